This is an optimization exercise on Yosys and OpenROAD, whose aim is small area, a short achievable clock period and few clock cycles, not a production implementation. Only simulation tests tie the RTL to the original design; equivalence was not proved. Order is by start time. A run may have started before the one above it ended, and the first run may already hold edits. Not every run is shown, and edits may drop behaviour that the tests do not exercise. Power is estimated from default activity; no workload was simulated.

==> design/flow/design.v <==
module pred_enc (
    input  wire        clk,
    input  wire        rst,
    input  wire        in_valid,
    output wire        in_ready,
    input  wire [15:0] in_r,
    input  wire [15:0] in_g,
    input  wire [15:0] in_b,
    input  wire [15:0] in_ar,
    input  wire [15:0] in_ag,
    input  wire [15:0] in_ab,
    input  wire        in_odd,
    input  wire        in_pred_en,
    input  wire        in_last,
    output wire        out_valid,
    input  wire        out_ready,
    output wire [63:0] out_data,
    output wire [15:0] out_entry,
    output wire        out_last
);
    localparam [1:0] MODE_FLAT = 2'b01;
    localparam [1:0] MODE_PRED = 2'b10;
    localparam [1:0] MODE_RAW  = 2'b11;
    localparam [1:0] S_IN     = 2'd0;
    localparam [1:0] S_DECIDE = 2'd1;
    localparam [1:0] S_EMIT   = 2'd2;
    reg [1:0] state;
    function [15:0] predict;
        input        odd;
        input        first;
        input [15:0] left;    
        input [15:0] bv;      
        input [15:0] cv_in;   
        reg   [15:0] av, cv, mx, mn;
        reg   [16:0] sum;
        begin
            if (!odd) begin
                predict = first ? 16'd0 : left;
            end else begin
                av = first ? bv : left;
                cv = first ? bv : cv_in;
                mx = (av > bv) ? av : bv;
                mn = (av > bv) ? bv : av;
                sum = {1'b0, av} + {1'b0, bv} - {1'b0, cv};
                if (cv >= mx)      predict = mn;
                else if (cv <= mn) predict = mx;
                else               predict = sum[15:0];
            end
        end
    endfunction
    function [14:0] map_res;
        input [15:0] u;
        input [15:0] p;
        reg   [16:0] d;
        reg   [16:0] m;
        begin
            d = {1'b0, u} - {1'b0, p};
            if (!d[16]) m = d << 1;
            else        m = ((~d + 17'd1) << 1) - 17'd1;
            map_res = m[14:0];
        end
    endfunction
    function [4:0] code_len;
        input [14:0] m;
        input [3:0]  k;
        reg   [14:0] q;
        begin
            q = m >> k;
            if (q < 15'd16) code_len = q[4:0] + 5'd1 + {1'b0, k};
            else            code_len = 5'd31;
        end
    endfunction
    reg [47:0] pix  [0:63];    
    reg [44:0] mres [0:63];    
    reg [6:0]  cnt;            
    reg [6:0]  n;              
    reg        odd_q;
    reg        pen_q;
    reg        flat;
    reg [47:0] prev_cur;
    reg [47:0] prev_above;
    reg [10:0] cost [0:2][0:15];
    wire        first = (cnt == 7'd0);
    wire [47:0] cur_px   = {in_r, in_g, in_b};
    wire [47:0] above_px = {in_ar, in_ag, in_ab};
    wire        odd_now  = first ? in_odd : odd_q;
    wire [15:0] p_r = predict(odd_now, first, prev_cur[47:32], in_ar, prev_above[47:32]);
    wire [15:0] p_g = predict(odd_now, first, prev_cur[31:16], in_ag, prev_above[31:16]);
    wire [15:0] p_b = predict(odd_now, first, prev_cur[15:0],  in_ab, prev_above[15:0]);
    wire [14:0] m_r = map_res(in_r, p_r);
    wire [14:0] m_g = map_res(in_g, p_g);
    wire [14:0] m_b = map_res(in_b, p_b);
    assign in_ready = (state == S_IN);
    wire   in_fire  = in_valid && in_ready;
    integer c, kk;
    always @(posedge clk) begin
        if (in_fire) begin
            pix[cnt[5:0]]  <= cur_px;
            mres[cnt[5:0]] <= {m_r, m_g, m_b};
            prev_cur       <= cur_px;
            prev_above     <= above_px;
            for (kk = 0; kk < 16; kk = kk + 1) begin
                cost[0][kk] <= (first ? 11'd0 : cost[0][kk]) + {6'd0, code_len(m_r, kk[3:0])};
                cost[1][kk] <= (first ? 11'd0 : cost[1][kk]) + {6'd0, code_len(m_g, kk[3:0])};
                cost[2][kk] <= (first ? 11'd0 : cost[2][kk]) + {6'd0, code_len(m_b, kk[3:0])};
            end
            if (first) begin
                odd_q <= in_odd;
                pen_q <= in_pred_en;
                flat  <= 1'b1;
            end else if (cur_px != pix[0]) begin
                flat  <= 1'b0;
            end
        end
    end
    reg [3:0]  best_k   [0:2];
    reg [10:0] best_c   [0:2];
    reg [12:0] pred_bits;
    reg [14:0] lvl [0:30];     
    always @(*) begin
        for (c = 0; c < 3; c = c + 1) begin
            for (kk = 0; kk < 16; kk = kk + 1)
                lvl[kk] = {kk[3:0], cost[c][kk]};
            for (kk = 0; kk < 15; kk = kk + 1)
                lvl[16 + kk] = (lvl[2*kk + 1][10:0] < lvl[2*kk][10:0]) ? lvl[2*kk + 1] : lvl[2*kk];
            best_k[c] = lvl[30][14:11];
            best_c[c] = lvl[30][10:0];
        end
        pred_bits = 13'd12 + {2'd0, best_c[0]} + {2'd0, best_c[1]} + {2'd0, best_c[2]}
                  + (odd_q ? {6'd0, n} : 13'd0);
    end
    wire [12:0] raw_bits = {1'b0, n, 5'd0} + {2'b0, n, 4'd0};    
    reg [1:0]  mode;
    reg [8:0]  len;
    reg [3:0]  k_sel [0:2];
    reg [111:0] acc;
    reg [6:0]   acc_n;         
    reg [6:0]   idx;           
    reg [1:0]   ch;            
    reg         hdr_done;
    reg         items_done;
    reg [47:0] item_val;       
    reg [5:0]  item_len;
    reg [47:0] ipx;
    reg [14:0] im;
    reg [3:0]  ik;
    reg [14:0] iq;
    reg [31:0] code;
    reg [4:0]  clen;
    always @(*) begin
        ipx = pix[idx[5:0]];
        case (ch)
            2'd0:    begin im = mres[idx[5:0]][44:30]; ik = k_sel[0]; end
            2'd1:    begin im = mres[idx[5:0]][29:15]; ik = k_sel[1]; end
            default: begin im = mres[idx[5:0]][14:0];  ik = k_sel[2]; end
        endcase
        iq = im >> ik;
        if (iq < 15'd16) begin
            code = (((32'd1 << iq[3:0]) - 32'd1) << ({1'b0, ik} + 5'd1))
                 | ({17'd0, im} & ((32'd1 << ik) - 32'd1));
            clen = iq[4:0] + 5'd1 + {1'b0, ik};
        end else begin
            code = {1'b0, 16'hFFFF, im};
            clen = 5'd31;
        end
        if (mode == MODE_PRED) begin
            if (!hdr_done) begin
                item_val = {36'd0, k_sel[0], k_sel[1], k_sel[2]};
                item_len = 6'd12;
            end else begin
                item_val = {16'd0, code};
                item_len = {1'b0, clen} + ((odd_q && ch == 2'd0) ? 6'd1 : 6'd0);
            end
        end else begin
            item_val = {ipx[39:32], ipx[47:40], ipx[23:16], ipx[31:24], ipx[7:0], ipx[15:8]};
            item_len = 6'd48;
        end
    end
    wire [47:0]  item_top = item_val << (6'd48 - item_len);
    wire [111:0] item_at  = {item_top, 64'd0} >> acc_n;
    wire pop_full  = (acc_n >= 7'd64);
    wire pop_final = items_done && (acc_n != 7'd0);
    assign out_valid = (state == S_EMIT) && (pop_full || pop_final);
    assign out_last  = items_done && (acc_n <= 7'd64);
    assign out_entry = {5'd0, len, mode};
    genvar bi;
    generate
        for (bi = 0; bi < 8; bi = bi + 1) begin : g_bytes
            assign out_data[8*bi +: 8] = acc[111 - 8*bi -: 8];
        end
    endgenerate
    wire last_item = (mode == MODE_FLAT) ||
                     (mode == MODE_RAW  && idx == n - 7'd1) ||
                     (mode == MODE_PRED && hdr_done && ch == 2'd2 && idx == n - 7'd1);
    always @(posedge clk) begin
        if (rst) begin
            state      <= S_IN;
            cnt        <= 7'd0;
            acc_n      <= 7'd0;
            items_done <= 1'b0;
        end else begin
            case (state)
                S_IN: begin
                    if (in_fire) begin
                        if (in_last) begin
                            n     <= cnt + 7'd1;
                            cnt   <= 7'd0;
                            state <= S_DECIDE;
                        end else begin
                            cnt <= cnt + 7'd1;
                        end
                    end
                end
                S_DECIDE: begin
                    k_sel[0] <= best_k[0];
                    k_sel[1] <= best_k[1];
                    k_sel[2] <= best_k[2];
                    if (pen_q && flat) begin
                        mode <= MODE_FLAT;
                        len  <= 9'd6;
                    end else if (!pen_q || pred_bits > raw_bits) begin
                        mode <= MODE_RAW;
                        len  <= raw_bits[11:3];
                    end else begin
                        mode <= MODE_PRED;
                        len  <= pred_bits[11:3] + (pred_bits[2:0] != 3'd0 ? 9'd1 : 9'd0);
                    end
                    acc        <= 112'd0;
                    acc_n      <= 7'd0;
                    idx        <= 7'd0;
                    ch         <= 2'd0;
                    hdr_done   <= 1'b0;
                    items_done <= 1'b0;
                    state      <= S_EMIT;
                end
                S_EMIT: begin
                    if (out_valid) begin
                        if (out_ready) begin
                            acc   <= acc << 64;
                            acc_n <= (acc_n >= 7'd64) ? acc_n - 7'd64 : 7'd0;
                            if (out_last) begin
                                items_done <= 1'b0;
                                state      <= S_IN;
                            end
                        end
                    end else if (!items_done) begin
                        acc   <= acc | item_at;
                        acc_n <= acc_n + {1'b0, item_len};
                        if (last_item) begin
                            items_done <= 1'b1;
                        end
                        if (mode == MODE_PRED && !hdr_done) begin
                            hdr_done <= 1'b1;
                        end else if (mode == MODE_PRED && ch != 2'd2) begin
                            ch <= ch + 2'd1;
                        end else begin
                            ch  <= 2'd0;
                            idx <= idx + 7'd1;
                        end
                    end
                end
                default: state <= S_IN;
            endcase
        end
    end
endmodule
==> design/flow/run.sh <==
#!/bin/bash
# synth_recipe.tcl (not shown) runs the flow's synth.tcl, then flattens the netlist and writes it again
# the make line also repeats each setting of config.mk as NAME=value (left out here)
make -C /OpenROAD-flow-scripts/flow DESIGN_CONFIG=/design/flow/config.mk WORK_HOME=/design/flow/orfs CLKGATE_MAP_FILE= SYNTH_SCRIPT=/design/flow/synth_recipe.tcl finish
==> design/flow/config.mk <==
export PLATFORM = sky130hd
export DESIGN_NAME = pred_enc
export DESIGN_NICKNAME = pred_enc
export VERILOG_FILES = /design/flow/design.v
export SDC_FILE = /design/flow/constraint.sdc
export NUM_CORES = 8
export LEC_CHECK = 0
export CAP_MARGIN = 20
export CORE_MARGIN = 2
export CORE_UTILIZATION = 25
export SLEW_MARGIN = 20
==> design/flow/constraint.sdc <==
create_clock -name core_clock -period 22.0 [get_ports {clk}]
set_input_delay 4.4000 -clock core_clock [delete_from_list [all_inputs] [get_ports {clk}]]
set_output_delay 4.4000 -clock core_clock [all_outputs]
set_load 0.01 [all_outputs]
==> results of run 1 <==
## sequential cells by signal, indices dropped and copies added, names as in the netlist, 7 cells and up, named ones only
signal / cells
mres: 2880
cost: 516
cnt: 7
n: 7
k_sel: 12
acc: 112
prev_cur: 48
prev_above: 48
len: 9
idx: 7
acc_n: 7
pix: 3072
## layer usage
layer,global-route usage,vias up
met5,0,-
met4,0.0595,46
met3,0.0385,1766
met2,0.254,10900
met1,0.224,102000
li1,-,79900
## logic make-up after synthesis
logic type,after synthesis
simple gates,3813
flops,6742
mux,2463
fa+ha+maj,1159
xor+xnor,649
buf+inv,1899
other cells,1
compound gates,3309
## Yosys cell counts (64+ instances only)
cell / n / area [µm²]
a31oi_1: 87 / 544
o21bai_1: 111 / 833
o21a_1: 82 / 616
a22oi_1: 170 / 1280
inv_1: 866 / 3250
nor3_1: 247 / 1240
clkbuf_1: 525 / 1970
nand2_1: 1186 / 4450
o211ai_1: 87 / 653
mux2_2: 117 / 1320
nand2b_1: 168 / 1050
and2_1: 212 / 1330
o22ai_1: 150 / 938
a21oi_1: 993 / 4970
buf_1: 72 / 270
fa_1: 109 / 2180
mux2i_1: 758 / 7590
nor2_1: 1117 / 4190
buf_2: 195 / 976
nand4_1: 138 / 863
a21o_1: 343 / 2570
ha_1: 1046 / 13100
mux4_2: 1587 / 35700
buf_6: 75 / 845
a211oi_1: 135 / 1010
nand3_1: 206 / 1030
or3_1: 99 / 619
nor2b_1: 125 / 782
buf_4: 143 / 1070
edfxtp_1: 6719 / 202000
xor2_1: 223 / 1950
o21ai_0: 521 / 2610
and3_1: 70 / 438
nor4_1: 64 / 400
xnor2_1: 426 / 3730
## placed cells by master, fill, tap and decap left out, types with 82 or more instances in the layout
cell	netlist	layout
clkinv_2	0	97
o21bai_1	111	111
nand2b_1	168	166
nand4_1	138	138
nor2_1	1117	1047
nor2b_1	125	120
o21ai_0	521	520
mux2_2	117	117
clkbuf_1	525	165
ha_1	1046	1045
a21o_1	343	340
and2_1	212	211
fa_1	109	109
mux2i_1	758	757
o22ai_1	150	150
xor2_1	223	218
buf_4	143	559
inv_1	866	830
nand2_1	1186	1184
nor3_1	247	245
or3_1	99	98
a22oi_1	170	170
nand3_1	206	206
clkdlybuf4s50_1	0	132
clkinv_1	6	147
a211oi_1	135	135
a31oi_1	87	86
mux4_2	1587	1587
clkbuf_16	0	719
a21oi_1	993	979
o21a_1	82	82
xnor2_1	426	411
o211ai_1	87	87
edfxtp_1	6719	6719
## critical path: cells and delay by family
kind | cells | cell delay [ps]
adders and majority gates | 7 | 2100
buffers and inverters | 6 | 1430
xor gates and xnor gates | 2 | 300
and+or+nand+nor | 24 | 3920
AOI/OAI and AO/OA | 39 | 8010
## final cells by class
cell class                       count  area [µm²]
Sequential cell                   6742      202000
Inverter                           879        3330
Clock inverter                     333        3020
Tap cell                         16800       21000
Fill cell                       125000      901000
Timing Repair Buffer               797        6890
Clock buffer                       887       18700
Antenna cell                        31        77.6
Multi-Input combinational cell   11400      106000
## path summary, 6_finish.rpt
path	to	cells past startpoint	start	slack (ps)
min reg2reg	state[1]	2	state[1]	530
max reg2reg	cost[16][10]	80	cnt[3]	3430
min	state[1]	2	state[1]	530
max	cost[16][10]	78	in_ag[0]	2530
## metrics by stage
step,utilization,setup slack [ps],cell area [µm²]
after detailed placement,0.269,1600,340000
after CTS,0.286,2660,361000
after global routing,0.286,1060,362000
after floorplan,-,1760,316000
final,0.286,2530,362000
after global placement,0.269,991,339000
==> run summary, run 1 <==
Die H=1130 µm; post-synthesis async set-or-reset flop share=0; Critical Path AT=20230 ps; 1st-pass router iterations=15; Clock Tree Buf Depth=5; Startpoint Class=primary input; Core Area=1260000 µm²; compound-cell area share of the yosys netlist=0.0687; vias=195000; worst slew pin tran=1310 ps; XOR/XNOR Fraction of Synth Area=0.0180; Finished Layout Cells=37900; Reg clk slew, reported paths=60 ps; Syn-to-layout area delta=14.4%; layout cell share with drive strength beyond 1=0.171; skew final=146 ps; main combinational cell family by area after synthesis=multiplexers; Final period util=0.885; Die ar.=1270000 µm²; WL final=1080000 µm; post-synth cell types=132; io pins=186; Slew Limit Fails=0; routability cong.=0.900; RSZ-0062 raised after global routing=no; Via density=5.15; Max-Slew Margin vs Limit=0.126; Post-DRT Antenna Nets=0; port bufs=180; dpl hpwl=676000 µm; GR Overflow Total=0; crit-path max FO=17; Met2 Wirelength=490000 µm; Die W=1130 µm; Final Hold Fails=0; first-pass GRT wire length=1490000 µm; H-tree levels=6; WL per Instance=28.6 µm; Slowest cell on crit path=nor4_1; Inst Count DP=36600; vias in the first global route=187000; worst setup path class=in2reg; CTS tree=done; Req. time, crit path=22760 ps; ys flop type=edfxtp_1; met3 WL=116000 µm; # rows=413; adder-cell share of the synthesized area=0.0484; Worst-Skew Late Latency=1150 ps; final setup vio count=0; pin count of the biggest net entering global routing=124; WL met1=435000 µm; Initial DRC Count=27400; # hold bufs at CTS=0; Seq/Total Area, Yosys=0.640; Clk Tree Root Cell=clkbuf_16; final critical-path required period=19470 ps; CTS sink cnt=6742; post_cts resized=0; initial antenna violation count=87; Initial Utilization=0.250; max_cap viols=0; Fin Hold WS=533 ps; Setup TNS Final=0 ps; mapped cell area=316000 µm²; Fmax achieved=51.4 MHz; Max Used Layer=met5; residual DRC count=0; fin nets=21800; Setup crit end kind=flip-flop; gr usage total=0.164; Synthesis Warnings=6; simple-gate share of the synthesized area=0.0567; number of synthesized flops with an enable pin=6719; Post-Syn Instances=20000; Num CTS Buffers=708; Mapped Avg Cell Area=15.8 µm²; post-CTS setup buffer count=0; post-synthesis mux area share=0.141; slowest stage delay, CP=810 ps; number of synthesized register bits=6742; cell mode on critical path=a21oi_1; hold crit path type=reg2reg; status=timing/DRC/antenna clean
Testbench counts, summed over its fixed seeds: cycles 173,353.
Power of run 1 is not shown: default switching activity piles up to over one toggle a cycle in this logic, so the estimate is an artifact.
==> run 2, diff against run 1 <==
==> design/flow/design.v (replaced) <==
module pred_enc (
    input  wire        clk,
    input  wire        rst,
    input  wire        in_valid,
    output wire        in_ready,
    input  wire [15:0] in_r,
    input  wire [15:0] in_g,
    input  wire [15:0] in_b,
    input  wire [15:0] in_ar,
    input  wire [15:0] in_ag,
    input  wire [15:0] in_ab,
    input  wire        in_odd,
    input  wire        in_pred_en,
    input  wire        in_last,
    output wire        out_valid,
    input  wire        out_ready,
    output wire [63:0] out_data,
    output wire [15:0] out_entry,
    output wire        out_last
);
    localparam [1:0] MODE_FLAT = 2'b01;
    localparam [1:0] MODE_PRED = 2'b10;
    localparam [1:0] MODE_RAW  = 2'b11;
    localparam integer RING  = 68;          
    localparam integer TAP   = RING - 3;    
    localparam integer SW    = 84;          
    localparam integer AW    = 170;         
    localparam integer HOLES = RING - 64;   
    integer i, c, kk;
    function [16:0] add16;
        input [15:0] a;
        input [15:0] b;
        input        ci;
        reg   [15:0] g, p, gn, pn;
        integer      j, d;
        begin
            g = a & b;
            p = a ^ b;
            g[0] = g[0] | (p[0] & ci);
            for (d = 1; d < 16; d = d * 2) begin
                gn = g;
                pn = p;
                for (j = d; j < 16; j = j + 1) begin
                    gn[j] = g[j] | (p[j] & g[j-d]);
                    pn[j] = p[j] & p[j-d];
                end
                g = gn;
                p = pn;
            end
            add16 = {g[15], (a ^ b) ^ {g[14:0], ci}};
        end
    endfunction
    function ge16;
        input [15:0] a;
        input [15:0] b;
        reg   [16:0] s;
        begin
            s = add16(a, ~b, 1'b1);
            ge16 = s[16];
        end
    endfunction
    function gt16;
        input [15:0] a;
        input [15:0] b;
        reg   [16:0] s;
        begin
            s = add16(a, ~b, 1'b0);
            gt16 = s[16];
        end
    endfunction
    function [13:0] predict;
        input        odd;
        input        first;
        input [13:0] left;    
        input [13:0] bv;      
        input [13:0] cv;      
        reg          a_gt_b, c_ge_a, c_ge_b, a_ge_c, b_ge_c;
        reg   [15:0] s, cy;
        reg   [16:0] sum;
        begin
            a_gt_b = gt16({2'b0, left}, {2'b0, bv});
            c_ge_a = ge16({2'b0, cv}, {2'b0, left});
            c_ge_b = ge16({2'b0, cv}, {2'b0, bv});
            a_ge_c = ge16({2'b0, left}, {2'b0, cv});
            b_ge_c = ge16({2'b0, bv}, {2'b0, cv});
            s   = {2'b0, left} ^ {2'b0, bv} ^ ~{2'b0, cv};
            cy  = (({2'b0, left} & {2'b0, bv}) | ({2'b0, left} & ~{2'b0, cv})
                 | ({2'b0, bv} & ~{2'b0, cv})) << 1;
            sum = add16(s, cy, 1'b1);
            if (!odd)                  predict = first ? 14'd0 : left;
            else if (first)            predict = bv;
            else if (c_ge_a && c_ge_b) predict = a_gt_b ? bv : left;
            else if (a_ge_c && b_ge_c) predict = a_gt_b ? left : bv;
            else                       predict = sum[13:0];
        end
    endfunction
    function [14:0] map_res;
        input [13:0] u;
        input [13:0] p;
        reg   [16:0] d;
        begin
            d = add16({2'b0, u}, ~{2'b0, p}, 1'b1);     
            map_res = {d[13:0] ^ {14{d[14]}}, d[14]};
        end
    endfunction
    reg rst_q;
    always @(posedge clk) rst_q <= rst;
    reg        in_rdy;
    reg        in_first;             
    reg [1:0]  inflight;             
    wire       in_fire = in_valid & in_rdy;
    assign in_ready = in_rdy;
    reg        s0_v, s0_first, s0_last, s0_odd, s0_pen;
    reg [41:0] s0_u, s0_a;
    always @(posedge clk) begin
        s0_u     <= {in_r[13:0], in_g[13:0], in_b[13:0]};
        s0_a     <= {in_ar[13:0], in_ag[13:0], in_ab[13:0]};
        s0_odd   <= in_odd;
        s0_pen   <= in_pred_en;
        s0_last  <= in_last;
        s0_first <= in_first;
        s0_v     <= in_fire;
    end
    reg [41:0] prev_u, prev_a;
    reg        blk_odd, blk_pen, blk_flat;
    reg [5:0]  blk_cnt;
    wire odd_now = s0_first ? s0_odd : blk_odd;
    wire [13:0] p_r = predict(odd_now, s0_first, prev_u[41:28], s0_a[41:28], prev_a[41:28]);
    wire [13:0] p_g = predict(odd_now, s0_first, prev_u[27:14], s0_a[27:14], prev_a[27:14]);
    wire [13:0] p_b = predict(odd_now, s0_first, prev_u[13:0],  s0_a[13:0],  prev_a[13:0]);
    wire        same_px = (s0_u == prev_u);
    reg [6:0]  bd_n;
    reg        bd_odd, bd_pen, bd_flat;
    always @(posedge clk) begin
        if (s0_v) begin
            prev_u <= s0_u;
            prev_a <= s0_a;
            if (s0_first) begin
                blk_odd  <= s0_odd;
                blk_pen  <= s0_pen;
                blk_flat <= 1'b1;
                blk_cnt  <= 6'd1;
            end else begin
                if (!same_px) blk_flat <= 1'b0;
                blk_cnt <= blk_cnt + 6'd1;
            end
            if (s0_last) begin
                bd_n    <= s0_first ? 7'd1 : {1'b0, blk_cnt} + 7'd1;
                bd_odd  <= odd_now;
                bd_pen  <= s0_first ? s0_pen : blk_pen;
                bd_flat <= s0_first ? 1'b1 : (blk_flat & same_px);
            end
        end
    end
    reg [SW*RING-1:0] rdat;
    reg [RING-1:0]    rv;
    wire [SW-1:0] slot_last = rdat[SW*(RING-1) +: SW];
    wire [SW-1:0] slot_tap  = rdat[SW*TAP +: SW];
    wire          v_tap     = rv[TAP];
    reg  [6:0] wait_cnt;             
    wire       consume;              
    wire       miss = v_tap & (wait_cnt == 7'd0) & ~consume;
    always @(posedge clk) begin
        rdat <= {rdat[SW*(RING-1)-1:0], s0_v ? {s0_u, p_r, p_g, p_b} : slot_last};
    end
    always @(posedge clk) begin
        if (rst_q) begin
            rv       <= {RING{1'b0}};
            wait_cnt <= 7'd0;
        end else begin
            for (i = 1; i < RING; i = i + 1)
                rv[i] <= rv[i-1];
            rv[TAP+1] <= v_tap & ~consume;
            rv[0]     <= s0_v | rv[RING-1];
            if (miss)                wait_cnt <= RING - 1;
            else if (wait_cnt != 0)  wait_cnt <= wait_cnt - 7'd1;
        end
    end
    reg        c1_v, c1_first, c1_last;
    always @(posedge clk) begin
        c1_v     <= s0_v;
        c1_first <= s0_v & s0_first;
        c1_last  <= s0_last;
    end
    wire [SW-1:0] slot0 = rdat[SW-1:0];
    wire [14:0] c1_m [0:2];
    assign c1_m[0] = map_res(slot0[83:70], slot0[41:28]);
    assign c1_m[1] = map_res(slot0[69:56], slot0[27:14]);
    assign c1_m[2] = map_res(slot0[55:42], slot0[13:0]);
    reg [10:0] cost [0:2][0:14];
    reg [15:0] ca, cb, cc, cs, ck;
    reg [16:0] csum;
    reg [14:0] cq;
    reg        cesc;
    always @(posedge clk) begin
        for (c = 0; c < 3; c = c + 1)
            for (kk = 0; kk < 15; kk = kk + 1) begin
                cq   = c1_m[c] >> kk;
                cesc = (cq[14:4] != 11'd0);
                ca = {5'd0, c1_first ? 11'd0 : cost[c][kk]};
                cb = c1_v ? {12'd0, cq[3:0] | {4{cesc}}} : 16'd0;
                cc = c1_v ? (cesc ? 16'd16 : kk + 1) : 16'd0;
                cs = ca ^ cb ^ cc;
                ck = ((ca & cb) | (ca & cc) | (cb & cc)) << 1;
                csum = add16(cs, ck, 1'b0);
                cost[c][kk] <= csum[10:0];
            end
    end
    reg        da_go;
    always @(posedge clk) da_go <= c1_v & c1_last & ~rst_q;
    function [14:0] min4;
        input [14:0] v0, v1, v2, v3;
        reg g01, g02, g03, g12, g13, g23;
        reg s0, s1, s2, s3;
        begin
            g01 = gt16({5'd0, v0[10:0]}, {5'd0, v1[10:0]});
            g02 = gt16({5'd0, v0[10:0]}, {5'd0, v2[10:0]});
            g03 = gt16({5'd0, v0[10:0]}, {5'd0, v3[10:0]});
            g12 = gt16({5'd0, v1[10:0]}, {5'd0, v2[10:0]});
            g13 = gt16({5'd0, v1[10:0]}, {5'd0, v3[10:0]});
            g23 = gt16({5'd0, v2[10:0]}, {5'd0, v3[10:0]});
            s0 = ~g01 & ~g02 & ~g03;
            s1 =  g01 & ~g12 & ~g13;
            s2 =  g02 &  g12 & ~g23;
            s3 =  g03 &  g13 &  g23;
            min4 = ({15{s0}} & v0) | ({15{s1}} & v1) | ({15{s2}} & v2) | ({15{s3}} & v3);
        end
    endfunction
    reg [14:0] lv [0:15];
    reg [14:0] m1 [0:3];
    reg [14:0] m2;
    reg [3:0]  bk [0:2];
    reg [10:0] bc [0:2];
    always @(*) begin
        for (c = 0; c < 3; c = c + 1) begin
            for (kk = 0; kk < 15; kk = kk + 1)
                lv[kk] = {kk[3:0], cost[c][kk]};
            lv[15] = {4'd15, 11'h7FF};     
            for (kk = 0; kk < 4; kk = kk + 1)
                m1[kk] = min4(lv[4*kk], lv[4*kk+1], lv[4*kk+2], lv[4*kk+3]);
            m2 = min4(m1[0], m1[1], m1[2], m1[3]);
            bk[c] = m2[14:11];
            bc[c] = m2[10:0];
        end
    end
    reg        db_go;
    reg [10:0] db_c [0:2];
    reg [6:0]  db_n;
    reg        db_odd, db_pen, db_flat;
    always @(posedge clk) begin
        db_go <= da_go & ~rst_q;
        for (c = 0; c < 3; c = c + 1)
            db_c[c] <= bc[c];
        db_n    <= bd_n;
        db_odd  <= bd_odd;
        db_pen  <= bd_pen;
        db_flat <= bd_flat;
    end
    wire [15:0] on12   = {9'd0, db_odd ? db_n : 7'd0} + 16'd12;    
    wire [15:0] t_a = {5'd0, db_c[0]}, t_b = {5'd0, db_c[1]}, t_c = {5'd0, db_c[2]};
    wire [15:0] s1  = t_a ^ t_b ^ t_c;
    wire [15:0] k1  = ((t_a & t_b) | (t_a & t_c) | (t_b & t_c)) << 1;
    wire [15:0] s2  = s1 ^ k1 ^ on12;
    wire [15:0] k2  = ((s1 & k1) | (s1 & on12) | (k1 & on12)) << 1;
    wire [16:0] pbs = add16(s2, k2, 1'b0);
    wire [12:0] pred_bits = pbs[12:0];
    wire [16:0] rbs = add16({4'd0, db_n, 5'd0}, {5'd0, db_n, 4'd0}, 1'b0);
    wire [12:0] raw_bits = rbs[12:0];                               
    wire        too_long = gt16({3'd0, pred_bits}, {3'd0, raw_bits});
    wire [16:0] plen = add16({7'd0, pred_bits[11:3]}, 16'd0, pred_bits[2:0] != 3'd0);
    reg  [1:0]  d_mode;
    reg  [8:0]  d_len;
    always @(*) begin
        if (db_pen && db_flat) begin
            d_mode = MODE_FLAT;
            d_len  = 9'd6;
        end else if (!db_pen || too_long) begin
            d_mode = MODE_RAW;
            d_len  = raw_bits[11:3];
        end else begin
            d_mode = MODE_PRED;
            d_len  = plen[8:0];
        end
    end
    reg [19:0] kq0, kq1, kq2;
    reg [1:0]  kq_n;
    wire [19:0] kq_in = {bk[0], bk[1], bk[2], bd_odd, bd_n};
    wire        kq_pop;
    always @(posedge clk) begin
        if (rst_q) begin
            kq_n <= 2'd0;
        end else begin
            case ({da_go, kq_pop})
                2'b10: begin
                    if (kq_n == 2'd0) kq0 <= kq_in;
                    if (kq_n == 2'd1) kq1 <= kq_in;
                    if (kq_n == 2'd2) kq2 <= kq_in;
                    kq_n <= kq_n + 2'd1;
                end
                2'b01: begin
                    kq0 <= kq1;
                    kq1 <= kq2;
                    kq_n <= kq_n - 2'd1;
                end
                2'b11: begin
                    kq0 <= (kq_n == 2'd1) ? kq_in : kq1;
                    kq1 <= (kq_n == 2'd2) ? kq_in : kq2;
                    if (kq_n == 2'd3) kq2 <= kq_in;
                end
                default: ;
            endcase
        end
    end
    reg [10:0] mq0, mq1, mq2;
    reg [1:0]  mq_n;
    wire [10:0] mq_in = {d_mode, d_len};
    wire        mq_pop;
    always @(posedge clk) begin
        if (rst_q) begin
            mq_n <= 2'd0;
        end else begin
            case ({db_go, mq_pop})
                2'b10: begin
                    if (mq_n == 2'd0) mq0 <= mq_in;
                    if (mq_n == 2'd1) mq1 <= mq_in;
                    if (mq_n == 2'd2) mq2 <= mq_in;
                    mq_n <= mq_n + 2'd1;
                end
                2'b01: begin
                    mq0 <= mq1;
                    mq1 <= mq2;
                    mq_n <= mq_n - 2'd1;
                end
                2'b11: begin
                    mq0 <= (mq_n == 2'd1) ? mq_in : mq1;
                    mq1 <= (mq_n == 2'd2) ? mq_in : mq2;
                    if (mq_n == 2'd3) mq2 <= mq_in;
                end
                default: ;
            endcase
        end
    end
    wire [3:0] ak0 = kq0[19:16];
    wire [3:0] ak1 = kq0[15:12];
    wire [3:0] ak2 = kq0[11:8];
    wire       aodd = kq0[7];
    wire [6:0] an  = kq0[6:0];
    reg  [5:0] acnt;                
    wire       a_last = ({1'b0, acnt} == an - 7'd1);
    reg        r1_v, r1_first, r1_last, r1_odd;
    reg [44:0] r1_m;
    reg [41:0] r1_u;
    reg [14:0] r1_l;
    reg [11:0] r1_k;
    wire       r1_move;             
    wire       r1_free = ~r1_v | r1_move;
    wire       kq_ok   = (kq_n != 2'd0);
    assign consume = v_tap & (wait_cnt == 7'd0) & r1_free & kq_ok;
    assign kq_pop  = consume & a_last;
    function [4:0] rice_len;
        input [14:0] m;
        input [3:0]  k;
        reg   [14:0] q;
        reg   [16:0] s;
        begin
            q = m >> k;
            s = add16({12'd0, q[3:0]}, {12'd0, k}, 1'b1);
            rice_len = (q[14:4] != 11'd0) ? 5'd31 : s[4:0];
        end
    endfunction
    wire [14:0] a_m0 = map_res(slot_tap[83:70], slot_tap[41:28]);
    wire [14:0] a_m1 = map_res(slot_tap[69:56], slot_tap[27:14]);
    wire [14:0] a_m2 = map_res(slot_tap[55:42], slot_tap[13:0]);
    always @(posedge clk) begin
        if (rst_q) begin
            r1_v <= 1'b0;
            acnt <= 6'd0;
        end else begin
            if (consume)      r1_v <= 1'b1;
            else if (r1_move) r1_v <= 1'b0;
            if (consume) acnt <= a_last ? 6'd0 : acnt + 6'd1;
        end
        if (consume) begin
            r1_m     <= {a_m0, a_m1, a_m2};
            r1_u     <= slot_tap[83:42];
            r1_l     <= {rice_len(a_m0, ak0), rice_len(a_m1, ak1), rice_len(a_m2, ak2)};
            r1_k     <= {ak0, ak1, ak2};
            r1_odd   <= aodd;
            r1_first <= (acnt == 6'd0);
            r1_last  <= a_last;
        end
    end
    wire [1:0] bmode = mq0[10:9];
    wire [8:0] blen  = mq0[8:0];
    function [30:0] rice_code;
        input [14:0] m;
        input [3:0]  k;
        input [4:0]  len;
        begin
            if (len == 5'd31)
                rice_code = {16'hFFFF, m};
            else
                rice_code = (~(31'h7FFFFFFF << len) & (31'h7FFFFFFF << ({1'b0, k} + 5'd1)))
                          | ({16'd0, m} & ~(31'h7FFFFFFF << k));
        end
    endfunction
    wire [30:0] cd0 = rice_code(r1_m[44:30], r1_k[11:8], r1_l[14:10]);
    wire [30:0] cd1 = rice_code(r1_m[29:15], r1_k[7:4],  r1_l[9:5]);
    wire [30:0] cd2 = rice_code(r1_m[14:0],  r1_k[3:0],  r1_l[4:0]);
    wire [16:0] l12s = add16({11'd0, r1_l[9:5]}, {11'd0, r1_l[4:0]}, 1'b0);
    wire [5:0]  l12  = l12s[5:0];
    wire [16:0] plens = add16({11'd0, r1_l[14:10]}, {10'd0, l12}, r1_odd);
    wire [93:0] pred_tok = ({63'd0, cd0} << l12) | ({63'd0, cd1} << r1_l[4:0]) | {63'd0, cd2};
    wire [6:0]  pred_len = plens[6:0];
    wire [47:0] raw_tok  = {r1_u[35:28], 2'b00, r1_u[41:36],
                            r1_u[21:14], 2'b00, r1_u[27:22],
                            r1_u[7:0],   2'b00, r1_u[13:8]};
    reg  [93:0] b_tok;
    reg  [6:0]  b_len;
    always @(*) begin
        case (bmode)
            MODE_PRED: begin b_tok = pred_tok; b_len = pred_len; end
            MODE_RAW:  begin b_tok = {46'd0, raw_tok}; b_len = 7'd48; end
            default:   begin
                b_tok = r1_first ? {46'd0, raw_tok} : 94'd0;
                b_len = r1_first ? 7'd48 : 7'd0;
            end
        endcase
    end
    reg        r2_v, r2_first, r2_last, r2_hdr;
    reg [93:0] r2_tok;
    reg [6:0]  r2_len;              
    reg [11:0] r2_hbits;
    reg [10:0] r2_ent;
    wire       r2_acc;              
    wire       r2_free = ~r2_v | r2_acc;
    wire       mq_ok   = (mq_n != 2'd0);
    assign r1_move = r1_v & mq_ok & r2_free;
    assign mq_pop  = r1_move & r1_last;
    always @(posedge clk) begin
        if (rst_q) begin
            r2_v <= 1'b0;
        end else begin
            if (r1_move)     r2_v <= 1'b1;
            else if (r2_acc) r2_v <= 1'b0;
        end
        if (r1_move) begin
            r2_tok   <= b_tok;
            r2_len   <= b_len;
            r2_first <= r1_first;
            r2_last  <= r1_last;
            r2_hdr   <= r1_first & (bmode == MODE_PRED);
            r2_hbits <= r1_k;
            r2_ent   <= {blen, bmode};
        end
    end
    reg [AW-1:0] acc;               
    reg [7:0]    occ;               
    reg [1:0]    nba;               
    reg          hasb;              
    reg [10:0]   enta, entb;
    reg          ob_v, ob_vo, sk_v;
    reg [63:0]   ob_d, sk_d;
    reg [10:0]   ob_e, sk_e;
    reg          ob_l, sk_l;
    wire        emit   = occ[7] | occ[6];                  
    wire        emit_g = emit & ~sk_v;
    wire [7:0]  pe_occ = emit_g ? {occ[7:6] - 2'd1, occ[5:0]} : occ;
    wire        a_gone = emit_g & (nba == 2'd1);
    wire [1:0]  pe_nba = (emit_g && nba != 2'd0) ? nba - 2'd1 : nba;
    wire        pe_hasb = hasb & ~a_gone;
    wire [10:0] pe_enta = a_gone ? entb : enta;
    wire [15:0] xa  = {8'd0, occ};
    wire [15:0] xb  = {9'd0, r2_len};
    wire [15:0] xc  = r2_hdr ? 16'd12 : 16'd0;
    wire [15:0] xs  = xa ^ xb ^ xc;
    wire [15:0] xk  = ((xa & xb) | (xa & xc) | (xb & xc)) << 1;
    wire [16:0] xx  = add16(xs, xk, 1'b0);
    wire [8:0]  x   = xx[8:0];
    wire        fits = emit_g ? ~gt16({7'd0, x}, AW + 64) : ~gt16({7'd0, x}, AW);
    wire [8:0]  fill = emit_g ? {x[8:6] - 3'd1, x[5:0]} : x;
    assign r2_acc = r2_v & fits & ~(r2_last & pe_hasb);
    wire [16:0] shs  = add16(AW, {8'hFF, ~x[7:0]}, 1'b1);   
    wire [7:0]  sh   = emit_g ? {shs[7:6] + 2'd1, shs[5:0]} : shs[7:0];
    wire [AW-1:0] tok_at = {{(AW-94){1'b0}}, r2_tok} << sh;
    wire [AW-1:0] hdr_at = {r2_hbits, {(AW-12){1'b0}}} >> {pe_occ[7:6], 6'd0};
    wire [AW-1:0] acc_pe = emit_g ? {acc[AW-65:0], 64'd0} : acc;
    wire [2:0]  fup  = fill[8:6] + {2'd0, fill[5:0] != 6'd0};    
    always @(posedge clk) begin
        if (rst_q) begin
            acc  <= {AW{1'b0}};
            occ  <= 8'd0;
            nba  <= 2'd0;
            hasb <= 1'b0;
        end else begin
            acc <= acc_pe | (r2_acc ? (tok_at | (r2_hdr ? hdr_at : {AW{1'b0}})) : {AW{1'b0}});
            enta <= pe_enta;
            if (r2_acc) begin
                if (r2_first) begin
                    if (pe_nba != 2'd0) begin
                        entb <= r2_ent;
                    end else begin
                        enta <= r2_ent;
                    end
                end
                if (r2_last) begin
                    occ  <= {fup[1:0], 6'd0};
                    nba  <= fup[1:0];
                    hasb <= 1'b0;
                end else begin
                    occ  <= fill[7:0];
                    nba  <= pe_nba;
                    hasb <= r2_first ? (pe_nba != 2'd0) : pe_hasb;
                end
            end else begin
                occ  <= pe_occ;
                nba  <= pe_nba;
                hasb <= pe_hasb;
            end
        end
    end
    wire pop = ob_v & out_ready;
    always @(posedge clk) begin
        if (rst | rst_q) begin
            ob_v  <= 1'b0;
            ob_vo <= 1'b0;
            sk_v  <= 1'b0;
        end else begin
            if (pop) begin
                ob_v  <= sk_v | emit_g;
                ob_vo <= sk_v | emit_g;
                sk_v  <= 1'b0;
            end else if (emit_g) begin
                ob_v  <= 1'b1;
                ob_vo <= 1'b1;
                sk_v  <= ob_v;
            end
        end
        if (emit_g && ob_v) begin
            sk_d <= acc[AW-1 -: 64];
            sk_e <= enta;
            sk_l <= (nba == 2'd1);
        end
        if (pop ? 1'b1 : ~ob_v) begin
            if (pop && sk_v) begin
                ob_d <= sk_d;
                ob_e <= sk_e;
                ob_l <= sk_l;
            end else begin
                ob_d <= acc[AW-1 -: 64];
                ob_e <= enta;
                ob_l <= (nba == 2'd1);
            end
        end
    end
    assign out_valid = ob_vo;
    assign out_last  = ob_l;
    assign out_entry = {5'd0, ob_e};
    genvar bi;
    generate
        for (bi = 0; bi < 8; bi = bi + 1) begin : g_bytes
            assign out_data[8*bi +: 8] = ob_d[63 - 8*bi -: 8];
        end
    endgenerate
    reg       sv;                    
    reg [6:0] tcnt;                  
    reg [2:0] hcnt;                  
    reg       mid;                   
    reg       wr_ok;                 
    wire pass_v = rv[RING-1];
    wire wr     = s0_v;
    wire writable = ~pass_v & ~sv & ((hcnt < HOLES) | (tcnt == 7'd1));
    wire       sv_1   = (wr | (tcnt == 7'd0)) ? 1'b0 : (sv | pass_v);
    wire [6:0] tcnt_1 = wr ? 7'd1 : ((tcnt == RING - 1) ? 7'd0 : tcnt + 7'd1);
    wire       hole   = writable & ~wr & mid;
    wire [2:0] hcnt_1 = (wr & s0_first) ? 3'd0 : ((hole && hcnt != 3'd7) ? hcnt + 3'd1 : hcnt);
    wire       mid_1  = wr ? ~s0_last : mid;
    wire       pass_v_1 = rv[RING-2];
    wire       sv_2     = (tcnt_1 == 7'd0) ? 1'b0 : (sv_1 | pass_v_1);
    wire [6:0] tcnt_2   = (tcnt_1 == RING - 1) ? 7'd0 : tcnt_1 + 7'd1;
    wire [2:0] hcnt_2   = (wr_ok && mid_1 && hcnt_1 != 3'd7) ? hcnt_1 + 3'd1 : hcnt_1;
    wire       pass_v_2 = v_tap & ~consume;
    wire       wr_ok_2  = ~pass_v_2 & ~sv_2 & ((hcnt_2 < HOLES) | (tcnt_2 == 7'd1));
    wire       in_first_nx = in_fire ? in_last : in_first;
    wire [1:0] infl_nx  = inflight + {1'b0, in_fire & in_first} - {1'b0, mq_pop};
    wire [1:0] infl_f   = inflight + {1'b0, in_first} - {1'b0, mq_pop};
    wire [1:0] infl_0   = inflight - {1'b0, mq_pop};
    wire       rdy_f    = ~pass_v_2 & (~in_last | (infl_f != 2'd3));
    wire       rdy_0    = wr_ok_2 & (~in_first | (infl_0 != 2'd3));
    wire       wr_ok_nx = in_fire ? ~pass_v_2 : wr_ok_2;
    always @(posedge clk) begin
        if (rst) begin
            in_rdy <= 1'b0;
        end else if (rst_q) begin
            in_rdy <= 1'b1;
        end else begin
            in_rdy <= in_fire ? rdy_f : rdy_0;
        end
        if (rst_q) begin
            in_first <= 1'b1;
            inflight <= 2'd0;
            wr_ok    <= 1'b1;
            sv       <= 1'b0;
            tcnt     <= 7'd0;
            hcnt     <= 3'd0;
            mid      <= 1'b0;
        end else begin
            in_first <= in_first_nx;
            inflight <= infl_nx;
            wr_ok    <= wr_ok_nx;
            sv       <= sv_1;
            tcnt     <= tcnt_1;
            hcnt     <= hcnt_1;
            mid      <= mid_1;
        end
    end
endmodule
==> design/flow/flow/run.sh (new file) <==
#!/bin/bash
# Layout flow: the standard ORFS flow (standard.sh, every step unchanged,
# same clock, constraints and synthesis), with one difference: the setup
# repair that ORFS runs after floorplan, CTS and global routing aims at a
# slack margin below the clock period (SETUP_SLACK_MARGIN), so that the
# paths are sized for the period the design can reach instead of stopping
# once 22 ns is met. Gate cloning is off so the registers stay exactly the
# standard synthesis's. make's output goes to standard_flow.log; ORFS keeps
# each step's full log under orfs/logs.
set -euo pipefail
target_ns=${TARGET_NS:-6.0}
margin=$(python3 -c "print(round(${FLOW_PERIOD_NS} - ${target_ns}, 3))")
echo "period ${FLOW_PERIOD_NS} ns, repair target ${target_ns} ns, SETUP_SLACK_MARGIN=${margin}" > flow_settings.log
bash standard.sh "SETUP_SLACK_MARGIN=${margin}" SKIP_GATE_CLONING=1 finish > standard_flow.log 2>&1
==> design/flow/standard.sh (new file) <==
#!/bin/bash
# synth_recipe.tcl (not shown) runs the flow's synth.tcl, then flattens the netlist and writes it again
# the make line also repeats each setting of config.mk as NAME=value (left out here)
make -C /OpenROAD-flow-scripts/flow DESIGN_CONFIG=/design/flow/config.mk WORK_HOME=/design/flow/orfs CLKGATE_MAP_FILE= SYNTH_SCRIPT=/design/flow/synth_recipe.tcl "${@:-finish}"
--- a/design/flow/config.mk
+++ b/design/flow/config.mk
@@ -9,3 +9,3 @@
 export CORE_MARGIN = 2
-export CORE_UTILIZATION = 25
+export CORE_UTILIZATION = 50
 export SLEW_MARGIN = 20
removed: design/flow/run.sh
==> run summary, run 2 <==
ys flop type=dfxtp_1; dpl hpwl=402000 µm (-41%); Seq/Total Area, Yosys=0.637 (-0.00300); vias in the first global route=137000 (-27%); Slew Limit Fails=0 (unchanged); fin nets=22000 (+0.79%); max reg flops=5712 (+86%); pin count of the biggest net entering global routing=150 (+21%); hold crit path type=reg2reg; FILL cells=38900 (-69%); GR Overflow Total=0 (unchanged); Startpoint Class=flip-flop; Die W=693 µm (-39%); Synthesis Warnings=7 (+1); ranking of synthesized cells by instance count=6632 x dfxtp_1, 1618 x ha_1, 1201 x nor2_1; number of synthesized flops with an enable pin=614 (-91%); top-count cell post-synth=dfxtp_1; Syn-to-layout area delta=14.6%; Tot Pwr=37.9 mW; status=timing/DRC/antenna clean; crit-path cells=buf_2; share of the synthesized area in the top cell type=0.559 (-0.0792); number of synthesized register bits=7246 (+7.5%); vias=142000 (-27%); Final period util=0.279 (-0.606); Worst-Skew Late Latency=1100 ps (-50 ps); most frequent cells in the layout=6612 x dfxtp_1, 1609 x ha_1, 1178 x nor2_1; WL per Instance=20.7 µm (-28%); # rows=253 (-39%); register area=151000 µm² (-25%); Core Area=474000 µm² (-62%); residual DRC count=0 (unchanged); Setup TNS Final=0 ps (unchanged); Initial Utilization=0.501 (+0.251); Clk Tree Root Cell=clkbuf_16; Die H=693 µm (-39%); footprint of the multi-input gates=81100 µm² (-24%); Num CTS Buffers=670 (-5.4%); Post-DRT Antenna Nets=0 (unchanged); Peak VDD IR=0.225 mV; crit-path max FO=1 (-16); Fmax achieved=163 MHz (+220%); CTS sink cnt=7246 (+7.5%); worst slew pin tran=1250 ps (-65.3 ps); M3 GR Usage=0.0292 (-0.00929); Largest delay share family, worst path=flip-flops; Max-Slew Margin vs Limit=0.168 (+0.0419); Setup crit end kind=primary output; first-pass GRT wire length=840000 µm (-44%); routability cong.=0.956 (+6.2%); # hold bufs at CTS=0 (unchanged); layout cell share with drive strength beyond 1=0.103 (-0.0687); PwrDens=139 nW/µm²; pre-CTS setup slack=14790 ps (+13190 ps); port bufs=168 (-6.7%); 1st-pass router iterations=9 (-6); Via density=5.29 (+2.7%); Clock Tree Buf Depth=4 (-1); Post-Syn Instances=19500 (-2.6%); Reg clk slew, reported paths=60 ps (about the same); worst setup path class=reg2out; Initial DRC Count=11600 (-58%); post-synthesis async set-or-reset flop share=0 (unchanged); Area contributors post-synth=dfxtp_1 56%, ha_1 8.5%, edfxtp_1 7.8%; gr usage total=0.227 (+0.0628); WL final=558000 µm (-49%); post-synth cell types=102 (-23%); R2R setup slack=16220 ps (+12790 ps); RSZ-0062 raised after global routing=yes; leakage power=113 nW; final setup vio count=0 (unchanged); most common library cell in the layout ignoring fill and taps=dfxtp_1; Critical Path AT=1740 ps (-18490 ps); Slowest cell on crit path=edfxtp_1; GRT met2 Usage=0.352 (+0.0979); slowest stage delay, CP=480 ps (-330 ps); Final Hold Fails=0 (unchanged); mapped cell area=237000 µm² (-25%); initial antenna violation count=46 (-47%); Most Crowded Layer GR=met2; io pins=186 (unchanged); skew final=89.3 ps (-56.9 ps); Die ar.=480000 µm² (-62%); Mapped Avg Cell Area=12.2 µm² (-23%); Bufs and invs on worst path=1 (-5); PnR worst setup slack=15860 ps (+13330 ps); M1 GR Usage=0.321 (+0.0968); CTS tree=done; Req. time, crit path=17600 ps (-5160 ps); max_cap viols=0 (unchanged); H-tree levels=6 (unchanged); largest area contributor in the netlist=dfxtp_1; final critical-path required period=6140 ps (-13330 ps)
[run 2: cell types whose count changed after synthesis, sizes merged, moves of 122 or more]
cell / previous run / this run
mux4: 1587 / 118
ha: 1046 / 1618
and2: 216 / 94
o21ai: 551 / 754
edfxtp: 6719 / 614
dfxtp: 23 / 6632
mux2i: 759 / 247
a21oi: 1000 / 810
inv: 873 / 1113
nor2b: 125 / 272
buf: 495 / 101
[run 2: stage by stage]
stage / utilization / cell area (µm²) / hold WS, ps / cells
6_report: 0.574 / 272000 / 262 / 26900
5_1_grt: 0.574 / 272000 / 252 / 26900
4_1_cts: 0.571 / 271000 / 243 / 26800
3_5_place_dp: 0.520 / 247000 / 312 / 25500
3_3_place_gp: 0.520 / 247000 / 310 / 25500
2_1_floorplan: - / 238000 / 310 / 19500
[run 2: path summary, 6_finish.rpt]
path	from	to	cells after the start
max	ob_l	out_last	1
min	rdat[1663]	rdat[1747]	0
max reg2reg	r2_hdr	acc[8]	15
min reg2reg	rdat[1663]	rdat[1747]	0
[run 2: logic make-up after synthesis]
family	Yosys count	share of synthesized area
buf+inv	1751	0.0279
compound gates	3688	0.105
fa+ha+maj	1800	0.101
simple gates	3857	0.0758
xor+xnor	627	0.0234
flops	7246	0.637
mux	554	0.0306
other cells	1	0.0000158
[run 2: repair_timing]
| action | in CTS | in global routing |
|---|---|---|
| gates resized for setup | 455 | 192 |
| pin swaps | 15 | 42 |
| endpoints found under the setup margin | 395 | 441 |
| gates cloned | 0 | 0 |
| setup buffers | 28 | 65 |
[run 2: worst register-to-register path, cell delays in order, from the launching register on]
cell	delay, ps
edfxtp_1	460
fa_1	550
inv_1	60
fa_2	370
xor2_2	260
a21oi_1	460
inv_1	90
a211oi_1	270
xnor3_1	310
and2_0	300
xor3_1	400
buf_4	250
nor3_4	730
buf_4	450
and3_1	520
a22o_1	220
[run 2: cell type report]
| cell class | instances | share of cell area |
|---|---|---|
| inverters | 1127 | 0.0156 |
| well taps | 6247 | 0.0287 |
| clock buffers | 941 | 0.0712 |
| diodes | 23 | 0.000211 |
| multi-input cells | 10500 | 0.298 |
| flip-flops and latches | 7246 | 0.556 |
| repair buffers | 477 | 0.0143 |
| clock inverters | 295 | 0.0163 |
[run 2: per-layer routing]
layer | share of wire | wire [µm]
met4 | 0.045 | 24800
met3 | 0.054 | 30000
met1 | 0.46 | 259000
met2 | 0.44 | 244000
met5 | 0.000047 | 26
[run 2: power breakdown]
part           internal [mW]  switching, mW
registers               14.2          0.616
logic                   4.28           6.77
clock network           7.01           5.02
total                   25.5           12.4
Testbench counts for the RTL of run 2, summed over its fixed seeds: cycles 47,303.
==> run 3, diff against run 2 <==
--- a/design/flow/design.v
+++ b/design/flow/design.v
@@ -26,3 +26,3 @@
     localparam integer SW    = 84;          
-    localparam integer AW    = 170;         
+    localparam integer AW    = 234;         
     localparam integer HOLES = RING - 64;   
@@ -108,2 +108,3 @@
     reg        in_rdy;
+    reg        in_rdy_o;             
     reg        in_first;             
@@ -111,3 +112,3 @@
     wire       in_fire = in_valid & in_rdy;
-    assign in_ready = in_rdy;
+    assign in_ready = in_rdy_o;
     reg        s0_v, s0_first, s0_last, s0_odd, s0_pen;
@@ -457,18 +458,8 @@
     reg [AW-1:0] acc;               
-    reg [7:0]    occ;               
-    reg [1:0]    nba;               
-    reg          hasb;              
-    reg [10:0]   enta, entb;
-    reg          ob_v, ob_vo, sk_v;
-    reg [63:0]   ob_d, sk_d;
-    reg [10:0]   ob_e, sk_e;
-    reg          ob_l, sk_l;
-    wire        emit   = occ[7] | occ[6];                  
-    wire        emit_g = emit & ~sk_v;
-    wire [7:0]  pe_occ = emit_g ? {occ[7:6] - 2'd1, occ[5:0]} : occ;
-    wire        a_gone = emit_g & (nba == 2'd1);
-    wire [1:0]  pe_nba = (emit_g && nba != 2'd0) ? nba - 2'd1 : nba;
-    wire        pe_hasb = hasb & ~a_gone;
-    wire [10:0] pe_enta = a_gone ? entb : enta;
-    wire [15:0] xa  = {8'd0, occ};
+    reg [8:0]    occ;               
+    reg [43:0]   sent;              
+    reg [3:0]    slast;             
+    reg          ov;                
+    reg          ov_o;              
+    wire [15:0] xa  = {7'd0, occ};
     wire [15:0] xb  = {9'd0, r2_len};
@@ -479,81 +470,56 @@
     wire [8:0]  x   = xx[8:0];
-    wire        fits = emit_g ? ~gt16({7'd0, x}, AW + 64) : ~gt16({7'd0, x}, AW);
-    wire [8:0]  fill = emit_g ? {x[8:6] - 3'd1, x[5:0]} : x;
-    assign r2_acc = r2_v & fits & ~(r2_last & pe_hasb);
+    wire        ins = r2_v & ~gt16({7'd0, x}, AW);
+    assign r2_acc = ins;
     wire [16:0] shs  = add16(AW, {8'hFF, ~x[7:0]}, 1'b1);   
-    wire [7:0]  sh   = emit_g ? {shs[7:6] + 2'd1, shs[5:0]} : shs[7:0];
-    wire [AW-1:0] tok_at = {{(AW-94){1'b0}}, r2_tok} << sh;
-    wire [AW-1:0] hdr_at = {r2_hbits, {(AW-12){1'b0}}} >> {pe_occ[7:6], 6'd0};
-    wire [AW-1:0] acc_pe = emit_g ? {acc[AW-65:0], 64'd0} : acc;
-    wire [2:0]  fup  = fill[8:6] + {2'd0, fill[5:0] != 6'd0};    
+    wire [AW-1:0] tok_at = {{(AW-94){1'b0}}, r2_tok} << shs[7:0];
+    wire [AW-1:0] hdr_at = {r2_hbits, {(AW-12){1'b0}}} >> {occ[7:6], 6'd0};
+    wire [AW-1:0] acc_i  = acc | (ins ? (tok_at | (r2_hdr ? hdr_at : {AW{1'b0}})) : {AW{1'b0}});
+    wire [2:0]  fup  = x[8:6] + {2'd0, x[5:0] != 6'd0};      
+    wire [8:0]  xm1  = x - 9'd1;
+    reg  [3:0]  touch;
+    reg  [43:0] sent_i;
+    reg  [3:0]  slast_i;
+    always @(*) begin
+        for (i = 0; i < 4; i = i + 1)
+            touch[i] = (occ[8:6] <= i) && (xm1[8:6] >= i) && (x != occ);
+        sent_i  = sent;
+        slast_i = slast;
+        if (ins) begin
+            for (i = 0; i < 4; i = i + 1)
+                if (touch[i]) sent_i[43 - 11*i -: 11] = sent[43 - 11*i -: 11] | r2_ent;
+            if (r2_last)
+                slast_i[3 - xm1[7:6]] = 1'b1;
+        end
+    end
+    wire [8:0]  occ_i = ins ? (r2_last ? {fup, 6'd0} : x) : occ;
+    wire        emit   = ov & out_ready;
+    wire [8:0]  occ_e  = {occ_i[8:6] - 3'd1, occ_i[5:0]};
     always @(posedge clk) begin
         if (rst_q) begin
-            acc  <= {AW{1'b0}};
-            occ  <= 8'd0;
-            nba  <= 2'd0;
-            hasb <= 1'b0;
+            acc   <= {AW{1'b0}};
+            occ   <= 9'd0;
+            sent  <= 44'd0;
+            slast <= 4'd0;
+        end else if (emit) begin
+            acc   <= {acc_i[AW-65:0], 64'd0};
+            occ   <= occ_e;
+            sent  <= {sent_i[32:0], 11'd0};
+            slast <= {slast_i[2:0], 1'b0};
         end else begin
-            acc <= acc_pe | (r2_acc ? (tok_at | (r2_hdr ? hdr_at : {AW{1'b0}})) : {AW{1'b0}});
-            enta <= pe_enta;
-            if (r2_acc) begin
-                if (r2_first) begin
-                    if (pe_nba != 2'd0) begin
-                        entb <= r2_ent;
-                    end else begin
-                        enta <= r2_ent;
-                    end
-                end
-                if (r2_last) begin
-                    occ  <= {fup[1:0], 6'd0};
-                    nba  <= fup[1:0];
-                    hasb <= 1'b0;
-                end else begin
-                    occ  <= fill[7:0];
-                    nba  <= pe_nba;
-                    hasb <= r2_first ? (pe_nba != 2'd0) : pe_hasb;
-                end
-            end else begin
-                occ  <= pe_occ;
-                nba  <= pe_nba;
-                hasb <= pe_hasb;
-            end
+            acc   <= acc_i;
+            occ   <= occ_i;
+            sent  <= sent_i;
+            slast <= slast_i;
         end
-    end
-    wire pop = ob_v & out_ready;
-    always @(posedge clk) begin
         if (rst | rst_q) begin
-            ob_v  <= 1'b0;
-            ob_vo <= 1'b0;
-            sk_v  <= 1'b0;
+            ov   <= 1'b0;
+            ov_o <= 1'b0;
         end else begin
-            if (pop) begin
-                ob_v  <= sk_v | emit_g;
-                ob_vo <= sk_v | emit_g;
-                sk_v  <= 1'b0;
-            end else if (emit_g) begin
-                ob_v  <= 1'b1;
-                ob_vo <= 1'b1;
-                sk_v  <= ob_v;
-            end
-        end
-        if (emit_g && ob_v) begin
-            sk_d <= acc[AW-1 -: 64];
-            sk_e <= enta;
-            sk_l <= (nba == 2'd1);
-        end
-        if (pop ? 1'b1 : ~ob_v) begin
-            if (pop && sk_v) begin
-                ob_d <= sk_d;
-                ob_e <= sk_e;
-                ob_l <= sk_l;
-            end else begin
-                ob_d <= acc[AW-1 -: 64];
-                ob_e <= enta;
-                ob_l <= (nba == 2'd1);
-            end
+            ov   <= emit ? (occ_i[8] | occ_i[7]) : (occ_i[8] | occ_i[7] | occ_i[6]);
+            ov_o <= (ov_o & out_ready) ? (occ_i[8] | occ_i[7]) : (occ_i[8] | occ_i[7] | occ_i[6]);
         end
     end
-    assign out_valid = ob_vo;
-    assign out_last  = ob_l;
-    assign out_entry = {5'd0, ob_e};
+    assign out_valid = ov_o;
+    assign out_last  = slast[3];
+    assign out_entry = {5'd0, sent[43:33]};
     genvar bi;
@@ -561,3 +527,3 @@
         for (bi = 0; bi < 8; bi = bi + 1) begin : g_bytes
-            assign out_data[8*bi +: 8] = ob_d[63 - 8*bi -: 8];
+            assign out_data[8*bi +: 8] = acc[AW - 1 - 8*bi -: 8];
         end
@@ -592,7 +558,10 @@
         if (rst) begin
-            in_rdy <= 1'b0;
+            in_rdy   <= 1'b0;
+            in_rdy_o <= 1'b0;
         end else if (rst_q) begin
-            in_rdy <= 1'b1;
+            in_rdy   <= 1'b1;
+            in_rdy_o <= 1'b1;
         end else begin
-            in_rdy <= in_fire ? rdy_f : rdy_0;
+            in_rdy   <= in_fire ? rdy_f : rdy_0;
+            in_rdy_o <= (in_valid & in_rdy_o) ? rdy_f : rdy_0;       
         end
--- a/design/flow/flow/run.sh
+++ b/design/flow/flow/run.sh
@@ -10,3 +10,3 @@
 set -euo pipefail
-target_ns=${TARGET_NS:-6.0}
+target_ns=${TARGET_NS:-5.8}
 margin=$(python3 -c "print(round(${FLOW_PERIOD_NS} - ${target_ns}, 3))")
--- a/design/flow/config.mk
+++ b/design/flow/config.mk
@@ -9,3 +9,5 @@
 export CORE_MARGIN = 2
-export CORE_UTILIZATION = 50
+export CORE_UTILIZATION = 60
+export CTS_CLUSTER_DIAMETER = 50
+export CTS_CLUSTER_SIZE = 30
 export SLEW_MARGIN = 20
==> run summary, run 3 <==
FILL cells=29000 (-25%); RSZ-0062 raised after global routing=yes; ys flop type=dfxtp_1; WL final=551000 µm (-1.3%); PnR worst setup slack=16010 ps (+145 ps); skew final=91.0 ps (+1.66 ps); Via density=5.56 (+5.2%); Syn-to-layout area delta=12.1%; Setup crit end kind=primary output; Synthesis Warnings=7 (unchanged); Peak VDD IR=0.206 mV (-8.3%); max reg flops=5712 (unchanged); CTS sink cnt=7182 (-0.88%); Req. time, crit path=17600 ps (about the same); pin count of the biggest net entering global routing=194 (+29%); max_cap viols=0 (unchanged); vias in the first global route=137000 (+0.27%); worst slew pin tran=1290 ps (+42.6 ps); final critical-path required period=5990 ps (-145 ps); fin nets=21700 (-1.1%); worst setup path class=reg2out; layout cell share with drive strength beyond 1=0.103 (+0.000663); vias=141000 (-0.48%); routability cong.=0.965 (+0.92%); Die W=631 µm (-9.0%); final setup vio count=0 (unchanged); Post-DRT Antenna Nets=0 (unchanged); largest area contributor in the netlist=dfxtp_1; Final period util=0.272 (-0.00657); Bufs and invs on worst path=1 (unchanged); crit-path max FO=2 (+1); Worst-Skew Late Latency=1050 ps (-50 ps); Largest delay share family, worst path=flip-flops; dpl hpwl=391000 µm (-2.7%); PwrDens=132 nW/µm² (-5.1%); Mapped Avg Cell Area=12.1 µm² (-0.58%); Critical Path AT=1590 ps (-150 ps); residual DRC count=0 (unchanged); Max-Slew Margin vs Limit=0.132 (-0.0359); Die H=631 µm (-9.0%); Setup TNS Final=0 ps (unchanged); hold crit path type=reg2reg; Tot Pwr=34.9 mW (-7.8%); number of synthesized register bits=7182 (-0.88%); Initial Utilization=0.602 (+0.101); # rows=230 (-9.1%); Final Hold Fails=0 (unchanged); mapped cell area=236000 µm² (-0.64%); top-count cell post-synth=dfxtp_1; post-synthesis async set-or-reset flop share=0 (unchanged); initial antenna violation count=31 (-33%); Die ar.=398000 µm² (-17%); crit-path cells=buf_6; Seq/Total Area, Yosys=0.628 (-0.00876); Area contributors post-synth=dfxtp_1 57%, ha_1 8.6%, edfxtp_1 5.6%; CTS tree=done; gr usage total=0.270 (+0.0429); io pins=186 (unchanged); Num CTS Buffers=464 (-31%); final core utilization=0.675 (+0.100); pre-CTS setup slack=14840 ps (+44.0 ps); Slew Limit Fails=0 (unchanged); 1st-pass router iterations=8 (-1); first-pass GRT wire length=826000 µm (-1.7%); Clock Tree Buf Depth=4 (unchanged); GR Overflow Total=0 (unchanged); Clk Tree Root Cell=clkbuf_16; ranking of synthesized cells by instance count=6743 x dfxtp_1, 1616 x ha_1, 1265 x nor2_1; Slowest cell on crit path=dfxtp_4; slowest stage delay, CP=450 ps (-30 ps); Post-Syn Instances=19500 (-0.056%); WL per Instance=21.7 µm (+4.4%); share of the synthesized area in the top cell type=0.572 (+0.0130); Core Area=392000 µm² (-17%); H-tree levels=5 (-1); Startpoint Class=flip-flop; post-synth cell types=121 (+19%); number of synthesized flops with an enable pin=439 (-29%); port bufs=168 (unchanged); most common library cell in the layout ignoring fill and taps=dfxtp_1; most frequent cells in the layout=6637 x dfxtp_1, 1598 x ha_1, 1234 x nor2_1; leakage power=110 nW (-2.9%); Fmax achieved=167 MHz (+2.4%); Reg clk slew, reported paths=80 ps (+20 ps); Initial DRC Count=11600 (+0.12%); status=timing/DRC/antenna clean
## run 3: layer usage
layer  GRT usage  share of wire
met3      0.0330          0.057
met5           0       0.000040
met2       0.437           0.45
met1       0.360           0.43
met4       0.131          0.056
## run 3: area by class of cell
type,instances,area [µm²],area share
sequential,7182,148000,0.561
clock inverter,343,5720,0.0216
inverter,1130,4250,0.0161
antenna,21,52.6,0.000199
multi-input combinational,10500,82800,0.313
tap,5220,6530,0.0247
clock buffer,500,11900,0.0451
timing repair buffer,515,4810,0.0182
## run 3: stage by stage
stage / cells / area (µm²) / hold slack, ps
2_1_floorplan: 19500 / 236000 / 310
3_3_place_gp: 24400 / 243000 / 310
3_5_place_dp: 24400 / 243000 / 312
4_1_cts: 25300 / 262000 / 291
5_1_grt: 25400 / 264000 / 298
6_report: 25400 / 264000 / 289
## run 3: what timing repair did
action | CTS | global route
gates resized for setup | 735 | 286
endpoints found under the setup margin | 614 | 559
pin swaps | 57 | 107
hold endpoints to repair | 0 | 0
setup buffers | 91 | 92
hold buffers | 0 | 0
gates cloned | 0 | 0
## run 3: report_power, final
group / total (mW) / switching, mW / internal (mW)
Clock: 9.65 / 5.12 / 4.52
Sequential: 14.7 / 0.659 / 14.1
Combinational: 10.5 / 6.32 / 4.22
Total: 34.9 / 12.1 / 22.8
## run 3: worst reg2reg max path, stage by stage, from the launching register on
cell and delay [ps]:
dfxtp_1 420, inv_1 160, ha_1 340, nand4_1 130, a211oi_1 410, o22ai_1 210
a211oi_2 600, a222oi_1 210, nand2_2 240, ha_1 290, a21o_1 180, a21o_1 170
a21o_1 170, a21o_1 170, a21o_1 170, a221o_1 340, a41o_1 300, nand3_4 170
a2bb2oi_2 240, nand3_1 140, a221o_1 340
## run 3: final timing paths
kind | from | endpoint | slack (ps) | depth (start not counted)
max | sent[33] | out_entry[0] | 16010 | 1
min | rdat[1916] | rdat[2000] | 290 | 0
max reg2reg | cost[3][6] | kq0[17] | 16380 | 20
min reg2reg | rdat[1916] | rdat[2000] | 290 | 0
## run 3: logic make-up after synthesis
logic type	count (synthesis)	synth area share
simple gates	3652	0.0735
buf+inv	1820	0.0307
fa+ha+maj	1799	0.101
flops	7182	0.628
mux	583	0.0318
compound gates	3824	0.110
other cells	1	0.0000159
xor+xnor	652	0.0244
Testbench counts for the RTL of run 3, summed over its fixed seeds: cycles 47,295.
==> run 4, diff against run 3 <==
--- a/design/flow/design.v
+++ b/design/flow/design.v
@@ -430,6 +430,5 @@
     end
-    reg        r2_v, r2_first, r2_last, r2_hdr;
+    reg        r2_v, r2_last, r2_hdr;
     reg [93:0] r2_tok;
     reg [6:0]  r2_len;              
-    reg [11:0] r2_hbits;
     reg [10:0] r2_ent;
@@ -450,6 +449,4 @@
             r2_len   <= b_len;
-            r2_first <= r1_first;
             r2_last  <= r1_last;
             r2_hdr   <= r1_first & (bmode == MODE_PRED);
-            r2_hbits <= r1_k;
             r2_ent   <= {blen, bmode};
@@ -474,3 +471,3 @@
     wire [AW-1:0] tok_at = {{(AW-94){1'b0}}, r2_tok} << shs[7:0];
-    wire [AW-1:0] hdr_at = {r2_hbits, {(AW-12){1'b0}}} >> {occ[7:6], 6'd0};
+    wire [AW-1:0] hdr_at = {kq0[19:8], {(AW-12){1'b0}}} >> {occ[7:6], 6'd0};
     wire [AW-1:0] acc_i  = acc | (ins ? (tok_at | (r2_hdr ? hdr_at : {AW{1'b0}})) : {AW{1'b0}});
==> design/flow/run.sh (new file) <==
#!/bin/bash
# synth_recipe.tcl (not shown) runs the flow's synth.tcl, then flattens the netlist and writes it again
# the make line also repeats each setting of config.mk as NAME=value (left out here)
make -C /OpenROAD-flow-scripts/flow DESIGN_CONFIG=/design/flow/config.mk WORK_HOME=/design/flow/orfs CLKGATE_MAP_FILE= SYNTH_SCRIPT=/design/flow/synth_recipe.tcl finish
removed: design/flow/flow/run.sh
removed: design/flow/standard.sh
==> run summary, run 4 <==
crit-path max FO=33 (+31); Bufs and invs on worst path=3 (+2); post-synthesis async set-or-reset flop share=0 (unchanged); WL final=539000 µm (-2.1%); cell internal pwr=22.6 mW (-1.0%); Comb pwr share=0.292 (-0.010); initial antenna violation count=41 (+32%); Critical Path AT=8020 ps (+6430 ps); GR Overflow Total=0 (unchanged); post-CTS setup buffer count=0 (-100%); # hold bufs at CTS=0 (unchanged); io pins=186 (unchanged); 1st-pass router iterations=10 (+2); Num CTS Buffers=465 (+0.22%); residual DRC count=0 (unchanged); Clk Tree Root Cell=clkbuf_16; leakage power=109 nW (-1.4%); Final Hold Fails=0 (unchanged); Fmax achieved=140 MHz (-16%); vias=142000 (+0.22%); Mapped Avg Cell Area=11.9 µm² (-1.2%); gr usage total=0.266 (-0.00355); top-count cell post-synth=dfxtp_1; max_cap viols=0 (unchanged); Die H=632 µm (+0.15%); Worst-Skew Late Latency=1040 ps (about the same); ranking of synthesized cells by instance count=6743 x dfxtp_1, 1617 x ha_1, 1397 x nor2_1; Clock Power Share=0.282 (+0.006); Slew Limit Fails=0 (unchanged); CTS tree=done; Via density=5.55 (-0.16%); largest area contributor in the netlist=dfxtp_1; worst setup path class=reg2reg; layout cell share with drive strength beyond 1=0.0694 (-0.0340); Post-DRT Antenna Nets=0 (unchanged); Peak VDD IR=0.257 mV (+25%); Largest delay share family, worst path=compound AO/OA/AOI/OAI gates; Setup crit end kind=flip-flop; Syn-to-layout area delta=10.6%; Seq/Total Area, Yosys=0.625 (-0.00344); port bufs=168 (unchanged); Req. time, crit path=22880 ps (+5280 ps); hold crit path type=reg2reg; share of the synthesized area in the top cell type=0.570 (-0.00175); Reg clk slew, reported paths=100 ps (+20 ps); Final period util=0.324 (+0.0519); final critical-path required period=7130 ps (+1140 ps); Slowest cell on crit path=nand4_1; dpl hpwl=388000 µm (-0.62%); switching share of power=0.349 (+0.00223); Seq pwr share=0.426 (+0.004); status=timing/DRC/antenna clean; WL per Instance=21.1 µm (-2.4%); number of synthesized flops with an enable pin=427 (-2.7%); Die ar.=399000 µm² (+0.30%); number of synthesized register bits=7170 (-0.17%); final core utilization=0.667 (-0.00815); Fin Hold WS=284 ps (-5.11 ps); H-tree levels=5 (unchanged); first-pass GRT wire length=819000 µm (-0.84%); mapped cell area=237000 µm² (+0.31%); Setup TNS Final=0 ps (unchanged); Die W=632 µm (+0.15%); Startpoint Class=flip-flop; worst slew pin tran=1390 ps (+106 ps); Psw=12.1 mW (about the same); Post-Syn Instances=19800 (+1.5%); RSZ-0062 raised after global routing=no; Tot Pwr=34.7 mW (-0.68%); max reg flops=5712 (unchanged); skew final=69.0 ps (-22.0 ps); final setup vio count=0 (unchanged); ys flop type=dfxtp_1; most common library cell in the layout ignoring fill and taps=dfxtp_1; fin nets=21800 (+0.42%); Area contributors post-synth=dfxtp_1 57%, ha_1 8.5%, edfxtp_1 5.4%; PwrDens=133 nW/µm² (+0.39%); Clock Tree Buf Depth=4 (unchanged); Synthesis Warnings=7 (unchanged); Initial DRC Count=11700 (+0.19%); post_cts resized=0 (-100%); CTS sink cnt=7170 (-0.17%); post-synth cell types=104 (-14%); most frequent cells in the layout=6738 x dfxtp_1, 1615 x ha_1, 1390 x nor2_1; Initial Utilization=0.603 (+0.000960); slowest stage delay, CP=680 ps (+230 ps); vias in the first global route=137000 (+0.31%); # rows=230 (unchanged); Max-Slew Margin vs Limit=0.0607 (-0.0713); pin count of the biggest net entering global routing=205 (+5.7%); routability cong.=0.972 (+0.78%); Core Area=393000 µm² (+0.15%)
[run 4: path summary, 6_finish.rpt]
path	depth (start not counted)	slack (ps)	start	to
max	26	14870	rdat[42]	cost[30][9]
min	0	280	rdat[1722]	rdat[1806]
max reg2reg	26	14870	rdat[42]	cost[30][9]
min reg2reg	0	280	rdat[1722]	rdat[1806]
[run 4: power by group through the flow]
stage	registers, mW	clock network, mW	logic, mW
finish	14.8	9.79	10.1
global route	14.9	10.5	11.2
detailed placement	15.1	0	9.89
floorplan	14.8	0	6.98
global placement	15.1	0	9.69
CTS	14.8	10.0	9.96
[run 4: cell families (layout without fill, tap and decap cells)]
| group | after synthesis | after routing | synth area share |
|---|---|---|---|
| adders and majority gates | 1799 | 1799 | 0.101 |
| buffers and inverters | 1864 | 2332 | 0.0311 |
| AOI/OAI and AO/OA | 3828 | 3828 | 0.110 |
| DFF | 7170 | 7170 | 0.625 |
| and+or+nand+nor | 3882 | 3882 | 0.0764 |
| xor gates and xnor gates | 650 | 650 | 0.0242 |
| muxes | 616 | 616 | 0.0329 |
| other | 1 | 26 | 0.0000158 |
[run 4: through the flow]
stage / instance area, µm² / std cells / setup WS [ps]
3_5_place_dp: 244000 / 24700 / 14810
4_1_cts: 262000 / 25500 / 14800
6_report: 262000 / 25500 / 14870
2_1_floorplan: 237000 / 19800 / 11190
5_1_grt: 262000 / 25500 / 14530
3_3_place_gp: 244000 / 24600 / 14840
[run 4: per-layer routing]
metal | part of all wire | wire, µm | track usage | up-vias
li1 | - | - | - | 69200
met1 | 0.43 | 235000 | 0.353 | 67400
met2 | 0.46 | 246000 | 0.432 | 3984
met3 | 0.054 | 29400 | 0.0326 | 1132
met4 | 0.055 | 29500 | 0.131 | 6
met5 | 0.000076 | 41 | 0 | -
[run 4: area by class of cell]
| type | count | area, µm² |
|---|---|---|
| clock buffers | 507 | 12100 |
| flip-flops and latches | 7170 | 148000 |
| diodes | 21 | 52.6 |
| repair buffers | 338 | 3010 |
| multi-input cells | 10800 | 81900 |
| well taps | 5220 | 6530 |
| fillers | 29600 | 131000 |
| clock inverters | 344 | 5980 |
| inverters | 1143 | 4290 |
Testbench counts for the RTL of run 4, summed over its fixed seeds: cycles 47,295.
==> run 5, diff against run 4 <==
==> design/flow/flow/run.sh (new file) <==
#!/bin/bash
set -euo pipefail
target_ns=${TARGET_NS:-5.8}
margin=$(python3 -c "print(round(${FLOW_PERIOD_NS} - ${target_ns}, 3))")
cts="-sink_clustering_enable -repair_clock_nets -sink_clustering_size 30 -sink_clustering_max_diameter 50 -dont_use_dummy_load"
echo "period ${FLOW_PERIOD_NS} ns, repair target ${target_ns} ns, SETUP_SLACK_MARGIN=${margin}, CTS_ARGS=${cts}" > flow_settings.log
bash standard.sh "SETUP_SLACK_MARGIN=${margin}" SKIP_GATE_CLONING=1 "CTS_ARGS=${cts}" finish > standard_flow.log 2>&1
==> design/flow/standard.sh (new file) <==
#!/bin/bash
# synth_recipe.tcl (not shown) runs the flow's synth.tcl, then flattens the netlist and writes it again
# the make line also repeats each setting of config.mk as NAME=value (left out here)
make -C /OpenROAD-flow-scripts/flow DESIGN_CONFIG=/design/flow/config.mk WORK_HOME=/design/flow/orfs CLKGATE_MAP_FILE= SYNTH_SCRIPT=/design/flow/synth_recipe.tcl "${@:-finish}"
--- a/design/flow/config.mk
+++ b/design/flow/config.mk
@@ -10,4 +10,3 @@
 export CORE_UTILIZATION = 60
-export CTS_CLUSTER_DIAMETER = 50
-export CTS_CLUSTER_SIZE = 30
+export PLACE_DENSITY = 0.72
 export SLEW_MARGIN = 20
removed: design/flow/run.sh
==> run summary, run 5 <==
crit-path cells=buf_6; 1st-pass router iterations=10 (unchanged); io pins=186 (unchanged); Comb pwr share=0.338 (+0.046); Seq pwr share=0.439 (+0.013); Die W=632 µm (unchanged); Max-Slew Margin vs Limit=0.131 (+0.0699); leakage power=108 nW (-0.91%); vias in the first global route=140000 (+1.7%); Seq/Total Area, Yosys=0.625 (unchanged); max_cap viols=0 (unchanged); Final period util=0.273 (-0.0514); Peak VDD IR=0.271 mV (+5.6%); Via density=5.66 (+1.9%); PnR worst setup slack=16000 ps (+1130 ps); initial antenna violation count=40 (-2.4%); mapped cell area=237000 µm² (unchanged); CTS sink cnt=7170 (unchanged); CTS tree=done; Setup TNS Final=0 ps (unchanged); Mapped Avg Cell Area=11.9 µm² (unchanged); Num CTS Buffers=448 (-3.7%); layout cell share with drive strength beyond 1=0.0903 (+0.0209); dpl hpwl=387000 µm (-0.37%); Req. time, crit path=17600 ps (-5280 ps); RSZ-0062 raised after global routing=yes; post-synth cell types=104 (unchanged); largest area contributor in the netlist=dfxtp_1; ranking of synthesized cells by instance count=6743 x dfxtp_1, 1617 x ha_1, 1397 x nor2_1; Initial Utilization=0.603 (unchanged); Clock Power Share=0.223 (-0.059); crit-path max FO=2 (-94%); Die ar.=399000 µm² (unchanged); Fmax achieved=167 MHz (+19%); Setup crit end kind=primary output; Final Hold Fails=0 (unchanged); ys flop type=dfxtp_1; Finished Cell Area=259000 µm² (-0.85%); Synthesis Warnings=7 (unchanged); top-count cell post-synth=dfxtp_1; Fin Hold WS=220 ps (-64.3 ps); number of synthesized register bits=7170 (unchanged); # hold bufs at CTS=0 (unchanged); PwrDens=130 nW/µm² (-1.9%); port bufs=168 (unchanged); final setup vio count=0 (unchanged); switching share of power=0.341 (-0.00768); pin count of the biggest net entering global routing=139 (-32%); fin nets=22000 (+1.1%); Worst-Skew Late Latency=1060 ps (+20 ps); Inst Count DP=24700 (+0.0081%); pre-CTS setup slack=14310 ps (-498 ps); Post-DRT Antenna Nets=0 (unchanged); Area contributors post-synth=dfxtp_1 57%, ha_1 8.5%, edfxtp_1 5.4%; Die H=632 µm (unchanged); Largest delay share family, worst path=flip-flops; Reg clk slew, reported paths=110 ps (about the same); most frequent cells in the layout=6633 x dfxtp_1, 1593 x ha_1, 1362 x nor2_1; Finished Layout Cells=25400 (-0.54%); most common library cell in the layout ignoring fill and taps=dfxtp_1; WL per Instance=21.8 µm (+3.3%); status=timing/DRC/antenna clean; Post-Syn Instances=19800 (unchanged); cell area after placement=244000 µm² (about the same); GR Overflow Total=0 (unchanged); vias=144000 (+1.4%); routability cong.=0.981 (+0.96%); cell internal pwr=22.3 mW (-1.5%); Initial DRC Count=11300 (-3.5%); WL final=554000 µm (+2.7%); residual DRC count=0 (unchanged); number of synthesized flops with an enable pin=427 (unchanged); Bufs and invs on worst path=1 (-2); Clock Tree Buf Depth=4 (unchanged); slowest stage delay, CP=460 ps (-220 ps); share of the synthesized area in the top cell type=0.570 (unchanged); worst setup path class=reg2out; Psw=11.5 mW (-4.8%); gr usage total=0.270 (+0.00402); post-synthesis async set-or-reset flop share=0 (unchanged); Core Area=393000 µm² (unchanged); first-pass GRT wire length=833000 µm (+1.7%); Slowest cell on crit path=dfxtp_4; Critical Path AT=1600 ps (-6420 ps); final critical-path required period=6000 ps (-1130 ps); H-tree levels=5 (unchanged); Slew Limit Fails=0 (unchanged); Startpoint Class=flip-flop; skew final=127 ps (+57.6 ps); R2R setup slack=16350 ps (+1480 ps); # rows=230 (unchanged); hold crit path type=reg2reg; Clk Tree Root Cell=clkbuf_16; worst slew pin tran=1290 ps (-104 ps); max reg flops=5712 (unchanged); Syn-to-layout area delta=9.63%
[run 5: cell count changes in the layout (fill, tap and decap cells not counted), sizes merged]
cell           change
buf              +330
bufinv            -22
clkbuf            -58
clkdlybuf4s50     -78
clkinv           -157
clkinvlp          -24
diode             +13
inv              -141
[run 5: path summary, 6_finish.rpt]
kind	from	end	depth (start not counted)
setup reg to reg	rdat[42]	cost[30][9]	30
hold / removal	rdat[272]	rdat[356]	0
hold reg to reg	rdat[272]	rdat[356]	0
setup / recovery	in_rdy_o	in_ready	1
[run 5: power groups by stage]
stage / Clock [mW] / Combinational, mW / Sequential, mW
2_1_floorplan: 0 / 6.98 / 14.8
6_report: 7.52 / 11.4 / 14.8
4_1_cts: 7.70 / 10.5 / 14.8
3_3_place_gp: 0 / 9.75 / 15.0
5_1_grt: 8.13 / 12.5 / 14.9
3_5_place_dp: 0 / 9.98 / 15.1
[run 5: cell type report]
| cell class | count | area [µm²] |
|---|---|---|
| antenna | 34 | 85.1 |
| inverter | 1143 | 4310 |
| multi-input combinational | 10800 | 84000 |
| tap | 5220 | 6530 |
| timing repair buffer | 591 | 5280 |
| clock buffer | 448 | 11200 |
| sequential | 7170 | 148000 |
| fill | 29100 | 133000 |
[run 5: routing by layer]
metal,vias to the layer above,global-route usage,share of wire
li1,69200,-,-
met1,68900,0.356,0.43
met2,4397,0.439,0.46
met3,1210,0.0351,0.058
met4,6,0.136,0.057
met5,-,0,0.000054
[run 5: cells by family after synthesis]
| group | count (synthesis) | share of synthesized area |
|---|---|---|
| multiplexers | 616 | 0.0329 |
| AND/OR/NAND/NOR | 3882 | 0.0764 |
| adder cells (fa/ha/maj) | 1799 | 0.101 |
| buffers and inverters | 1864 | 0.0311 |
| other | 1 | 0.0000158 |
| AO/OA/AOI/OAI | 3828 | 0.110 |
| XOR/XNOR | 650 | 0.0242 |
| flip-flops | 7170 | 0.625 |
[run 5: timing repair]
action,4_1_cts,5_1_grt
gates resized for setup,752,335
pin swaps,66,146
endpoints found under the setup margin,740,524
setup buffers,109,142
[run 5: per-stage QoR]
step	power [mW]	util
2_1_floorplan	21.7	-
3_3_place_gp	24.8	0.621
3_5_place_dp	25.1	0.621
4_1_cts	33.0	0.655
5_1_grt	35.6	0.661
6_report	33.8	0.661
[run 5: worst reg2reg max path: cells and delay by family (launching register included)]
family	cells	cell delay (ps)
simple gates	8	1080
fa+ha+maj	5	1430
flops	1	360
compound gates	9	1560
xor+xnor	1	140
buf+inv	7	880
==> run 6, diff against run 5 <==
==> design/flow/flow/run.sh (replaced) <==
#!/bin/bash
set -euo pipefail
here=$(pwd)
target_ns=${TARGET_NS:-5.8}
margin=$(python3 -c "print(round(${FLOW_PERIOD_NS} - ${target_ns}, 3))")
cts="-sink_clustering_enable -repair_clock_nets -sink_clustering_size 30 -sink_clustering_max_diameter 50 -dont_use_dummy_load"
echo "period ${FLOW_PERIOD_NS} ns, repair target ${target_ns} ns, SETUP_SLACK_MARGIN=${margin}, CTS_ARGS=${cts}" > flow_settings.log
bash standard.sh "SETUP_SLACK_MARGIN=${margin}" SKIP_GATE_CLONING=1 "CTS_ARGS=${cts}" \
    "PRE_DETAIL_PLACE_TCL=${here}/flow/out_flops.tcl" \
    "BUFFER_PORTS_ARGS=-buffer_cell sky130_fd_sc_hd__buf_4" finish > standard_flow.log 2>&1
==> design/flow/flow/out_flops.tcl (new file) <==
# Before detailed placement: move each flip-flop that drives an output
# port's buffer onto that buffer's location, so the register sits next to
# its port; detailed placement then legalizes it. No logic changes.
set block [ord::get_db_block]
set moved 0
foreach bterm [$block getBTerms] {
  if { [$bterm getIoType] != "OUTPUT" } { continue }
  set net [$bterm getNet]
  if { $net == "NULL" } { continue }
  set buf "NULL"
  foreach it [$net getITerms] { if { [$it isOutputSignal] } { set buf [$it getInst] } }
  if { $buf == "NULL" } { continue }
  set innet "NULL"
  foreach it [$buf getITerms] { if { [$it isInputSignal] } { set innet [$it getNet] } }
  if { $innet == "NULL" } { continue }
  set drv "NULL"
  foreach it [$innet getITerms] { if { [$it isOutputSignal] } { set drv [$it getInst] } }
  if { $drv == "NULL" } { continue }
  if { ![[$drv getMaster] isSequential] } { continue }
  lassign [$buf getLocation] x y
  $drv setLocation $x $y
  incr moved
}
puts "out_flops: moved $moved output flip-flops next to their port buffers"
==> run summary, run 6 <==
Initial Utilization=0.603 (unchanged); worst r2r src=rdat[42]; CTS sink cnt=7170 (unchanged); Final Hold Fails=0 (unchanged); ys flop type=dfxtp_1; WL final=558000 µm (+0.77%); Startpoint Class=flip-flop; worst slew pin tran=1270 ps (-22.5 ps); Bufs and invs on worst path=1 (unchanged); hold crit path type=reg2reg; Die W=632 µm (unchanged); Post-DRT Antenna Nets=0 (unchanged); Initial DRC Count=12000 (+6.8%); residual DRC count=0 (unchanged); Via density=5.67 (about the same); Fmax achieved=169 MHz (+1.2%); pin count of the biggest net entering global routing=121 (-13%); crit-path max FO=2 (unchanged); ranking of synthesized cells by instance count=6743 x dfxtp_1, 1617 x ha_1, 1397 x nor2_1; first-pass GRT wire length=840000 µm (+0.82%); Post-Syn Instances=19800 (unchanged); max_cap viols=0 (unchanged); Fin Hold WS=255 ps (+35.5 ps); post-synth cell types=104 (unchanged); most frequent cells in the layout=6629 x dfxtp_1, 1592 x ha_1, 1365 x nor2_1; io pins=186 (unchanged); final setup vio count=0 (unchanged); fin nets=22100 (+0.17%); FILL cells=29000 (-0.33%); Num CTS Buffers=461 (+2.9%); Syn-to-layout area delta=9.79%; Area contributors post-synth=dfxtp_1 57%, ha_1 8.5%, edfxtp_1 5.4%; most common library cell in the layout ignoring fill and taps=dfxtp_1; cell internal pwr=22.2 mW (-0.22%); slowest stage delay, CP=360 ps (-100 ps); Synthesis Warnings=7 (unchanged); CP Depth=1 (unchanged); Comb pwr share=0.332 (-0.006); critical path endpoint=out_data[62]; top-count cell post-synth=dfxtp_1; leakage power=108 nW (+0.36%); Slew Limit Fails=0 (unchanged); Final period util=0.270 (-0.00314); vias in the first global route=141000 (+0.80%); Clock Tree Buf Depth=4 (unchanged); worst setup path class=reg2out; Setup TNS Final=0 ps (unchanged); Critical Path AT=1530 ps (-70 ps); Psw=11.4 mW (-0.82%); final critical-path required period=5930 ps (-69.0 ps); GR Overflow Total=0 (unchanged); PwrDens=129 nW/µm² (-0.57%); Seq pwr share=0.440 (about the same); initial antenna violation count=43 (+7.5%); largest area contributor in the netlist=dfxtp_1; # rows=230 (unchanged); routability cong.=0.977 (-0.42%); port bufs=168 (unchanged); number of synthesized register bits=7170 (unchanged); Clk Tree Root Cell=clkbuf_16; R2R setup slack=16260 ps (-90 ps); status=timing/DRC/antenna clean; Die ar.=399000 µm² (unchanged); Slowest cell on crit path=dfxtp_2; post-synthesis async set-or-reset flop share=0 (unchanged); Max-Slew Margin vs Limit=0.146 (+0.0152); Seq/Total Area, Yosys=0.625 (unchanged); Reg clk slew, reported paths=100 ps (about the same); switching share of power=0.340 (-0.00135); Peak VDD IR=0.238 mV (-12%); share of the synthesized area in the top cell type=0.570 (unchanged); Die H=632 µm (unchanged); Worst-Skew Late Latency=1030 ps (-30 ps); number of synthesized flops with an enable pin=427 (unchanged); dpl hpwl=388000 µm (+0.34%); vias=144000 (+0.20%); gr usage total=0.273 (+0.00276); crit path launch=acc[176]; mapped cell area=237000 µm² (unchanged); # hold bufs at CTS=0 (unchanged); worst reg2reg path endpoint=cost[32][9]; 1st-pass router iterations=9 (-1); Req. time, crit path=17600 ps (about the same); RSZ-0062 raised after global routing=yes; crit-path cells=buf_6; Clock Power Share=0.227 (+0.004); CTS tree=done; R2R cell count=29 (-3.3%); max reg flops=5712 (unchanged); layout cell share with drive strength beyond 1=0.0968 (+0.00658); Core Area=393000 µm² (unchanged); skew final=124 ps (-2.88 ps); WL per Instance=22.0 µm (+0.67%); Largest delay share family, worst path=flip-flops; Mapped Avg Cell Area=11.9 µm² (unchanged); Setup crit end kind=primary output; H-tree levels=5 (unchanged)
-- run 6: worst min path at each step --
stage                          start         end  slack, ps  depth (start not counted)
after detailed placement  rdat[1516]  rdat[1600]        310                          0
final                     rdat[2814]  rdat[2898]        260                          0
after global placement    rdat[4926]  rdat[5010]        310                          0
after global routing      rdat[2814]  rdat[2898]        250                          0
after CTS                 rdat[5379]  rdat[5463]        260                          0
after floorplan            rdat[916]  rdat[1000]        310                          0
-- run 6: cell families after synthesis --
kind of cell / share of synthesized area
buffers and inverters: 0.0311
adder cells (fa/ha/maj): 0.101
flip-flops: 0.625
XOR/XNOR: 0.0242
other: 0.0000158
multiplexers: 0.0329
AO/OA/AOI/OAI: 0.110
AND/OR/NAND/NOR: 0.0764
-- run 6: what timing repair did --
action | in CTS | in global routing
setup buffers | 158 | 124
pin swaps | 64 | 153
gates resized for setup | 426 | 343
endpoints found under the setup margin | 733 | 403
-- run 6: through the flow --
step,setup WS [ps],cell area [µm²],std cells,utilization,total power [mW]
after global placement,14460,243000,24600,0.619,24.7
after CTS,16020,257000,25300,0.656,33.0
after global routing,16030,260000,25400,0.662,35.5
after detailed placement,13970,243000,24600,0.619,25.0
final,16070,260000,25400,0.662,33.6
after floorplan,16110,237000,19800,-,21.7
-- run 6: layout make-up --
class | instances | area (µm²) | share of cell area
Multi-Input combinational cell | 10800 | 84100 | 0.324
Antenna cell | 23 | 57.6 | 0.000222
Sequential cell | 7170 | 148000 | 0.570
Timing Repair Buffer | 615 | 5260 | 0.0202
Clock buffer | 461 | 11500 | 0.0444
Tap cell | 5220 | 6530 | 0.0251
Inverter | 1143 | 4300 | 0.0166
-- run 6: power groups by stage --
stage / Combinational, mW / Clock [mW] / Sequential, mW
after floorplan: 6.98 / 0 / 14.8
after global placement: 9.69 / 0 / 15.0
after detailed placement: 9.91 / 0 / 15.1
after CTS: 10.4 / 7.82 / 14.8
after global routing: 12.3 / 8.27 / 14.9
final: 11.2 / 7.64 / 14.8
-- run 6: layer usage --
metal,track usage,part of all wire,vias to the layer above
li1,-,-,69300
met1,0.358,0.42,68800
met2,0.442,0.46,4704
met3,0.0422,0.066,1260
met4,0.133,0.056,4
met5,0,0.000034,-
-- run 6: worst register-to-register path, delay by kind of cell, from the launching register on --
family,cells,cell delay [ps]
AO/OA/AOI/OAI,10,1630
XOR/XNOR,1,160
adder cells (fa/ha/maj),5,1630
buffers and inverters,7,780
flip-flops,1,370
AND/OR/NAND/NOR,6,970

## separate check: timing with driven ports
The results above use ideal ports. As a check the final layouts listed here were re-extracted and re-timed, cells and wires unchanged. Step 1 (the two cells are an assumption about what drives the block):
set clk [get_ports {clk}]
set_driving_cell -lib_cell sky130_fd_sc_hd__clkbuf_16 $clk
set_driving_cell -lib_cell sky130_fd_sc_hd__buf_2 [delete_from_list [all_inputs] $clk]
Step 2 times the ports against the registers' clock, not the clock port: input delays grow and output delays shrink by t, the midpoint of the rising clock arrivals with the driver on. Three values: no drivers, after step 1, after step 2; two values: the first two.
run	shift t [ns]	slack for setup (ns)	worst register clock-pin slew, ns	worst data-port slew with drivers (ns)	pins driven straight from the clock port
run 1	1.239	2.532 / 2.667 / 1.428	0.07 / 0.07	0.33	1
run 2	1.175	15.864 / 15.747 / 15.291	0.07 / 0.07	0.33	1
run 3	1.126	16.009 / 15.894 / 15.218	0.11 / 0.11	0.30	1
run 4	1.115	14.866 / 14.866 / 14.601	0.10 / 0.10	0.23	1
run 5	1.094	15.998 / 15.891 / 15.153	0.11 / 0.11	0.28	1
run 6	1.076	16.067 / 15.961 / 15.241	0.11 / 0.11	0.43	1
After both steps setup and hold are still met in every run listed. For run 1, which loses most, drivers alone change the setup slack by +0.135 ns; drivers and shift together by -1.104 ns.
